Source: an optimization exercise on an open RTL-to-GDS flow (aim: small area). Production flows keep margins and buffers that such runs may drop. In this exercise RTL edits were held to simulation tests only and were not proved equivalent to the original. The runs stand in the order in which they began. Some may have run side by side, so a run need not build on the results above it, and the first need not be the original design. Not every run is shown, and edits may drop behaviour that the tests do not exercise. Power and IR drop assume default switching activity.

==> design.v <==
module clu_eval (
    input  wire        clk,
    input  wire        rst,         
    input  wire        start,
    input  wire [1:0]  mode,        
    input  wire        rev,
    input  wire        d_on_pv,
    input  wire        irst,
    input  wire        inj_en,
    input  wire        inj_point,   
    input  wire [15:0] inj_sig,
    input  wire [15:0] pv,
    input  wire [15:0] sp,
    input  wire [15:0] ff,
    input  wire [15:0] man,
    input  wire [19:0] kp,          
    input  wire [19:0] ki,
    input  wire [19:0] kd,
    input  wire [15:0] df,
    input  wire [15:0] umin,
    input  wire [15:0] umax,
    input  wire [15:0] rate,
    input  wire [39:0] c_i,         
    input  wire [15:0] c_out,
    input  wire [15:0] c_err,
    input  wire [15:0] c_pv,
    input  wire [15:0] c_dstate,
    output reg         done,
    output reg  [39:0] i_out,
    output reg  [15:0] d_out,
    output reg  [15:0] err_out,
    output reg  [15:0] pv_out,
    output reg  [15:0] cand_out,
    output reg         sat,
    output reg         ova,
    output reg         lim_inv,
    output reg         at_hi,
    output reg         at_lo,
    output reg         rate_lim
);
    localparam [1:0] M_OFF = 2'd0, M_AUTO = 2'd1, M_MAN = 2'd2, M_HOLD = 2'd3;
    localparam signed [47:0] Q15_MAX = 48'sd32767;
    localparam signed [47:0] Q15_MIN = -48'sd32768;
    localparam signed [47:0] ACC_MAX = 48'sh00_7F_FFFF_FFFF;
    localparam signed [47:0] ACC_MIN = -48'sh00_80_0000_0000;
    function automatic signed [47:0] rne(input signed [47:0] x, input [3:0] k);
        reg signed [47:0] q, r, half;
        begin
            if (k == 4'd0) begin
                rne = x;
            end else begin
                q    = x >>> k;
                r    = x - (q <<< k);
                half = 48'sd1 <<< (k - 4'd1);
                if (r > half || (r == half && q[0]))
                    rne = q + 48'sd1;
                else
                    rne = q;
            end
        end
    endfunction
    function automatic ovf_q15(input signed [47:0] x);
        ovf_q15 = (x > Q15_MAX) || (x < Q15_MIN);
    endfunction
    function automatic signed [15:0] sat_q15(input signed [47:0] x);
        if (x > Q15_MAX)      sat_q15 = 16'sh7FFF;
        else if (x < Q15_MIN) sat_q15 = 16'sh8000;
        else                  sat_q15 = x[15:0];
    endfunction
    function automatic ovf_acc(input signed [47:0] x);
        ovf_acc = (x > ACC_MAX) || (x < ACC_MIN);
    endfunction
    function automatic signed [39:0] sat_acc(input signed [47:0] x);
        if (x > ACC_MAX)      sat_acc = 40'sh7F_FFFF_FFFF;
        else if (x < ACC_MIN) sat_acc = 40'sh80_0000_0000;
        else                  sat_acc = x[39:0];
    endfunction
    function automatic signed [47:0] scale(input [19:0] k, input signed [15:0] y);
        reg signed [15:0] m;
        reg signed [3:0]  ex;
        reg signed [47:0] p;
        begin
            m  = k[15:0];
            ex = k[19:16];
            p  = m * y;
            if (ex >= 0)
                scale = p <<< ex;
            else
                scale = rne(p, -ex);
        end
    endfunction
    function automatic signed [15:0] min16(input signed [15:0] a, input signed [15:0] b);
        min16 = (a < b) ? a : b;
    endfunction
    function automatic signed [15:0] max16(input signed [15:0] a, input signed [15:0] b);
        max16 = (a > b) ? a : b;
    endfunction
    wire signed [15:0] s_pv    = pv;
    wire signed [15:0] s_sp    = sp;
    wire signed [15:0] s_ff    = ff;
    wire signed [15:0] s_man   = man;
    wire signed [15:0] s_df    = df;
    wire signed [15:0] s_umin  = umin;
    wire signed [15:0] s_umax  = umax;
    wire signed [15:0] s_rate  = rate;
    wire signed [15:0] s_sig   = inj_sig;
    wire signed [39:0] s_ci    = c_i;
    wire signed [15:0] s_cout  = c_out;
    wire signed [15:0] s_cerr  = c_err;
    wire signed [15:0] s_cpv   = c_pv;
    wire signed [15:0] s_cd    = c_dstate;
    reg signed [47:0] t;
    reg signed [15:0] sp_e, e, x, xp, dx, dq, dd, d_new;
    reg signed [39:0] i_cur, i_int, i_new;
    reg signed [15:0] d_cur;
    reg signed [47:0] p_term, v_sum;
    reg signed [39:0] v;
    reg signed [15:0] lo, hi, u0, u, u_lim, r_lo, r_hi, cand_s, cand;
    reg               f_sat, f_ova, f_inv, f_hi, f_lo, f_rate, v_sat, track;
    always @* begin
        f_sat  = 1'b0;
        f_ova  = 1'b0;
        f_inv  = 1'b0;
        f_hi   = 1'b0;
        f_lo   = 1'b0;
        f_rate = 1'b0;
        v_sat  = 1'b0;
        track  = 1'b0;
        u0     = 16'sd0;
        u      = 16'sd0;
        u_lim  = 16'sd0;
        r_lo   = 16'sd0;
        r_hi   = 16'sd0;
        cand_s = 16'sd0;
        if (inj_en && !inj_point) begin
            t     = s_sp + s_sig;
            sp_e  = sat_q15(t);
            f_sat = f_sat | ovf_q15(t);
        end else begin
            sp_e = s_sp;
        end
        t     = rev ? (s_pv - sp_e) : (sp_e - s_pv);
        e     = sat_q15(t);
        f_sat = f_sat | ovf_q15(t);
        if (d_on_pv) begin
            t     = -s_pv;
            x     = sat_q15(t);
            f_sat = f_sat | ovf_q15(t);
        end else begin
            x = e;
        end
        if (irst) begin
            i_cur = 40'sd0;
            d_cur = 16'sd0;
            xp    = x;
        end else begin
            i_cur = s_ci;
            d_cur = s_cd;
            if (d_on_pv) begin
                t     = -s_cpv;
                xp    = sat_q15(t);
                f_sat = f_sat | ovf_q15(t);
            end else begin
                xp = s_cerr;
            end
        end
        if (mode == M_AUTO) begin
            t     = i_cur + scale(ki, e);
            i_int = sat_acc(t);
            f_ova = f_ova | ovf_acc(t);
        end else begin
            i_int = i_cur;
        end
        t     = x - xp;
        dx    = sat_q15(t);
        f_sat = f_sat | ovf_q15(t);
        t     = rne(scale(kd, dx), 4'd15);
        dq    = sat_q15(t);
        f_sat = f_sat | ovf_q15(t);
        t     = dq - d_cur;
        dd    = sat_q15(t);
        f_sat = f_sat | ovf_q15(t);
        t     = d_cur + rne(s_df * dd, 4'd15);
        d_new = sat_q15(t);
        f_sat = f_sat | ovf_q15(t);
        p_term = scale(kp, e);
        t      = p_term + i_int + (d_new <<< 15) + (s_ff <<< 15);
        v      = sat_acc(t);
        f_ova  = f_ova | ovf_acc(t);
        lo = s_umin;
        hi = s_umax;
        if (lo > hi) begin
            lo    = hi;
            f_inv = 1'b1;
        end
        case (mode)
            M_AUTO: begin
                t     = rne(v, 4'd15);
                u0    = sat_q15(t);
                v_sat = ovf_q15(t);
                f_sat = f_sat | v_sat;
                u     = min16(max16(u0, lo), hi);
                f_hi  = u0 > hi;
                f_lo  = u0 < lo;
                if (s_rate > 16'sd0) begin
                    t     = s_cout - s_rate;
                    r_lo  = sat_q15(t);
                    f_sat = f_sat | ovf_q15(t);
                    t     = s_cout + s_rate;
                    r_hi  = sat_q15(t);
                    f_sat = f_sat | ovf_q15(t);
                    u_lim = min16(max16(u, r_lo), r_hi);
                    f_rate = u_lim != u;
                    u     = u_lim;
                end
                track = v_sat || (u != u0);
            end
            M_MAN: begin
                u     = min16(max16(s_man, lo), hi);
                f_hi  = s_man > hi;
                f_lo  = s_man < lo;
                track = 1'b1;
            end
            M_HOLD: begin
                u     = s_cout;
                track = 1'b1;
            end
            default: begin
                u     = 16'sd0;
                track = 1'b0;
            end
        endcase
        if (track) begin
            t     = i_int + (u <<< 15) - v;
            i_new = sat_acc(t);
            f_ova = f_ova | ovf_acc(t);
        end else begin
            i_new = i_int;
        end
        if (inj_en && inj_point) begin
            t      = u + s_sig;
            cand_s = sat_q15(t);
            f_sat  = f_sat | ovf_q15(t);
            cand   = min16(max16(cand_s, lo), hi);
        end else begin
            cand = u;
        end
    end
    always @(posedge clk) begin
        if (rst)
            done <= 1'b0;
        else
            done <= start;
    end
    always @(posedge clk) begin
        if (start) begin
            if (mode == M_OFF) begin
                i_out    <= c_i;
                d_out    <= c_dstate;
                err_out  <= c_err;
                pv_out   <= c_pv;
                cand_out <= 16'd0;
                sat      <= 1'b0;
                ova      <= 1'b0;
                lim_inv  <= 1'b0;
                at_hi    <= 1'b0;
                at_lo    <= 1'b0;
                rate_lim <= 1'b0;
            end else begin
                i_out    <= i_new;
                d_out    <= d_new;
                err_out  <= e;
                pv_out   <= pv;
                cand_out <= cand;
                sat      <= f_sat;
                ova      <= f_ova;
                lim_inv  <= f_inv;
                at_hi    <= f_hi;
                at_lo    <= f_lo;
                rate_lim <= f_rate;
            end
        end
    end
endmodule
==> run.sh <==
#!/bin/bash
# synth_recipe.tcl (not shown) runs the flow's synth.tcl, then flattens the netlist and writes it again
# the make line also repeats each setting of config.mk as NAME=value (left out here)
make -C /OpenROAD-flow-scripts/flow DESIGN_CONFIG=/design/flow/config.mk WORK_HOME=/design/flow/orfs CLKGATE_MAP_FILE= SYNTH_SCRIPT=/design/flow/synth_recipe.tcl finish
==> config.mk <==
export PLATFORM = sky130hd
export DESIGN_NAME = clu_eval
export DESIGN_NICKNAME = clu_eval
export VERILOG_FILES = /design/flow/design.v
export SDC_FILE = /design/flow/constraint.sdc
export NUM_CORES = 4
export LEC_CHECK = 0
export CAP_MARGIN = 20
export CORE_MARGIN = 2
export CORE_UTILIZATION = 45
export CTS_CLUSTER_DIAMETER = 50
export CTS_CLUSTER_SIZE = 8
export SLEW_MARGIN = 20
==> constraint.sdc <==
create_clock -name core_clock -period 90.0 [get_ports {clk}]
set_input_delay 18.0000 -clock core_clock [delete_from_list [all_inputs] [get_ports {clk}]]
set_output_delay 18.0000 -clock core_clock [all_outputs]
set_load 0.01 [all_outputs]
==> results of run 1 <==
[routing by layer]
metal	part of all wire, %	global-route usage (%)	vias to the layer above
li1	-	-	43500
met2	45	56.0	3884
met1	43	46.8	46800
met3	7.2	4.76	689
met5	0.038	0	-
met4	4.5	13.5	22
[metrics by stage]
step	hold WS [ns]	area (um^2)	setup slack [ns]	instances	utilization, %
floorplan	18.07	97100	12.15	12800	-
global placement	18.48	105000	2.52	15700	48.8
detailed placement	18.48	105000	1.08	15700	48.8
CTS	17.95	105000	1.31	15700	48.9
global route	17.97	105000	0.112	15700	49.0
finish	17.96	105000	4.95	15700	49.0
[final timing paths]
| path | startpoint | to | slack, ns |
|---|---|---|---|
| hold / removal | start | i_out[10]$_DFFE_PP_ | 17.96 |
| setup / recovery | inj_sig[0] | cand_out[2]$_SDFFCE_PP0P_ | 4.95 |
[sequential cells by signal, summed over array words and instances, names as in the netlist, 16 cells and up]
| name | cells |
|---|---|
| cand_out | 16 |
| d_out | 16 |
| err_out | 16 |
| pv_out | 16 |
| i_out | 40 |
[final cells by class]
class / instances / area [um^2] / area share [%]
Multi-Input combinational cell: 10200 / 84800 / 80.6
Clock buffer: 9 / 225 / 0.214
Antenna cell: 5 / 12.5 / 0.0119
Sequential cell: 111 / 3320 / 3.16
Inverter: 1919 / 7210 / 6.85
Clock inverter: 7 / 72.6 / 0.0690
Timing Repair Buffer: 663 / 6010 / 5.71
Tap cell: 2838 / 3550 / 3.37
[what timing repair did]
action / in CTS / in global routing
endpoints found under the hold margin: 0 / 0
setup buffers: 0 / 16
setup endpoints to repair: 0 / 58
hold buffers: 0 / 0
resized for setup: 0 / 33
[cells in the mapped netlist, types with 115 or more instances]
cell / instances / share of area [%]
inv_1: 1895 / 7.3
nand2_1: 1374 / 5.3
fa_1: 1147 / 24
ha_1: 1045 / 13
a21oi_1: 944 / 4.9
nor2_1: 912 / 3.5
o21ai_0: 585 / 3.0
and2_1: 527 / 3.4
clkbuf_1: 484 / 1.9
xnor2_1: 426 / 3.8
a21o_1: 223 / 1.7
nand3_1: 210 / 1.1
nor3_1: 204 / 1.1
mux2i_1: 202 / 2.1
nand2b_1: 160 / 1.0
xor2_1: 152 / 1.4
a211oi_1: 135 / 1.0
a31oi_1: 120 / 0.77
nand4_1: 120 / 0.77
nor2b_1: 115 / 0.74
o21a_1: 115 / 0.89
[kinds of logic (layout without fill, tap and decap cells)]
family,after synthesis,count (layout)
AND/OR/NAND/NOR,4058,4058
AO/OA/AOI/OAI,2991,2991
buffers and inverters,2491,2598
adder cells (fa/ha/maj),2204,2204
XOR/XNOR,581,581
multiplexers,348,348
flip-flops,111,111
other,0,5
==> run notes, run 1 <==
status no timing/DRC/antenna violations; HP Class in -> reg; total CTS buffers 9; initial core utilization 45.2%; worst path buffer plus inverter count 29; DRC Markers 0; Rows 170; critical path's most frequent cell a21oi_1; drt total wl 385 mm; Main synth FF type edfxtp_1; GR Overflow Total 0; Total GRT Usage 34.6%; critical path required time 90.34 ns; CP Depth 293; Area Growth Syn to Fin 8.36%; complex-gate fraction of the synthesized area 19.8%; crit path time final 85.05 ns; commonest non-fill, non-tap cell in the layout inv_1; CP Data Arrival Time 85.39 ns; Slew headroom 12.3%; clk slew on worst S/H paths 0.11 ns; Routed WL per cell 24.5 um; Syn Nets 15300; final period utilization 94.5%; CP endpoint kind register; number of max-cap violations 0; post-synthesis async set-or-reset flop share 0%; Worst-Margin Slew 1.30 ns; #FFs+latches synth 111; hold path cells 1; hpwl dp 319 mm; post-synthesis instance area 97100 um^2; Detailed Route Iter0 Violations 8613; filler instances 21300; Max Slew Vio Count 0; Adder-Cell Fraction of Synth Area 37.2%; CTS root buf clkbuf_16; Clock Path Buffers 2; first-pass GRT wire length 583 mm; main combinational cell family by area after synthesis adder cells; Largest stage delay, worst path 0.93 ns; Distinct cells, synth 128; input/output buffers 428; CTS tree built; RSZ-0062 raised after global routing no; CP max stage cell fa_1; antenna violations before repair 23; EDFF count, synth 110; Top delay family on crit path compound AO/OA/AOI/OAI gates; IO Pins 429; Seq/Total Area, Yosys 3.42%; GPL Wtd Cong 1.01; post-synthesis average cell area 7.60 um^2; Crit Path Class in -> reg; crit path max fanout 32; post-synthesis mux area share 4.43%; vias in the first global route 93800; die area 220000 um^2; Die X 469 um; largest net degree at the start of global routing 72; setup violators final 0; Max Clk Rate 11.8 MHz; CP Launch Type primary input; YS warnings 1; # clock sinks 111; final hold vios 0; Antenna Nets Post-Route 0; H-tree depth 3; DRT Pass-1 Iters 6; DR vias/cell 6.03; Core ar. 215000 um^2; cells after synthesis 12800; xor/xnor cell area share of the yosys netlist 5.27%; Via Count 94900; post-route setup TNS 0 ns; Layout Nets 15400; commonest non-fill, non-tap cells in the layout inv_1, nand2_1, fa_1, ha_1, a21oi_1; simple-gate share of the synthesized area 20.1%; ratio of cells with drive above 1 in the final layout 4.93%; Die Span Y 469 um
Power of run 1 is left out: the tool's default activity adds up to more than one toggle a clock period on the data nets, which glitch-free logic cannot reach.
==> inputs of run 2 (changes only) <==
==> design.v (replaced) <==
module clu_eval (
    input  wire        clk,
    input  wire        rst,         
    input  wire        start,
    input  wire [1:0]  mode,        
    input  wire        rev,
    input  wire        d_on_pv,
    input  wire        irst,
    input  wire        inj_en,
    input  wire        inj_point,   
    input  wire [15:0] inj_sig,
    input  wire [15:0] pv,
    input  wire [15:0] sp,
    input  wire [15:0] ff,
    input  wire [15:0] man,
    input  wire [19:0] kp,          
    input  wire [19:0] ki,
    input  wire [19:0] kd,
    input  wire [15:0] df,
    input  wire [15:0] umin,
    input  wire [15:0] umax,
    input  wire [15:0] rate,
    input  wire [39:0] c_i,         
    input  wire [15:0] c_out,
    input  wire [15:0] c_err,
    input  wire [15:0] c_pv,
    input  wire [15:0] c_dstate,
    output wire        done,
    output wire [39:0] i_out,
    output wire [15:0] d_out,
    output wire [15:0] err_out,
    output wire [15:0] pv_out,
    output wire [15:0] cand_out,
    output wire        sat,
    output wire        ova,
    output wire        lim_inv,
    output wire        at_hi,
    output wire        at_lo,
    output wire        rate_lim
);
    function automatic [47:0] rca(input [47:0] a, input [47:0] b, input ci);
        integer i;
        reg c;
        begin
            c = ci;
            for (i = 0; i < 48; i = i + 1) begin
                rca[i] = a[i] ^ b[i] ^ c;
                c      = (a[i] & b[i]) | (c & (a[i] ^ b[i]));
            end
        end
    endfunction
    function automatic lt16(input [15:0] a, input [15:0] b);
        integer i;
        reg c;
        reg [15:0] x, y;
        begin
            x = {~a[15], a[14:0]};
            y = {~b[15], b[14:0]};
            c = 1'b1;
            for (i = 0; i < 16; i = i + 1)
                c = (x[i] & ~y[i]) | (c & (x[i] | ~y[i]));
            lt16 = ~c;
        end
    endfunction
    function automatic [15:0] sat17(input [16:0] x);
        if (x[16] != x[15]) sat17 = {x[16], {15{~x[16]}}};
        else                sat17 = x[15:0];
    endfunction
    function automatic ovf17(input [16:0] x);
        ovf17 = x[16] ^ x[15];
    endfunction
    reg [4:0] cnt;
    always @(posedge clk) begin
        if (rst)
            cnt <= 5'd0;
        else if (cnt == 5'd0)
            cnt <= start ? 5'd1 : 5'd0;
        else if (cnt == 5'd16)
            cnt <= 5'd0;
        else
            cnt <= cnt + 5'd1;
    end
    wire        fin   = (cnt == 5'd16);
    wire [1:0]  slc   = cnt[1:0];
    wire [1:0]  prod  = cnt[3:2];
    wire        top   = (slc == 2'd0);
    wire        last  = (slc == 2'd3) & ~cnt[4];
    wire        c_dd  = (cnt == 5'd4);
    wire        c_d   = (cnt == 5'd8);
    wire        c_i1  = (cnt == 5'd11);
    wire        c_v   = (cnt == 5'd15);
    assign done = fin;
    wire m_off  = (mode == 2'd0);
    wire m_auto = (mode == 2'd1);
    wire m_man  = (mode == 2'd2);
    wire m_hold = (mode == 2'd3);
    wire irst_e  = irst & ~m_off;
    wire inj_sp  = inj_en & ~inj_point;
    wire inj_out = inj_en & inj_point & ~m_off;
    wire [15:0] sig_sp = inj_sp ? inj_sig : 16'd0;
    wire [16:0] sp_t   = rca({{32{sp[15]}}, sp}, {{32{sig_sp[15]}}, sig_sp}, 1'b0);
    wire [15:0] sp_e   = sat17(sp_t);
    wire        f_sp   = ovf17(sp_t);
    wire [16:0] e_s = rca({{32{sp_e[15]}}, sp_e}, ~{{32{pv[15]}}, pv}, ~rev);
    wire [16:0] e_t = e_s ^ {17{rev}};
    wire [15:0] e   = sat17(e_t);
    wire        f_e = ovf17(e_t);
    wire        pv_min  = (pv == 16'h8000);
    wire        cpv_min = (c_pv == 16'h8000);
    wire [15:0] dxa  = d_on_pv ? ~pv : e;
    wire [15:0] dxb  = d_on_pv ? {c_pv[15:1], c_pv[0] | cpv_min} : ~c_err;
    wire        dxc  = d_on_pv ? ~pv_min : 1'b1;
    wire [16:0] dx_t = rca({{32{dxa[15]}}, dxa}, {{32{dxb[15]}}, dxb}, dxc);
    wire [15:0] dx   = irst ? 16'd0 : sat17(dx_t);
    wire        f_dx = ~irst & ovf17(dx_t);
    wire        f_x  = d_on_pv & pv_min;
    wire        f_xp = ~irst & d_on_pv & cpv_min;
    wire [39:0] i0 = irst_e ? 40'd0 : c_i;
    wire [15:0] d0 = irst_e ? 16'd0 : c_dstate;
    reg  [39:0] A;       
    reg  [39:0] P;       
    reg  [15:0] R;       
    reg         sat_r, ova_r;
    wire [15:0] dd_c;    
    reg  [15:0] ma;
    reg  [15:0] bw0, bw;
    reg  [3:0]  ex;
    always @* begin
        case (prod)
            2'd0: begin ma = dx;                      bw0 = kd[15:0]; bw = kd[15:0]; ex = kd[19:16]; end
            2'd1: begin ma = m_off ? 16'd0 : df;      bw0 = dd_c;     bw = R;        ex = 4'd0;       end
            2'd2: begin ma = m_auto ? e : 16'd0;      bw0 = ki[15:0]; bw = ki[15:0]; ex = ki[19:16]; end
            default: begin ma = e;                    bw0 = kp[15:0]; bw = kp[15:0]; ex = kp[19:16]; end
        endcase
    end
    reg [3:0] bs;
    always @* begin
        case (slc)
            2'd0:    bs = bw0[15:12];
            2'd1:    bs = bw[11:8];
            2'd2:    bs = bw[7:4];
            default: bs = bw[3:0];
        endcase
    end
    reg [31:0] row0, row1, row2, row3, pin, kc;
    reg [31:0] s1, c1, s2, c2, s3, c3, s4, c4;
    integer j;
    always @* begin
        row0 = 32'd0; row1 = 32'd0; row2 = 32'd0; row3 = 32'd0;
        for (j = 0; j < 15; j = j + 1) begin
            row0[j]     = ma[j] & bs[0];
            row1[j + 1] = ma[j] & bs[1];
            row2[j + 2] = ma[j] & bs[2];
            row3[j + 3] = (ma[j] & bs[3]) ^ top;
        end
        row0[15] = ~(ma[15] & bs[0]);
        row1[16] = ~(ma[15] & bs[1]);
        row2[17] = ~(ma[15] & bs[2]);
        row3[18] = ~((ma[15] & bs[3]) ^ top);
        pin = top ? 32'd0 : {P[27:0], 4'd0};
        kc  = {13'h1FFF, 3'b000, 1'b1, 11'd0, top, 3'd0};
        s1 = row0 ^ row1 ^ row2;
        c1 = ((row0 & row1) | (row2 & (row0 ^ row1))) << 1;
        s2 = s1 ^ c1 ^ row3;
        c2 = ((s1 & c1) | (row3 & (s1 ^ c1))) << 1;
        s3 = s2 ^ c2 ^ pin;
        c3 = ((s2 & c2) | (pin & (s2 ^ c2))) << 1;
        s4 = s3 ^ c3 ^ kc;
        c4 = ((s3 & c3) | (kc & (s3 ^ c3))) << 1;
    end
    wire [47:0] m_full = rca({16'd0, s4}, {16'd0, c4}, 1'b0);
    wire [31:0] M      = m_full[31:0];
    wire [3:0]  sh  = {~ex[3], ex[2:0]};
    wire [46:0] t   = {{15{M[31]}}, M} << sh;
    wire [38:0] sc  = t[46:8];
    wire        rnd = t[7] & (t[8] | (|t[6:0]));
    wire        r15a = A[14] & (A[15] | (|A[13:0]));
    wire [23:0] rq   = rca({{24{A[38]}}, A[38:15]}, 48'd0, r15a);
    wire        rq_ovf = ~((&rq[23:15]) | ~(|rq[23:15]));
    wire [15:0] dq   = rq_ovf ? {rq[23], {15{~rq[23]}}} : rq[15:0];
    wire [15:0] u;
    reg  [16:0] qa, qb;
    always @* begin
        if (c_dd) begin
            qa = {dq[15], dq};
            qb = ~{d0[15], d0};
        end else if (c_d) begin
            qa = rq[16:0];
            qb = {d0[15], d0};
        end else if (c_v) begin
            qa = {R[15], R};
            qb = {ff[15], ff};
        end else begin
            qa = {u[15], u};
            qb = inj_out ? {inj_sig[15], inj_sig} : 17'd0;
        end
    end
    wire [16:0] qs    = rca({{31{qa[16]}}, qa}, {{31{qb[16]}}, qb}, c_dd);
    wire [15:0] q_sat = sat17(qs);
    wire        q_ovf = ovf17(qs);
    assign dd_c = q_sat;
    wire        track;
    wire        tr_on = fin & track;
    wire [41:0] xa = (c_i1 ? {{2{i0[39]}}, i0} : 42'd0) |
                     ((c_v | fin) ? {{2{A[39]}}, A} : 42'd0);
    wire [41:0] ya = (last ? {{3{sc[38]}}, sc} : 42'd0) |
                     (tr_on ? ~{{2{P[39]}}, P} : 42'd0);
    wire [26:0] za = (c_v ? {{10{qs[16]}}, qs} : 27'd0) |
                     (tr_on ? {{11{u[15]}}, u} : 27'd0);
    wire        ci = last ? rnd : tr_on;
    wire [41:0] zs  = {za, 15'd0};
    wire [41:0] cs_s = xa ^ ya ^ zs;
    wire [41:0] cs_c = ((xa & ya) | (zs & (xa ^ ya))) << 1;
    wire [47:0] sum_f = rca({6'd0, cs_s}, {6'd0, cs_c}, ci);
    wire [41:0] sum  = sum_f[41:0];
    wire        s_ov = ~((&sum[41:39]) | ~(|sum[41:39]));
    wire [39:0] sa   = s_ov ? {sum[41], {39{~sum[41]}}} : sum[39:0];
    always @(posedge clk) begin
        if ((cnt == 5'd3) | (cnt == 5'd7) | c_i1)
            A <= sa;
        if (c_v)
            P <= sa;
        else
            P <= {sa[39:28], M[27:0]};
        if (c_dd | c_d)
            R <= q_sat;
        if (cnt == 5'd0) begin
            sat_r <= 1'b0;
            ova_r <= 1'b0;
        end else begin
            if (c_dd)
                sat_r <= sat_r | rq_ovf | q_ovf;
            if (c_d)
                sat_r <= sat_r | q_ovf;
            if (c_i1 | c_v)
                ova_r <= ova_r | s_ov;
        end
    end
    wire        r15p = P[14] & (P[15] | (|P[13:0]));
    wire [25:0] uq   = rca({{23{P[39]}}, P[39:15]}, 48'd0, r15p);
    wire        u0_ovf = ~((&uq[25:15]) | ~(|uq[25:15]));
    wire [15:0] u0   = u0_ovf ? {uq[25], {15{~uq[25]}}} : uq[15:0];
    wire        inv = lt16(umax, umin);
    wire [15:0] lo  = inv ? umax : umin;
    wire [15:0] hi  = umax;
    wire [15:0] w    = m_man ? man : u0;
    wire        w_hi = lt16(hi, w);
    wire        w_lo = lt16(w, lo);
    wire [15:0] uc   = w_hi ? hi : (w_lo ? lo : w);
    wire        rpos = ~rate[15] & (|rate[14:0]);
    wire        use_rate = m_auto & rpos;
    wire [16:0] rl_t = rca({{32{c_out[15]}}, c_out}, ~{{32{rate[15]}}, rate}, 1'b1);
    wire [16:0] rh_t = rca({{32{c_out[15]}}, c_out}, {{32{rate[15]}}, rate}, 1'b0);
    wire [15:0] rl   = sat17(rl_t);
    wire [15:0] rh   = sat17(rh_t);
    wire        rl_hit = lt16(uc, rl);
    wire        rh_hit = lt16(rh, uc);
    wire [15:0] ur   = rl_hit ? rl : (rh_hit ? rh : uc);
    assign u = m_hold ? c_out : (m_off ? 16'd0 : (use_rate ? ur : uc));
    assign track = m_auto ? (u0_ovf | (u != u0)) : (m_man | m_hold);
    wire        c_hi = lt16(hi, q_sat);
    wire        c_lo = lt16(q_sat, lo);
    wire [15:0] cand = inj_out ? (c_hi ? hi : (c_lo ? lo : q_sat)) : u;
    assign i_out    = sum[39:0];
    assign d_out    = R;
    assign err_out  = m_off ? c_err : e;
    assign pv_out   = m_off ? c_pv : pv;
    assign cand_out = cand;
    assign sat = ~m_off & (f_sp | f_e | f_x | f_xp | f_dx | sat_r |
                           (m_auto & u0_ovf) |
                           (use_rate & (ovf17(rl_t) | ovf17(rh_t))) |
                           (inj_out & q_ovf));
    assign ova      = ~m_off & ova_r;
    assign lim_inv  = ~m_off & inv;
    assign at_hi    = (m_auto | m_man) & w_hi;
    assign at_lo    = (m_auto | m_man) & w_lo;
    assign rate_lim = use_rate & (rl_hit | rh_hit);
endmodule
==> run 2 against run 1 <==
  * Design area decreased by 74%
  * Global-route usage rose by 3.3 points
  * Maximum frequency increased by 3.9%
  * First-iteration DRC count is 73% lower
  * Flip-flop and latch count shrank 8
  * Area after synthesis fell by 77%
  * Worst setup slack better by 3.2 ns
  * Highest routed layer unchanged
==> run notes, run 2 <==
Reg2Reg Depth 153; CP endpoint kind output port; #FFs+latches synth 103 (-7.2%); # clock sinks 103 (-7.2%); count leader, synth nand2_1; HP Class reg -> reg; share of the core filled with cells 56.0% (+6.9 points); critical path endpoint i_out[39]; GR Overflow Total 0 (unchanged); Distinct cells, synth 107 (-16%); post-synthesis average cell area 8.24 um^2 (+8.5%); Core ar. 48700 um^2 (-77%); post-synthesis instance area 22200 um^2 (-77%); Syn Nets 3334 (-78%); commonest non-fill, non-tap cells in the layout clkdlybuf4s50_1, nand2_1, fa_1, inv_1, a21oi_1; met3 GRT Util 5.41% (+0.65 points); hpwl dp 80.5 mm (-75%); vias in the first global route 23000 (-75%); CP max stage cell nor2b_1; Seq/Total Area, Yosys 11.8% (+8.4 points); post-synthesis async set-or-reset flop share 0% (unchanged); Fin Hold WS 0.504 ns (-17.46 ns); critical path's most frequent cell fa_1; final period utilization 91.0% (-3.5 points); Synth area leader fa_1; H-tree depth 3 (unchanged); Total GRT Usage 38.0% (+3.3 points); Comb power frac 89.2%; Die Span Y 226 um (-52%); Pint 0.000484 W; ratio of cells with drive above 1 in the final layout 7.48% (+2.6 points); peak supply drop 0.0508 mV; post-route setup slack 8.14 ns (+3.19 ns); DRT Pass-1 Iters 6 (unchanged); Worst-Margin Slew 1.11 ns (-0.189 ns); Switching Fraction 55.5%; top flop regs A x40, P x40, R x16; post_cts resized 0 (unchanged); LEAKAGE 11.0 nW; YS warnings 1 (unchanged); CTS tree built; P_sw 0.000604 W; EDFF count, synth 56 (-49%); Reg area 2620 um^2 (-21%); IO Pins 429 (unchanged); RSZ-0062 raised after global routing no; DR vias/cell 6.29 (+4.4%); CTS root buf clkbuf_16; Rows 81 (-52%); initial core utilization 45.5% (+0.21 points); die area 51000 um^2 (-77%); commonest cells in the netlist nand2_1, fa_1, inv_1; commonest non-fill, non-tap cell in the layout clkdlybuf4s50_1; area of the multi-input gates 18000 um^2 (-79%); cells after synthesis 2688 (-79%); largest net degree at the start of global routing 74 (+2.8%); HP Start ova_r$_SDFFE_PP0P_; Area Growth Syn to Fin 23.1%; R2R Path Start P[14]$_DFF_P_; Main synth FF type edfxtp_1; GPL Wtd Cong 1.05 (+4.0%); sequential share of power 7.0%; Routed WL per cell 26.7 um (+9.0%); setup violators final 0 (unchanged); PwrDens 39.9 nW/um^2; antenna violations before repair 9 (-61%); status no timing/DRC/antenna violations; drt total wl 98.1 mm (-75%); register-to-register setup slack 41.90 ns; Slew headroom 25.8% (+14 points); clk slew on worst S/H paths 0.08 ns (-0.03 ns); total CTS buffers 9 (unchanged); crit path max fanout 17 (-47%); DP Cell Count 3655 (-77%); top cells by area, synth fa_1, edfxtp_1, ha_1; Setup Skew 0.0201 ns; post-route setup TNS 0 ns (unchanged); critical path startpoint inj_en; met2 Track Usage GR 63.6% (+7.6 points); Worst R2R End P[23]$_DFF_P_; Via Count 23100 (-76%); top-area cell type share of the netlist area 20.6% (-3.0 points); CP Launch Type primary input; Max Slew Vio Count 0 (unchanged); Max Clk Rate 12.2 MHz (+3.9%); Detailed Route Iter0 Violations 2321 (-73%); dpl ws 8.26 ns (+7.18 ns); non-filler cells, final 3676 (-77%); Clock Latency Late Sink 0.38 ns; filler instances 4506 (-79%); CP Data Arrival Time 63.86 ns (-21.53 ns); final hold vios 0 (unchanged); met1 usage 47.1% (+0.32 points); Setup Buffers After CTS 0 (unchanged); Clock Path Buffers 2 (unchanged); gr busiest metal met2; Antenna Nets Post-Route 0 (unchanged); DRC Markers 0 (unchanged); number of max-cap violations 0 (unchanged); critical path required time 72.00 ns (-18.34 ns); Die X 226 um (-52%); input/output buffers 428 (unchanged); cts hold-fix bufs 0 (unchanged); Layout Nets 3649 (-76%); clock share of power 3.8%; Largest stage delay, worst path 0.77 ns (-0.16 ns); Crit Path Class in -> out; first-pass GRT wire length 144 mm (-75%); crit path time final 81.86 ns (-3.19 ns)
[run 2: cell families (layout without fill, tap and decap cells)]
family          count (synthesis)  count (layout)  synth area share (%)
compound gates                796             796                  24.1
simple gates                  749             749                  15.7
buf+inv                       407             727                  7.33
fa+ha+maj                     380             380                  28.6
mux                           195             195                  10.1
flops                         103             103                  11.8
xor+xnor                       58              58                  2.29
other cells                     0               4                     0
[run 2: area by class of cell]
class | count | share of cell area, %
inverters | 231 | 3.20
repair buffers | 480 | 17.2
diodes | 4 | 0.0367
clock inverters | 6 | 0.220
flip-flops and latches | 103 | 9.62
multi-input cells | 2178 | 65.9
clock buffers | 10 | 0.839
well taps | 664 | 3.05
[run 2: metrics by stage]
stage               area, um^2  power, W
global placement         27000   0.00101
finish                   27300   0.00109
floorplan                22200  0.000723
CTS                      27300   0.00107
detailed placement       27000   0.00102
global route             27300   0.00117
[run 2: worst min-delay path by stage]
stage | slack, ns | end | depth (start not counted)
after floorplan | 0.46 | ova_r$_SDFFE_PP0P_ | 2
after global placement | 0.47 | ova_r$_SDFFE_PP0P_ | 2
after detailed placement | 0.49 | ova_r$_SDFFE_PP0P_ | 2
after CTS | 0.51 | ova_r$_SDFFE_PP0P_ | 2
after global routing | 0.56 | ova_r$_SDFFE_PP0P_ | 2
final | 0.50 | ova_r$_SDFFE_PP0P_ | 2
[run 2: per-layer routing]
metal / up-vias / share of wire (%)
met5: - / 0.012
met1: 11300 / 38
li1: 10300 / -
met3: 258 / 8.6
met2: 1331 / 47
met4: 2 / 6.3
[run 2: power by group through the flow]
stage / combinational (W) / sequential (W) / clock, W
floorplan: 0.000652 / 0.0000703 / 0
global placement: 0.000936 / 0.0000762 / 0
detailed placement: 0.000946 / 0.0000760 / 0
CTS: 0.000953 / 0.0000751 / 0.0000416
global route: 0.00105 / 0.0000758 / 0.0000429
finish: 0.000971 / 0.0000757 / 0.0000415
[run 2: worst max-delay path: cells and delay by family]
| family | cells | cell delay, ns |
|---|---|---|
| AO/OA/AOI/OAI | 10 | 2.42 |
| XOR/XNOR | 2 | 0.38 |
| adder cells (fa/ha/maj) | 100 | 38.89 |
| buffers and inverters | 13 | 1.73 |
| multiplexers | 1 | 0.17 |
| AND/OR/NAND/NOR | 7 | 2.27 |
==> inputs of run 3 (changes only) <==
==> flow/run.sh (new file) <==
#!/bin/bash
# Standard ORFS layout (standard.sh, standard synthesis unchanged), except
# that the port buffers use the smallest buffer cell instead of the resizer's pick.
# Every input and output port still gets its own buffer.
set -euo pipefail
export BUFFER_PORTS_ARGS="-buffer_cell sky130_fd_sc_hd__buf_1"
bash standard.sh finish > standard_flow.log 2>&1
==> standard.sh (new file) <==
#!/bin/bash
# synth_recipe.tcl (not shown) runs the flow's synth.tcl, then flattens the netlist and writes it again
# the make line also repeats each setting of config.mk as NAME=value (left out here)
make -C /OpenROAD-flow-scripts/flow DESIGN_CONFIG=/design/flow/config.mk WORK_HOME=/design/flow/orfs CLKGATE_MAP_FILE= SYNTH_SCRIPT=/design/flow/synth_recipe.tcl "${@:-finish}"
--- a/config.mk
+++ b/config.mk
@@ -5,6 +5,7 @@
 export SDC_FILE = /design/flow/constraint.sdc
 export NUM_CORES = 4
 export LEC_CHECK = 0
+export ABC_AREA = 1
 export CAP_MARGIN = 20
 export CORE_MARGIN = 2
 export CORE_UTILIZATION = 45
removed: run.sh
==> run 3 against run 2 <==
  * Synthesized cell count is 19% higher
  * Die area decreased by 5.2%
  * Flip-flop and latch count unchanged
  * Utilization down 5.6 points
  * Highest routed layer unchanged
  * Via count increased by 2.0%
  * Still clean on timing, DRC and antenna
  * First-iteration DRC count increased by 6.6%
  * Combinational power down 14%
  * Critical path type unchanged
  * Register-to-register slack better by 1.2 ns
  * Non-clock buffer count down 22
  * Area after synthesis fell by 5.2%
  * Largest power group unchanged
  * Critical path depth rose by 10
  * Final cell count up 12%
==> run notes, run 3 <==
status no timing/DRC/antenna violations; Post-DP Area 23000 um^2 (-15%); count leader, synth nand2_1; largest net degree at the start of global routing 96 (+30%); Final Cell Area 23300 um^2 (-15%); Worst R2R End P[23]$_DFF_P_; Layout Nets 4153 (+14%); Worst-Margin Slew 1.07 ns (-0.0441 ns); hold path cells 2 (unchanged); EDFF count, synth 56 (unchanged); Seq/Total Area, Yosys 12.5% (+0.65 points); die area 48400 um^2 (-5.2%); cells after synthesis 3194 (+19%); input/output buffers 428 (unchanged); commonest cells in the netlist nand2_1, inv_1, o21ai_0; DRT Pass-1 Iters 7 (+1); Routed WL per cell 22.8 um (-15%); Switching Fraction 60.4% (+4.8 points); top flop regs A x40, P x40, R x16; Syn Nets 3840 (+15%); clock share of power 4.7% (+0.9 points); post-synthesis async set-or-reset flop share 0% (unchanged); Hold EP ova_r$_SDFFE_PP0P_; Detailed Route Iter0 Violations 2474 (+6.6%); Main synth FF type edfxtp_1; top-area cell type share of the netlist area 21.7% (+1.1 points); Reg2Reg Depth 191 (+25%); Adder-Cell Fraction of Synth Area 27.8% (-0.83 points); top cells by area, synth fa_1, nand2_1, inv_1; GPL Wtd Cong 1.02 (-3.5%); cts hold-fix bufs 0 (unchanged); Via Count 23600 (+2.0%); DR vias/cell 5.72 (-9.1%); Core ar. 46300 um^2 (-5.1%); drt total wl 93.9 mm (-4.3%); post_cts resized 0 (unchanged); clk slew on worst S/H paths 0.07 ns (about the same); Die Span Y 220 um (-2.6%); Die X 220 um (-2.6%); setup violators final 0 (unchanged); CP endpoint kind output port; Antenna Nets Post-Route 0 (unchanged); first-pass GRT wire length 137 mm (-5.4%); RSZ-0062 raised after global routing no; CP max stage cell nor2_1; LEAKAGE 11.0 nW (+0.28%); CP Data Arrival Time 63.15 ns (-0.71 ns); H-tree depth 3 (unchanged); Area Growth Syn to Fin 10.9%; sequential share of power 8.0% (+1.0 points); post-synthesis instance area 21000 um^2 (-5.2%); total CTS buffers 9 (unchanged); R2R Path Start P[14]$_DFF_P_; P_sw 0.000575 W (-4.8%); Total GRT Usage 38.0% (about the same); commonest non-fill, non-tap cells in the layout nand2_1, inv_1, buf_1, o21ai_0, fa_1; non-filler cells, final 4125 (+12%); Setup Skew 0.0206 ns (+0.000465 ns); DP Cell Count 4103 (+12%); commonest non-fill, non-tap cell in the layout nand2_1; YS warnings 1 (unchanged); number of max-cap violations 0 (unchanged); initial core utilization 45.4% (-0.064 points); CTS tree built; vias in the first global route 22700 (-1.2%); Max Slew Vio Count 0 (unchanged); final hold vios 0 (unchanged); CP Launch Type primary input; PwrDens 40.9 nW/um^2 (+2.5%); Rows 79 (-2.5%); post-synthesis mux area share 0.673% (-9.5 points); Pint 0.000377 W (-22%); #FFs+latches synth 103 (unchanged); GR Overflow Total 0 (unchanged); Fin Hold WS 0.482 ns (-0.0225 ns); Synth area leader fa_1; post-synthesis average cell area 6.58 um^2 (-20%); HP Start ova_r$_SDFFE_PP0P_; ratio of cells with drive above 1 in the final layout 3.53% (-3.9 points); Distinct cells, synth 55 (-49%); crit path max fanout 17 (unchanged); simple-gate share of the synthesized area 25.7% (+10 points); CTS root buf clkbuf_16; Clock Path Buffers 2 (unchanged); filler instances 4987 (+11%); peak supply drop 0.0455 mV (-10%); crit path time final 81.15 ns (-0.709 ns); hpwl dp 77.8 mm (-3.4%); HP Class reg -> reg; share of the core filled with cells 50.4% (-5.6 points); post-route setup TNS 0 ns (unchanged); IO Pins 429 (unchanged); Largest stage delay, worst path 0.64 ns (-0.13 ns); Comb power frac 87.3% (-1.9 points); antenna violations before repair 8 (-1); # clock sinks 103 (unchanged); complex-gate fraction of the synthesized area 20.0% (-4.0 points); xor/xnor cell area share of the yosys netlist 0.917% (-1.4 points); Clock Latency Late Sink 0.39 ns (about the same); critical path required time 72.00 ns (about the same); main combinational cell family by area after synthesis adder cells; Slew headroom 28.4% (+2.7 points); final period utilization 90.2% (-0.79 points); Max Clk Rate 12.3 MHz (+0.87%); critical path's most frequent cell fa_1; DRC Markers 0 (unchanged); Setup Buffers After CTS 0 (unchanged); register-to-register setup slack 43.08 ns (+1.18 ns); Crit Path Class in -> out
==> run 3: cell types whose count changed after synthesis, sizes merged, moves of 41 or more <==
cell	previous run	this run
nand2	272	1019
inv	228	504
o21ai	172	435
a21oi	224	82
nand3	42	155
nor2	209	107
mux2i	105	13
mux2	74	1
maj3	52	2
nand2b	42	0
xnor2	45	4
==> run 3: cells by family after synthesis <==
logic type,after synthesis
muxes,14
and+or+nand+nor,1337
xor gates and xnor gates,22
DFF,103
adders and majority gates,330
buffers and inverters,664
AOI/OAI and AO/OA,724
==> run 3: power groups by stage <==
stage,registers (W),logic [W],clock network (W)
after detailed placement,0.0000764,0.000813,0
final,0.0000758,0.000831,0.0000451
after CTS,0.0000756,0.000819,0.0000452
after global placement,0.0000769,0.000802,0
after floorplan,0.0000715,0.000566,0
after global routing,0.0000764,0.000932,0.0000467
==> run 3: worst max path at each step <==
stage	slack [ns]	endpoint	start
floorplan	12.94	i_out[39]	inj_en
global placement	9.98	i_out[39]	inj_en
detailed placement	9.19	i_out[39]	inj_en
CTS	9.19	i_out[39]	inj_en
global route	6.76	i_out[39]	inj_en
finish	8.85	i_out[39]	inj_en
==> run 3: cell type report <==
type	count	area (um^2)	share of cell area, %
flip-flops and latches	103	2620	11.3
well taps	607	759	3.26
multi-input cells	2427	15800	68.0
clock inverters	7	87.6	0.376
inverters	508	1910	8.20
diodes	6	15.0	0.0645
clock buffers	9	225	0.967
repair buffers	458	1830	7.87
==> run 3: critical path: cells and delay by family <==
family | cells | cell delay (ns)
AND/OR/NAND/NOR | 11 | 2.39
AO/OA/AOI/OAI | 10 | 1.55
buffers and inverters | 20 | 1.97
adder cells (fa/ha/maj) | 101 | 39.02
XOR/XNOR | 1 | 0.22
==> run 3: routing by layer <==
| layer | wire [um] | GRT usage (%) |
|---|---|---|
| met4 | 4440 | 17.0 |
| met1 | 37000 | 48.3 |
| met3 | 7020 | 5.56 |
| met2 | 45400 | 63.8 |
| met5 | 47 | 0 |
==> run 3: through the flow <==
step | worst slack, ns | power, W
2_1_floorplan | 12.94 | 0.000637
3_3_place_gp | 9.98 | 0.000879
3_5_place_dp | 9.19 | 0.000890
4_1_cts | 9.19 | 0.000940
5_1_grt | 6.76 | 0.00106
6_report | 8.85 | 0.000952
==> inputs of run 4 (changes only) <==
==> flow/run.sh (replaced) <==
#!/bin/bash
# The standard ORFS layout (standard.sh), with two changes:
#  - the port buffers use the smallest buffer cell instead of the resizer's
#    pick (every input and output port still gets its own buffer);
#  - synthesis maps the logic with an area-oriented ABC script (the flip-flops
#    are mapped before ABC runs, so they are the standard synthesis's).
# The make output goes to standard_flow.log; ORFS keeps each step's log
# under orfs/logs.
set -euo pipefail
here=$(pwd)
rm -rf "$here/scripts_local"
cp -r "$FLOW_HOME/scripts" "$here/scripts_local"
cp "$here/flow/abc_area.script" "$here/scripts_local/abc_area.script"
export BUFFER_PORTS_ARGS="-buffer_cell sky130_fd_sc_hd__buf_1"
bash standard.sh SCRIPTS_DIR="$here/scripts_local" finish > standard_flow.log 2>&1
==> flow/abc_area.script (new file) <==
strash
dch -f
amap -m
mfs2
strash
dch -f
amap -m
topo
dnsize -c
==> run 4 against run 3 <==
  * Clock skew fell by 0.0031 ns
  * Sequential power down 3.4%
  * Flip-flop and latch count stayed put
  * Sequential share of layout area rose by 0.88 points
  * Final cell count decreased by 18%
  * Synthesized cell count decreased by 27%
  * Combinational power is 18% lower
  * Register-to-register slack got worse by 2.8 ns
  * Utilization is 2.6 points higher
  * Critical path depth fell by 9
  * Area after synthesis fell by 12%
  * Largest cell class unchanged
==> run notes, run 4 <==
critical path startpoint inj_point; DRT Pass-1 Iters 7 (unchanged); peak supply drop 0.0421 mV (-7.6%); Reg2Reg Depth 187 (-2.1%); Largest stage delay, worst path 0.78 ns (+0.14 ns); input/output buffers 428 (unchanged); final hold vios 0 (unchanged); hpwl dp 69.7 mm (-10%); Detailed Route Iter0 Violations 2666 (+7.8%); antenna violations before repair 1 (-7); Fin Hold WS 0.487 ns (+0.00540 ns); hold path cells 2 (unchanged); number of max-cap violations 0 (unchanged); Via Count 21600 (-8.4%); crit path time final 81.42 ns (+0.278 ns); Rows 74 (-6.3%); Setup Skew 0.0175 ns (-0.00314 ns); clk slew on worst S/H paths 0.08 ns (about the same); DRC Markers 0 (unchanged); Distinct cells, synth 44 (-20%); YS warnings 1 (unchanged); critical path required time 72.00 ns (about the same); Clock Latency Late Sink 0.39 ns (about the same); post-synthesis average cell area 7.96 um^2 (+21%); Seq/Total Area, Yosys 14.1% (+1.6 points); Setup Buffers After CTS 0 (unchanged); Die Span Y 207 um (-5.8%); count leader, synth clkinv_1; Main synth FF type edfxtp_1; die area 42900 um^2 (-11%); Max Clk Rate 12.3 MHz (-0.34%); drt total wl 85.1 mm (-9.5%); vias in the first global route 21000 (-7.5%); #FFs+latches synth 103 (unchanged); Layout Nets 3469 (-16%); RSZ-0062 raised after global routing no; HP Class reg -> reg; IO Pins 429 (unchanged); total CTS buffers 9 (unchanged); Slew headroom 25.6% (-2.9 points); crit path max fanout 17 (unchanged); Crit Path Class in -> out; Synth area leader fa_1; setup violators final 0 (unchanged); Antenna Nets Post-Route 0 (unchanged); commonest non-fill, non-tap cell in the layout buf_1; commonest cells in the netlist clkinv_1, nor2_1, fa_1; commonest non-fill, non-tap cells in the layout buf_1, clkinv_1, nor2_1, fa_1, a21oi_1; Routed WL per cell 25.3 um (+11%); # clock sinks 103 (unchanged); top cells by area, synth fa_1, edfxtp_1, clkinv_1; final period utilization 90.5% (+0.31 points); CTS tree built; post-synthesis async set-or-reset flop share 0% (unchanged); CP endpoint kind output port; CTS root buf clkbuf_16; top-area cell type share of the netlist area 24.6% (+2.8 points); PwrDens 37.0 nW/um^2 (-9.6%); top flop regs A x40, P x40, R x16; post-synthesis instance area 18600 um^2 (-12%); ratio of cells with drive above 1 in the final layout 2.90% (-0.63 points); R2R Path Start P[14]$_DFF_P_; first-pass GRT wire length 129 mm (-5.7%); CP max stage cell a21oi_1; EDFF count, synth 56 (unchanged); cts hold-fix bufs 0 (unchanged); DR vias/cell 6.43 (+12%); H-tree depth 3 (unchanged); status no timing/DRC/antenna violations; Worst-Margin Slew 1.11 ns (+0.0438 ns); Total GRT Usage 39.0% (+1.1 points); post_cts resized 0 (unchanged); GPL Wtd Cong 1.04 (+2.5%); HP Start ova_r$_SDFFE_PP0P_; Core ar. 40800 um^2 (-12%); cells after synthesis 2333 (-27%); critical path's most frequent cell fa_1; Area Growth Syn to Fin 16.2%; initial core utilization 45.5% (+0.11 points); CP Data Arrival Time 63.42 ns (+0.27 ns); Syn Nets 2979 (-22%); post-route setup TNS 0 ns (unchanged); largest net degree at the start of global routing 68 (-29%); Die X 207 um (-5.8%); CP Launch Type primary input; LEAKAGE 7.38 nW (-33%); filler instances 4091 (-18%); Clock Path Buffers 2 (unchanged); Max Slew Vio Count 0 (unchanged); GR Overflow Total 0 (unchanged)
-- run 4: cell count changes after synthesis, moves of 50 or more --
cell,delta
nand3_1,-136
nor2_1,+250
or2_0,+50
inv_1,-480
clkbuf_1,-116
o22ai_1,+158
o21ai_1,-75
a21oi_1,+128
clkinv_1,+355
nand2_1,-918
o22a_1,+59
o21ai_0,-167
-- run 4: final cells by class --
cell class,instances,area (um^2),share of cell area (%)
inverters,359,1350,6.24
multi-input cells,1871,14700,68.0
repair buffers,479,1990,9.21
diodes,2,5.00,0.0232
well taps,532,666,3.08
clock inverters,6,55.1,0.255
clock buffers,10,229,1.06
flip-flops and latches,103,2620,12.1
-- run 4: logic make-up after synthesis --
family / share of synthesized area [%]
and+or+nand+nor: 13.9
adders and majority gates: 31.3
AOI/OAI and AO/OA: 33.4
DFF: 14.1
buffers and inverters: 7.25
-- run 4: final timing paths --
| check | end | slack, ns |
|---|---|---|
| min | ova_r$_SDFFE_PP0P_ | 0.49 |
| max | i_out[39] | 8.58 |
| min reg2reg | ova_r$_SDFFE_PP0P_ | 0.49 |
| max reg2reg | P[25]$_DFF_P_ | 40.32 |
-- run 4: per-layer routing --
metal	GRT usage (%)	part of all wire [%]	vias up
li1	-	-	9594
met1	51.0	39	10400
met2	62.8	46	1384
met3	7.28	9.9	232
met4	18.1	5.3	0
met5	0	0	-
-- run 4: stage by stage --
stage	total power (W)	setup WS, ns	area, um^2	util, %	std cells
6_report	0.000798	8.58	21600	52.9	3362
5_1_grt	0.000871	6.55	21600	52.9	3361
4_1_cts	0.000785	8.97	21600	52.9	3360
3_5_place_dp	0.000740	8.97	21300	52.2	3344
3_3_place_gp	0.000736	9.87	21300	52.2	3344
2_1_floorplan	0.000546	11.13	18600	-	2333
-- run 4: critical path, delay by kind of cell --
kind                     cells  cell delay (ns)
adder cells (fa/ha/maj)    101            39.13
buffers and inverters       15             1.86
AO/OA/AOI/OAI               10             2.96
AND/OR/NAND/NOR              8             1.48
-- run 4: power breakdown --
group	switching [W]	internal (W)	total (W)
clock	0.0000225	0.0000194	0.0000419
combinational	0.000411	0.000272	0.000683
sequential	0.00000882	0.0000643	0.0000732
==> inputs of run 5 (changes only) <==
--- a/design.v
+++ b/design.v
@@ -134,67 +134,59 @@
         endcase
     end
     reg [3:0] bs;
+    reg       bl;
     always @* begin
         case (slc)
-            2'd0:    bs = bw0[15:12];
-            2'd1:    bs = bw[11:8];
-            2'd2:    bs = bw[7:4];
-            default: bs = bw[3:0];
+            2'd0:    begin bs = bw0[15:12]; bl = bw0[11]; end
+            2'd1:    begin bs = bw[11:8];   bl = bw[7];   end
+            2'd2:    begin bs = bw[7:4];    bl = bw[3];   end
+            default: begin bs = bw[3:0];    bl = 1'b0;    end
         endcase
     end
-    reg [31:0] row0, row1, row2, row3, pin, kc;
-    reg [31:0] s1, c1, s2, c2, s3, c3, s4, c4;
+    wire        ng0 = bs[1];
+    wire        on0 = bs[0] ^ bl;
+    wire        tw0 = (bs[1] & ~bs[0] & ~bl) | (~bs[1] & bs[0] & bl);
+    wire        ng1 = bs[3];
+    wire        on1 = bs[2] ^ bs[1];
+    wire        tw1 = (bs[3] & ~bs[2] & ~bs[1]) | (~bs[3] & bs[2] & bs[1]);
+    wire [16:0] ax  = {ma[15], ma};
+    wire [17:0] ax2 = {ax, 1'b0};
+    reg  [31:0] row0, row1, pin, kc;
+    reg  [31:0] s1, c1, s2, c2;
     integer j;
     always @* begin
-        row0 = 32'd0; row1 = 32'd0; row2 = 32'd0; row3 = 32'd0;
-        for (j = 0; j < 15; j = j + 1) begin
-            row0[j]     = ma[j] & bs[0];
-            row1[j + 1] = ma[j] & bs[1];
-            row2[j + 2] = ma[j] & bs[2];
-            row3[j + 3] = (ma[j] & bs[3]) ^ top;
-        end
-        row0[15] = ~(ma[15] & bs[0]);
-        row1[16] = ~(ma[15] & bs[1]);
-        row2[17] = ~(ma[15] & bs[2]);
-        row3[18] = ~((ma[15] & bs[3]) ^ top);
+        row0 = 32'd0; row1 = 32'd0;
+        for (j = 0; j < 17; j = j + 1) begin
+            row0[j]     = ((on0 & ax[j]) | (tw0 & ax2[j])) ^ ng0;
+            row1[j + 2] = ((on1 & ax[j]) | (tw1 & ax2[j])) ^ ng1;
+        end
+        row0[16] = ~row0[16];
+        row1[18] = ~row1[18];
+        row0[2]  = row0[2];
         pin = top ? 32'd0 : {P[27:0], 4'd0};
-        kc  = {13'h1FFF, 3'b000, 1'b1, 11'd0, top, 3'd0};
-        s1 = row0 ^ row1 ^ row2;
-        c1 = ((row0 & row1) | (row2 & (row0 ^ row1))) << 1;
-        s2 = s1 ^ c1 ^ row3;
-        c2 = ((s1 & c1) | (row3 & (s1 ^ c1))) << 1;
-        s3 = s2 ^ c2 ^ pin;
-        c3 = ((s2 & c2) | (pin & (s2 ^ c2))) << 1;
-        s4 = s3 ^ c3 ^ kc;
-        c4 = ((s3 & c3) | (kc & (s3 ^ c3))) << 1;
-    end
-    wire [47:0] m_full = rca({16'd0, s4}, {16'd0, c4}, 1'b0);
+        kc  = 32'hFFFB0000 | {29'd0, ng1, 1'b0, ng0};
+        s1 = row0 ^ row1 ^ pin;
+        c1 = ((row0 & row1) | (pin & (row0 ^ row1))) << 1;
+        s2 = s1 ^ c1 ^ kc;
+        c2 = ((s1 & c1) | (kc & (s1 ^ c1))) << 1;
+    end
+    wire [47:0] m_full = rca({16'd0, s2}, {16'd0, c2}, 1'b0);
     wire [31:0] M      = m_full[31:0];
     wire [3:0]  sh  = {~ex[3], ex[2:0]};
     wire [46:0] t   = {{15{M[31]}}, M} << sh;
     wire [38:0] sc  = t[46:8];
     wire        rnd = t[7] & (t[8] | (|t[6:0]));
-    wire        r15a = A[14] & (A[15] | (|A[13:0]));
-    wire [23:0] rq   = rca({{24{A[38]}}, A[38:15]}, 48'd0, r15a);
-    wire        rq_ovf = ~((&rq[23:15]) | ~(|rq[23:15]));
-    wire [15:0] dq   = rq_ovf ? {rq[23], {15{~rq[23]}}} : rq[15:0];
+    wire        r15p = P[14] & (P[15] | (|P[13:0]));
+    wire [25:0] rq   = rca({{23{P[39]}}, P[39:15]}, 48'd0, r15p);
+    wire        rq_ovf = ~((&rq[25:15]) | ~(|rq[25:15]));
+    wire [15:0] dq   = rq_ovf ? {rq[25], {15{~rq[25]}}} : rq[15:0];
     wire [15:0] u;
-    reg  [16:0] qa, qb;
-    always @* begin
-        if (c_dd) begin
-            qa = {dq[15], dq};
-            qb = ~{d0[15], d0};
-        end else if (c_d) begin
-            qa = rq[16:0];
-            qb = {d0[15], d0};
-        end else if (c_v) begin
-            qa = {R[15], R};
-            qb = {ff[15], ff};
-        end else begin
-            qa = {u[15], u};
-            qb = inj_out ? {inj_sig[15], inj_sig} : 17'd0;
-        end
-    end
+    wire [16:0] d0x = {d0[15], d0};
+    wire [16:0] qa = ({17{c_dd}} & {dq[15], dq}) | ({17{c_d}} & rq[16:0]) |
+                     ({17{c_v}} & {R[15], R}) | ({17{fin}} & {u[15], u});
+    wire [16:0] qb = ({17{c_dd | c_d}} & (d0x ^ {17{c_dd}})) |
+                     ({17{c_v}} & {ff[15], ff}) |
+                     ({17{fin & inj_out}} & {inj_sig[15], inj_sig});
     wire [16:0] qs    = rca({{31{qa[16]}}, qa}, {{31{qb[16]}}, qb}, c_dd);
     wire [15:0] q_sat = sat17(qs);
     wire        q_ovf = ovf17(qs);
@@ -216,9 +208,9 @@
     wire        s_ov = ~((&sum[41:39]) | ~(|sum[41:39]));
     wire [39:0] sa   = s_ov ? {sum[41], {39{~sum[41]}}} : sum[39:0];
     always @(posedge clk) begin
-        if ((cnt == 5'd3) | (cnt == 5'd7) | c_i1)
+        if (c_i1)
             A <= sa;
-        if (c_v)
+        if (last)
             P <= sa;
         else
             P <= {sa[39:28], M[27:0]};
@@ -236,17 +228,19 @@
                 ova_r <= ova_r | s_ov;
         end
     end
-    wire        r15p = P[14] & (P[15] | (|P[13:0]));
-    wire [25:0] uq   = rca({{23{P[39]}}, P[39:15]}, 48'd0, r15p);
-    wire        u0_ovf = ~((&uq[25:15]) | ~(|uq[25:15]));
-    wire [15:0] u0   = u0_ovf ? {uq[25], {15{~uq[25]}}} : uq[15:0];
+    wire        u0_ovf = rq_ovf;
+    wire [15:0] u0   = dq;
     wire        inv = lt16(umax, umin);
     wire [15:0] lo  = inv ? umax : umin;
     wire [15:0] hi  = umax;
     wire [15:0] w    = m_man ? man : u0;
     wire        w_hi = lt16(hi, w);
     wire        w_lo = lt16(w, lo);
-    wire [15:0] uc   = w_hi ? hi : (w_lo ? lo : w);
+    wire        uc_mx = w_hi | (w_lo & inv);
+    wire        uc_mn = ~w_hi & w_lo & ~inv;
+    wire        uc_w  = ~w_hi & ~w_lo;
+    wire [15:0] uc   = ({16{uc_mx}} & umax) | ({16{uc_mn}} & umin) |
+                       ({16{uc_w & m_man}} & man) | ({16{uc_w & ~m_man}} & u0);
     wire        rpos = ~rate[15] & (|rate[14:0]);
     wire        use_rate = m_auto & rpos;
     wire [16:0] rl_t = rca({{32{c_out[15]}}, c_out}, ~{{32{rate[15]}}, rate}, 1'b1);
@@ -255,12 +249,19 @@
     wire [15:0] rh   = sat17(rh_t);
     wire        rl_hit = lt16(uc, rl);
     wire        rh_hit = lt16(rh, uc);
-    wire [15:0] ur   = rl_hit ? rl : (rh_hit ? rh : uc);
-    assign u = m_hold ? c_out : (m_off ? 16'd0 : (use_rate ? ur : uc));
+    wire        s_rl = use_rate & rl_hit;
+    wire        s_rh = use_rate & ~rl_hit & rh_hit;
+    wire        s_uc = (m_auto | m_man) & ~s_rl & ~s_rh;
+    assign u = ({16{s_rl}} & rl) | ({16{s_rh}} & rh) | ({16{s_uc}} & uc) |
+               ({16{m_hold}} & c_out);
     assign track = m_auto ? (u0_ovf | (u != u0)) : (m_man | m_hold);
     wire        c_hi = lt16(hi, q_sat);
     wire        c_lo = lt16(q_sat, lo);
-    wire [15:0] cand = inj_out ? (c_hi ? hi : (c_lo ? lo : q_sat)) : u;
+    wire        cd_mx = inj_out & (c_hi | (c_lo & inv));
+    wire        cd_mn = inj_out & ~c_hi & c_lo & ~inv;
+    wire        cd_q  = inj_out & ~c_hi & ~c_lo;
+    wire [15:0] cand = ({16{cd_mx}} & umax) | ({16{cd_mn}} & umin) |
+                       ({16{cd_q}} & q_sat) | ({16{~inj_out}} & u);
     assign i_out    = sum[39:0];
     assign d_out    = R;
     assign err_out  = m_off ? c_err : e;
==> run 5 against run 4 <==
  * Clock skew decreased by 0.0071 ns
  * Maximum frequency decreased by 2.9%
  * Sequential power decreased by 4.8%
  * Design area decreased by 6.1%
  * Flip-flop and latch count unchanged
  * Critical path depth increased by 1
  * Worst setup slack got worse by 2.5 ns
  * Area after synthesis decreased by 6.8%
  * Worst hold slack got worse by 0.0047 ns
  * Utilization increased by 0.84 points
==> run notes, run 5 <==
commonest non-fill, non-tap cells in the layout buf_1, clkinv_1, nor2_1, o22ai_1, fa_1; CP Data Arrival Time 65.88 ns (+2.46 ns); Die X 200 um (-3.4%); count leader, synth clkinv_1; Rows 71 (-4.1%); # clock sinks 103 (unchanged); Setup Buffers After CTS 0 (unchanged); Syn Nets 2769 (-7.0%); cts hold-fix bufs 0 (unchanged); H-tree depth 3 (unchanged); CP Launch Type primary input; Layout Nets 3258 (-6.1%); Slew headroom 26.5% (+0.97 points); Adder-Cell Fraction of Synth Area 29.1% (-2.2 points); post-route setup slack 6.12 ns (-2.45 ns); Max Slew Vio Count 0 (unchanged); post-route setup TNS 0 ns (unchanged); Total GRT Usage 39.1% (about the same); final hold vios 0 (unchanged); top-area cell type share of the netlist area 23.0% (-1.6 points); initial core utilization 45.9% (+0.36 points); clk slew on worst S/H paths 0.08 ns (about the same); main combinational cell family by area after synthesis compound AO/OA/AOI/OAI gates; Worst-Margin Slew 1.10 ns (-0.0112 ns); DR vias/cell 6.42 (-0.11%); crit path time final 83.88 ns (+2.45 ns); IO Pins 429 (unchanged); Clock Latency Late Sink 0.38 ns (about the same); Seq/Total Area, Yosys 15.1% (+1.0 points); GPL Wtd Cong 1.05 (+0.54%); simple-gate share of the synthesized area 11.6% (-2.3 points); Via Count 20400 (-5.7%); post-synthesis async set-or-reset flop share 0% (unchanged); drt total wl 80.2 mm (-5.7%); Setup Skew 0.0104 ns (-0.00710 ns); CP endpoint kind output port; GR Overflow Total 0 (unchanged); PwrDens 32.1 nW/um^2 (-13%); ratio of cells with drive above 1 in the final layout 2.97% (+0.069 points); DRT Pass-1 Iters 7 (unchanged); vias in the first global route 20000 (-4.9%); critical path required time 72.00 ns (about the same); first-pass GRT wire length 120 mm (-6.7%); dpl ws 6.25 ns (-2.72 ns); cells after synthesis 2167 (-7.1%); YS warnings 1 (unchanged); Max Clk Rate 11.9 MHz (-2.9%); Clock Path Buffers 2 (unchanged); critical path's most frequent cell fa_1; number of max-cap violations 0 (unchanged); complex-gate fraction of the synthesized area 36.9% (+3.5 points); Antenna Nets Post-Route 0 (unchanged); CTS tree built; Main synth FF type edfxtp_1; setup violators final 0 (unchanged); Routed WL per cell 25.3 um (about the same); CP max stage cell a21oi_1; input/output buffers 428 (unchanged); LEAKAGE 6.94 nW (-5.9%); Core ar. 37800 um^2 (-7.5%); total CTS buffers 9 (unchanged); antenna violations before repair 4 (+3); post-synthesis mux area share 0.0578% (+0.058 points); peak supply drop 0.0315 mV (-25%); commonest cells in the netlist clkinv_1, nor2_1, o22ai_1; final period utilization 93.2% (+2.7 points); status no timing/DRC/antenna violations; EDFF count, synth 56 (unchanged); die area 40100 um^2 (-6.7%); commonest non-fill, non-tap cell in the layout buf_1; #FFs+latches synth 103 (unchanged); Synth area leader fa_1; Largest stage delay, worst path 0.85 ns (+0.07 ns); RSZ-0062 raised after global routing no; CTS root buf clkbuf_16; hpwl dp 65.7 mm (-5.7%); Detailed Route Iter0 Violations 2627 (-1.5%); xor/xnor cell area share of the yosys netlist 0% (unchanged); Area Growth Syn to Fin 17.2%; top flop regs A x40, P x40, R x16; Distinct cells, synth 44 (unchanged); Crit Path Class in -> out; post-synthesis instance area 17300 um^2 (-6.8%); HP Class reg -> reg; top cells by area, synth fa_1, edfxtp_1, o22ai_1; post-synthesis average cell area 7.99 um^2 (+0.33%); largest net degree at the start of global routing 48 (-29%); DRC Markers 0 (unchanged); crit path max fanout 17 (unchanged); post_cts resized 0 (unchanged); Die Span Y 200 um (-3.4%)
[run 5: final cells by class]
class	instances	area, um^2
tap	511	639
inverter	327	1230
antenna	1	2.50
clock buffer	10	239
multi-input combinational	1736	13500
fill	3849	17500
sequential	103	2620
clock inverter	6	50.0
timing repair buffer	479	1990
[run 5: cell families after synthesis]
| logic type | Yosys count |
|---|---|
| AND/OR/NAND/NOR | 481 |
| adder cells (fa/ha/maj) | 284 |
| buffers and inverters | 328 |
| flip-flops | 103 |
| multiplexers | 1 |
| AO/OA/AOI/OAI | 970 |
[run 5: critical path: cells and delay by family]
kind	cells	cell delay (ns)
fa+ha+maj	101	41.02
compound gates	11	3.06
simple gates	9	1.94
buf+inv	14	1.71
[run 5: final timing paths]
kind | startpoint | to | slack (ns) | depth (start not counted)
setup / recovery | inj_point | i_out[39] | 6.12 | 135
hold / removal | ova_r$_SDFFE_PP0P_ | ova_r$_SDFFE_PP0P_ | 0.48 | 1
setup reg to reg | P[15]$_DFF_P_ | A[24]$_DFFE_PN_ | 37.23 | 194
hold reg to reg | ova_r$_SDFFE_PP0P_ | ova_r$_SDFFE_PP0P_ | 0.48 | 1
[run 5: metrics by stage]
stage / hold slack (ns) / util, % / cell area (um^2) / total power (W) / cells
2_1_floorplan: 0.433 / - / 17300 / 0.000445 / 2167
3_3_place_gp: 0.442 / 53.0 / 20000 / 0.000590 / 3156
3_5_place_dp: 0.465 / 53.0 / 20000 / 0.000596 / 3156
4_1_cts: 0.483 / 53.7 / 20300 / 0.000640 / 3172
5_1_grt: 0.492 / 53.7 / 20300 / 0.000703 / 3173
6_report: 0.482 / 53.7 / 20300 / 0.000652 / 3173
[run 5: where the power goes]
| part | leakage, nW | internal [W] | switching (W) | total (W) |
|---|---|---|---|---|
| Combinational | 5.89 | 0.000215 | 0.000325 | 0.000540 |
| Sequential | 0.909 | 0.0000613 | 0.00000843 | 0.0000697 |
| Clock | 0.143 | 0.0000200 | 0.0000218 | 0.0000419 |
| Total | 6.94 | 0.000296 | 0.000355 | 0.000652 |
[run 5: per-layer routing]
layer | part of all wire [%] | track usage [%] | up-vias
met4 | 4.4 | 15.2 | 6
met2 | 46 | 63.9 | 1264
met1 | 39 | 51.1 | 9774
li1 | - | - | 9135
met5 | 0.050 | 0 | -
met3 | 10 | 7.57 | 194
==> inputs of run 6 (changes only) <==
--- a/design.v
+++ b/design.v
@@ -172,7 +172,7 @@
     end
     wire [47:0] m_full = rca({16'd0, s2}, {16'd0, c2}, 1'b0);
     wire [31:0] M      = m_full[31:0];
-    wire [3:0]  sh  = {~ex[3], ex[2:0]};
+    wire [3:0]  sh  = last ? {~ex[3], ex[2:0]} : 4'd8;
     wire [46:0] t   = {{15{M[31]}}, M} << sh;
     wire [38:0] sc  = t[46:8];
     wire        rnd = t[7] & (t[8] | (|t[6:0]));
@@ -195,7 +195,7 @@
     wire        tr_on = fin & track;
     wire [41:0] xa = (c_i1 ? {{2{i0[39]}}, i0} : 42'd0) |
                      ((c_v | fin) ? {{2{A[39]}}, A} : 42'd0);
-    wire [41:0] ya = (last ? {{3{sc[38]}}, sc} : 42'd0) |
+    wire [41:0] ya = (~fin ? {{3{sc[38]}}, sc} : 42'd0) |
                      (tr_on ? ~{{2{P[39]}}, P} : 42'd0);
     wire [26:0] za = (c_v ? {{10{qs[16]}}, qs} : 27'd0) |
                      (tr_on ? {{11{u[15]}}, u} : 27'd0);
@@ -210,10 +210,7 @@
     always @(posedge clk) begin
         if (c_i1)
             A <= sa;
-        if (last)
-            P <= sa;
-        else
-            P <= {sa[39:28], M[27:0]};
+        P <= sa;
         if (c_dd | c_d)
             R <= q_sat;
         if (cnt == 5'd0) begin
--- a/config.mk
+++ b/config.mk
@@ -9,6 +9,7 @@
 export CAP_MARGIN = 20
 export CORE_MARGIN = 2
 export CORE_UTILIZATION = 45
+export CTS_BUF_LIST = sky130_fd_sc_hd__clkbuf_4 sky130_fd_sc_hd__clkbuf_8
 export CTS_CLUSTER_DIAMETER = 50
 export CTS_CLUSTER_SIZE = 8
 export SLEW_MARGIN = 20
==> run 6 against run 5 <==
  * Global-route usage shrank 1.3 points
  * Sequential share of layout area increased by 0.24 points
  * Synthesized cell count shrank 0.74%
  * Die area decreased by 1.9%
  * Highest routed layer is now met4
  * Final cell count is essentially flat
  * Worst setup slack better by 3.5 ns
  * Clock skew is 0.012 ns higher
  * Still clean
==> run notes, run 6 <==
status no timing/DRC/antenna violations; Main synth FF type edfxtp_1; hpwl dp 63.1 mm (-4.0%); Setup Skew 0.0224 ns (+0.0120 ns); die area 39300 um^2 (-1.9%); post-synthesis async set-or-reset flop share 0% (unchanged); crit path max fanout 17 (unchanged); DR vias/cell 6.28 (-2.2%); post-synthesis mux area share 0.0590% (+0.0012 points); crit path time final 80.36 ns (-3.52 ns); total CTS buffers 9 (unchanged); ratio of cells with drive above 1 in the final layout 3.32% (+0.35 points); antenna violations before repair 2 (-2); commonest non-fill, non-tap cells in the layout buf_1, clkinv_1, nor2_1, o21ai_0, o22ai_1; Total GRT Usage 37.7% (-1.3 points); CP max stage cell nor2_1; Layout Nets 3246 (-0.37%); vias in the first global route 18900 (-5.3%); EDFF count, synth 56 (unchanged); Synth area leader fa_1; post-synthesis average cell area 7.89 um^2 (-1.2%); HP Class reg -> reg; top flop regs A x40, P x40, R x16; initial core utilization 45.4% (-0.47 points); final period utilization 89.3% (-3.9 points); Die Span Y 198 um (-0.96%); clk slew on worst S/H paths 0.10 ns (+0.02 ns); drt total wl 75.2 mm (-6.3%); main combinational cell family by area after synthesis compound AO/OA/AOI/OAI gates; number of max-cap violations 0 (unchanged); xor/xnor cell area share of the yosys netlist 0% (unchanged); Post-DP Area 19700 um^2 (-1.4%); Syn Nets 2749 (-0.72%); Largest stage delay, worst path 0.73 ns (-0.12 ns); H-tree depth 3 (unchanged); post_cts resized 0 (unchanged); dpl ws 9.49 ns (+3.24 ns); IO Pins 429 (unchanged); complex-gate fraction of the synthesized area 35.6% (-1.3 points); setup violators final 0 (unchanged); CTS tree built; worst path buffer plus inverter count 17 (+3); DRC Markers 0 (unchanged); Seq/Total Area, Yosys 15.4% (+0.30 points); Detailed Route Iter0 Violations 2125 (-19%); Die X 198 um (-0.96%); Area Growth Syn to Fin 17.3%; cells after synthesis 2151 (-0.74%); Via Count 19900 (-2.3%); Crit Path Class in -> out; GR Overflow Total 0 (unchanged); cts hold-fix bufs 0 (unchanged); Slew headroom 23.3% (-3.2 points); GPL Wtd Cong 1.05 (about the same); simple-gate share of the synthesized area 12.3% (+0.63 points); count leader, synth clkinv_1; top-area cell type share of the netlist area 23.6% (+0.58 points); Setup Buffers After CTS 0 (unchanged); post-synthesis instance area 17000 um^2 (-2.0%); Core ar. 37400 um^2 (-0.94%); Max Slew Vio Count 0 (unchanged); CP Launch Type primary input; Worst-Margin Slew 1.14 ns (+0.0362 ns); input/output buffers 428 (unchanged); Top delay family on crit path adder cells; final hold vios 0 (unchanged); top cells by area, synth fa_1, edfxtp_1, o22ai_1; Clock Path Buffers 2 (unchanged); Final Cell Area 19900 um^2 (-1.8%); Distinct cells, synth 43 (-2.3%); critical path's most frequent cell fa_1; Antenna Nets Post-Route 0 (unchanged); YS warnings 1 (unchanged); Max Clk Rate 12.4 MHz (+4.4%); post-route setup TNS 0 ns (unchanged); Rows 71 (unchanged); critical path required time 72.00 ns (about the same); post-route setup slack 9.64 ns (+3.52 ns); largest net degree at the start of global routing 58 (+21%); CP Data Arrival Time 62.36 ns (-3.52 ns); first-pass GRT wire length 112 mm (-7.1%); CTS root buf clkbuf_8; commonest cells in the netlist clkinv_1, nor2_1, o21ai_0; Adder-Cell Fraction of Synth Area 29.5% (+0.33 points); Routed WL per cell 23.7 um (-6.2%); CP endpoint kind output port; RSZ-0062 raised after global routing no; DRT Pass-1 Iters 8 (+1); #FFs+latches synth 103 (unchanged); Clock Latency Late Sink 0.41 ns (+0.03 ns); filler instances 3859 (+0.26%); commonest non-fill, non-tap cell in the layout buf_1; # clock sinks 103 (unchanged)
==> run 6: cell types whose count changed in the layout (fill, tap and decap cells not counted), moves of 6 or more <==
cell	delta
a211oi_1	+11
a31oi_1	-8
o22ai_1	-8
a221oi_1	-11
clkinv_1	-6
nor2_1	+37
a21oi_1	-6
clkbuf_16	-9
buf_4	+7
o22a_1	-30
o21ai_0	+43
clkbuf_8	+8
nand2_1	-12
==> run 6: per-stage QoR <==
stage	hold slack, ns	std cells	utilization, %
after floorplan	0.433	2151	-
after global placement	0.447	3148	52.7
after detailed placement	0.468	3148	52.7
after CTS	0.492	3164	53.2
after global routing	0.503	3164	53.2
final	0.483	3170	53.3
==> run 6: final timing paths <==
check	from	to	slack, ns	cells after the start
worst max-delay path	inj_point	i_out[39]	9.64	137
worst min-delay path	ova_r$_SDFFE_PP0P_	ova_r$_SDFFE_PP0P_	0.48	1
worst max register to register	P[14]$_DFF_P_	ova_r$_SDFFE_PP0P_	41.31	204
worst min register to register	ova_r$_SDFFE_PP0P_	ova_r$_SDFFE_PP0P_	0.48	1
==> run 6: cell families after synthesis <==
group	count (synthesis)
AO/OA/AOI/OAI	944
AND/OR/NAND/NOR	501
buffers and inverters	322
adder cells (fa/ha/maj)	280
flip-flops	103
multiplexers	1
==> run 6: area by class of cell <==
cell class | count | area, um^2 | area share, %
Clock inverter | 6 | 52.6 | 0.264
Antenna cell | 6 | 15.0 | 0.0754
Multi-Input combinational cell | 1726 | 13200 | 66.3
Timing Repair Buffer | 486 | 2040 | 10.3
Inverter | 322 | 1210 | 6.07
Sequential cell | 103 | 2620 | 13.2
Tap cell | 511 | 639 | 3.21
Clock buffer | 10 | 131 | 0.660
==> run 6: layer usage <==
layer / GRT usage [%] / up-vias / share of wire [%]
met5: 0 / - / 0
met4: 16.5 / 0 / 5.1
met3: 7.49 / 228 / 9.8
met2: 60.9 / 1236 / 46
met1: 49.1 / 9430 / 39
li1: - / 9003 / -
Power of run 6 is not shown: the default activity estimate is doubtful for this run.
==> inputs of run 7 (changes only) <==
==> flow/abc_area.script (replaced) <==
strash
dch -f
amap -m -F 4 -A 10
mfs2 -a
strash
dch -f
amap -m -F 4 -A 10
mfs2 -a
strash
dch -f
amap -m -F 4 -A 10
topo
dnsize -c
--- a/config.mk
+++ b/config.mk
@@ -9,7 +9,6 @@
 export CAP_MARGIN = 20
 export CORE_MARGIN = 2
 export CORE_UTILIZATION = 45
-export CTS_BUF_LIST = sky130_fd_sc_hd__clkbuf_4 sky130_fd_sc_hd__clkbuf_8
 export CTS_CLUSTER_DIAMETER = 50
 export CTS_CLUSTER_SIZE = 8
 export SLEW_MARGIN = 20
==> run 7 against run 6 <==
  * Register-to-register slack got worse by 1.2 ns
  * Non-clock buffer count is 14 lower
  * Final cell count is 4.3% lower
  * Critical path type unchanged
  * Critical endpoint unchanged
==> run notes, run 7 <==
status no timing/DRC/antenna violations; DR vias/cell 6.47 (+3.0%); commonest non-fill, non-tap cell in the layout buf_1; ratio of cells with drive above 1 in the final layout 2.92% (-0.39 points); total CTS buffers 9 (unchanged); DRC Markers 0 (unchanged); Largest stage delay, worst path 0.57 ns (-0.16 ns); critical path required time 72.00 ns (about the same); critical path's most frequent cell fa_1; Rows 70 (-1.4%); #FFs+latches synth 103 (unchanged); Setup Buffers After CTS 0 (unchanged); GPL Wtd Cong 1.02 (-2.4%); diode count 0 (-6); commonest cells in the netlist clkinv_1, o21ai_0, nor2_1; Die X 197 um (-0.54%); YS warnings 1 (unchanged); worst path buffer plus inverter count 19 (+2); top flop regs A x40, P x40, R x16; RSZ-0062 raised after global routing no; CP Data Arrival Time 62.95 ns (+0.59 ns); Max Slew Vio Count 0 (unchanged); Clock Latency Late Sink 0.38 ns (-0.03 ns); Distinct cells, synth 43 (unchanged); Antenna Nets Post-Route 0 (unchanged); EDFF count, synth 56 (unchanged); Reg area 2620 um^2 (unchanged); Top delay family on crit path adder cells; post-synthesis average cell area 8.08 um^2 (+2.4%); hpwl dp 62.5 mm (-0.96%); post-synthesis instance area 16800 um^2 (-1.1%); post-synthesis async set-or-reset flop share 0% (unchanged); DRT Pass-1 Iters 10 (+2); largest net degree at the start of global routing 66 (+14%); Routed WL per cell 24.8 um (+4.7%); cells after synthesis 2078 (-3.4%); top-area cell type share of the netlist area 23.8% (+0.26 points); met1 usage 50.2% (+1.1 points); gr busiest metal met2; met2 Track Usage GR 62.3% (+1.4 points); Slew headroom 24.4% (+1.1 points); filler instances 3711 (-3.8%); number of max-cap violations 0 (unchanged); CTS tree built; Via Count 19600 (-1.4%); non-filler cells, final 3033 (-4.3%); cts hold-fix bufs 0 (unchanged); post_cts resized 0 (unchanged); setup violators final 0 (unchanged); Core ar. 36700 um^2 (-1.9%); Syn Nets 2676 (-2.7%); crit path max fanout 17 (unchanged); # clock sinks 103 (unchanged); Die Span Y 197 um (-0.54%); CP Launch Type primary input; initial core utilization 45.8% (+0.36 points); Synth area leader fa_1; top cells by area, synth fa_1, edfxtp_1, o21ai_0; Layout Nets 3159 (-2.7%); vias in the first global route 19000 (+0.29%); commonest non-fill, non-tap cells in the layout buf_1, clkinv_1, o21ai_0, nor2_1, fa_1; Crit Path Class in -> out; DP Cell Count 3018 (-4.1%); Main synth FF type edfxtp_1; Setup Skew 0.0133 ns (-0.00912 ns); die area 38900 um^2 (-1.1%); antenna violations before repair 1 (-1); IO Pins 429 (unchanged); area of the multi-input gates 13100 um^2 (-1.2%); first-pass GRT wire length 113 mm (+1.4%); GR Overflow Total 0 (unchanged); CP max stage cell o21ai_0; post-route setup TNS 0 ns (unchanged); Seq/Total Area, Yosys 15.6% (+0.17 points); final period utilization 89.9% (+0.65 points); HP Class reg -> reg; Clock Path Buffers 2 (unchanged); Worst-Margin Slew 1.13 ns (-0.0128 ns); drt total wl 75.3 mm (+0.22%); CP endpoint kind output port; crit path time final 80.95 ns (+0.589 ns); final hold vios 0 (unchanged); met3 GRT Util 9.71% (+2.2 points); Total GRT Usage 38.6% (+0.85 points); Max Clk Rate 12.4 MHz (-0.73%); Detailed Route Iter0 Violations 2861 (+35%); count leader, synth clkinv_1; Area Growth Syn to Fin 17.2%; CTS root buf clkbuf_16; H-tree depth 3 (unchanged); clk slew on worst S/H paths 0.07 ns (-0.03 ns); input/output buffers 428 (unchanged)
## run 7: stage by stage
step	util, %	setup slack [ns]	instance area [um^2]	hold WS (ns)
CTS	53.6	9.11	19700	0.467
global route	53.6	6.09	19700	0.488
finish	53.6	9.05	19700	0.463
global placement	52.8	9.30	19400	0.443
detailed placement	52.8	9.06	19400	0.450
floorplan	-	11.33	16800	0.433
## run 7: worst reg2reg max path: cells and delay by family, from the launching register on
family	cells	cell delay, ns
and+or+nand+nor	28	4.98
adders and majority gates	91	29.91
AOI/OAI and AO/OA	54	10.47
buffers and inverters	24	3.89
DFF	1	0.32
## run 7: cell type report
cell class	instances	area share, %
inverters	312	5.95
flip-flops and latches	103	13.3
well taps	468	2.98
clock inverters	5	0.324
multi-input cells	1663	66.3
repair buffers	472	9.85
clock buffers	10	1.21
## run 7: per-layer routing
layer | wire length [um] | part of all wire [%]
met4 | 2980 | 4.0
met3 | 8240 | 11
met5 | 0 | 0
met2 | 34600 | 46
met1 | 29500 | 39
## run 7: path summary, 6_finish.rpt
kind / startpoint / to / slack, ns / depth (start not counted)
setup / recovery: inj_point / i_out[39] / 9.05 / 138
hold / removal: ova_r$_SDFFE_PP0P_ / ova_r$_SDFFE_PP0P_ / 0.46 / 1
setup reg to reg: P[14]$_DFF_P_ / A[20]$_DFFE_PN_ / 40.08 / 197
hold reg to reg: ova_r$_SDFFE_PP0P_ / ova_r$_SDFFE_PP0P_ / 0.46 / 1
## run 7: logic make-up (layout without fill, tap and decap cells)
group	Yosys count	after routing	share of synthesized area [%]
and+or+nand+nor	463	463	11.7
AOI/OAI and AO/OA	920	920	35.9
buffers and inverters	312	799	6.98
DFF	103	103	15.6
adders and majority gates	280	280	29.8
Power of run 7 is not shown: the default activity estimate is doubtful for this run.
==> inputs of run 8 (changes only) <==
--- a/design.v
+++ b/design.v
@@ -110,9 +110,7 @@
     wire [15:0] dxa  = d_on_pv ? ~pv : e;
     wire [15:0] dxb  = d_on_pv ? {c_pv[15:1], c_pv[0] | cpv_min} : ~c_err;
     wire        dxc  = d_on_pv ? ~pv_min : 1'b1;
-    wire [16:0] dx_t = rca({{32{dxa[15]}}, dxa}, {{32{dxb[15]}}, dxb}, dxc);
-    wire [15:0] dx   = irst ? 16'd0 : sat17(dx_t);
-    wire        f_dx = ~irst & ovf17(dx_t);
+    wire        c_dx = (cnt[4:2] == 3'd0);    
     wire        f_x  = d_on_pv & pv_min;
     wire        f_xp = ~irst & d_on_pv & cpv_min;
     wire [39:0] i0 = irst_e ? 40'd0 : c_i;
@@ -121,7 +119,9 @@
     reg  [39:0] P;       
     reg  [15:0] R;       
     reg         sat_r, ova_r;
-    wire [15:0] dd_c;    
+    wire [15:0] dd_c;
+    wire [15:0] q_sat;
+    wire [15:0] dx = irst ? 16'd0 : q_sat;    
     reg  [15:0] ma;
     reg  [15:0] bw0, bw;
     reg  [3:0]  ex;
@@ -182,31 +182,31 @@
     wire [15:0] dq   = rq_ovf ? {rq[25], {15{~rq[25]}}} : rq[15:0];
     wire [15:0] u;
     wire [16:0] d0x = {d0[15], d0};
-    wire [16:0] qa = ({17{c_dd}} & {dq[15], dq}) | ({17{c_d}} & rq[16:0]) |
+    wire [16:0] qa = ({17{c_dx}} & {dxa[15], dxa}) | ({17{c_dd}} & {dq[15], dq}) | ({17{c_d}} & rq[16:0]) |
                      ({17{c_v}} & {R[15], R}) | ({17{fin}} & {u[15], u});
-    wire [16:0] qb = ({17{c_dd | c_d}} & (d0x ^ {17{c_dd}})) |
+    wire [16:0] qb = ({17{c_dx}} & {dxb[15], dxb}) | ({17{c_dd | c_d}} & (d0x ^ {17{c_dd}})) |
                      ({17{c_v}} & {ff[15], ff}) |
                      ({17{fin & inj_out}} & {inj_sig[15], inj_sig});
-    wire [16:0] qs    = rca({{31{qa[16]}}, qa}, {{31{qb[16]}}, qb}, c_dd);
-    wire [15:0] q_sat = sat17(qs);
+    wire [16:0] qs    = rca({{31{qa[16]}}, qa}, {{31{qb[16]}}, qb}, c_dd | (c_dx & dxc));
+    assign      q_sat = sat17(qs);
     wire        q_ovf = ovf17(qs);
     assign dd_c = q_sat;
     wire        track;
     wire        tr_on = fin & track;
-    wire [41:0] xa = (c_i1 ? {{2{i0[39]}}, i0} : 42'd0) |
-                     ((c_v | fin) ? {{2{A[39]}}, A} : 42'd0);
-    wire [41:0] ya = (~fin ? {{3{sc[38]}}, sc} : 42'd0) |
-                     (tr_on ? ~{{2{P[39]}}, P} : 42'd0);
-    wire [26:0] za = (c_v ? {{10{qs[16]}}, qs} : 27'd0) |
-                     (tr_on ? {{11{u[15]}}, u} : 27'd0);
-    wire        ci = last ? rnd : tr_on;
-    wire [41:0] zs  = {za, 15'd0};
-    wire [41:0] cs_s = xa ^ ya ^ zs;
-    wire [41:0] cs_c = ((xa & ya) | (zs & (xa ^ ya))) << 1;
-    wire [47:0] sum_f = rca({6'd0, cs_s}, {6'd0, cs_c}, ci);
-    wire [41:0] sum  = sum_f[41:0];
-    wire        s_ov = ~((&sum[41:39]) | ~(|sum[41:39]));
-    wire [39:0] sa   = s_ov ? {sum[41], {39{~sum[41]}}} : sum[39:0];
+    wire [40:0] xa = (c_i1 ? {i0[39], i0} : 41'd0) |
+                     ((c_v | fin) ? {A[39], A} : 41'd0);
+    wire [40:0] ya = (~fin ? {{2{sc[38]}}, sc} : 41'd0) |
+                     (tr_on ? ~{P[39], P} : 41'd0);
+    wire [25:0] za = (c_v ? {{9{qs[16]}}, qs} : 26'd0) |
+                     (tr_on ? {{10{u[15]}}, u} : 26'd0);
+    wire        ci = rnd | tr_on;
+    wire [40:0] zs  = {za, 15'd0};
+    wire [40:0] cs_s = xa ^ ya ^ zs;
+    wire [40:0] cs_c = ((xa & ya) | (zs & (xa ^ ya))) << 1;
+    wire [47:0] sum_f = rca({7'd0, cs_s}, {7'd0, cs_c}, ci);
+    wire [40:0] sum  = sum_f[40:0];
+    wire        s_ov = sum[40] ^ sum[39];
+    wire [39:0] sa   = s_ov ? {sum[40], {39{~sum[40]}}} : sum[39:0];
     always @(posedge clk) begin
         if (c_i1)
             A <= sa;
@@ -214,7 +214,7 @@
         if (c_dd | c_d)
             R <= q_sat;
         if (cnt == 5'd0) begin
-            sat_r <= 1'b0;
+            sat_r <= ~irst & q_ovf;      
             ova_r <= 1'b0;
         end else begin
             if (c_dd)
@@ -264,7 +264,7 @@
     assign err_out  = m_off ? c_err : e;
     assign pv_out   = m_off ? c_pv : pv;
     assign cand_out = cand;
-    assign sat = ~m_off & (f_sp | f_e | f_x | f_xp | f_dx | sat_r |
+    assign sat = ~m_off & (f_sp | f_e | f_x | f_xp | sat_r |
                            (m_auto & u0_ovf) |
                            (use_rate & (ovf17(rl_t) | ovf17(rh_t))) |
                            (inj_out & q_ovf));
==> run 8 against run 7 <==
  * First-iteration DRC count rose by 7.1%
  * Design area decreased by 0.39%
  * Final cell count barely moved
  * Critical path depth is 8 higher
  * Synthesized cell count down 0.34%
  * Sequential share of layout area rose by 0.10 points
  * Register-to-register slack worse by 0.96 ns
  * Via count increased by 1.3%
  * Global-route usage rose by 0.80 points
  * Routed wire length is 2.8% higher
  * Critical endpoint unchanged
==> run notes, run 8 <==
non-filler cells, final 3031 (-0.066%); # clock sinks 103 (unchanged); post-synthesis mux area share 0% (unchanged); Crit Path Class in -> out; xor/xnor cell area share of the yosys netlist 0% (unchanged); CP endpoint kind output port; EDFF count, synth 57 (+1.8%); IO Pins 429 (unchanged); Worst-Margin Slew 0.983 ns (-0.143 ns); Clock Latency Late Sink 0.37 ns (about the same); drt total wl 77.5 mm (+2.8%); HP Class reg -> reg; H-tree depth 3 (unchanged); CP Data Arrival Time 67.97 ns (+5.02 ns); DRC Markers 0 (unchanged); Detailed Route Iter0 Violations 3064 (+7.1%); Setup Buffers After CTS 0 (unchanged); count leader, synth clkinv_1; cts hold-fix bufs 0 (unchanged); post-route setup TNS 0 ns (unchanged); top flop regs A x40, P x40, R x16; commonest cells in the netlist clkinv_1, o21ai_0, nor2_1; Worst R2R End A[13]$_DFFE_PN_; Seq/Total Area, Yosys 15.8% (+0.17 points); main combinational cell family by area after synthesis compound AO/OA/AOI/OAI gates; status no timing/DRC/antenna violations; YS warnings 1 (unchanged); crit path time final 85.97 ns (+5.02 ns); Synth area leader fa_1; crit path max fanout 30 (+13); setup violators final 0 (unchanged); total CTS buffers 9 (unchanged); initial core utilization 45.6% (-0.11 points); hold path cells 1 (unchanged); largest net degree at the start of global routing 53 (-20%); Area Growth Syn to Fin 17.5%; Die Span Y 196 um (-0.36%); Layout Nets 3141 (-0.57%); Via Count 19900 (+1.3%); post_cts resized 0 (unchanged); critical path startpoint inj_point; Antenna Nets Post-Route 0 (unchanged); #FFs+latches synth 103 (unchanged); Main synth FF type edfxtp_1; Max Slew Vio Count 0 (unchanged); Adder-Cell Fraction of Synth Area 28.2% (-1.6 points); post-synthesis average cell area 8.05 um^2 (-0.39%); first-pass GRT wire length 114 mm (+0.74%); DRT Pass-1 Iters 13 (+3); final hold vios 0 (unchanged); Core ar. 36500 um^2 (-0.48%); commonest non-fill, non-tap cell in the layout buf_1; RSZ-0062 raised after global routing no; critical path required time 72.00 ns (about the same); ratio of cells with drive above 1 in the final layout 3.04% (+0.12 points); Max Clk Rate 11.6 MHz (-5.8%); post-synthesis instance area 16700 um^2 (-0.72%); number of max-cap violations 0 (unchanged); Syn Nets 2655 (-0.78%); Largest stage delay, worst path 0.71 ns (+0.14 ns); top-area cell type share of the netlist area 21.9% (-2.0 points); clk slew on worst S/H paths 0.08 ns (about the same); vias in the first global route 18800 (-0.99%); Distinct cells, synth 43 (unchanged); Routed WL per cell 25.6 um (+2.9%); CTS root buf clkbuf_16; DP Cell Count 3013 (-0.17%); GR Overflow Total 0 (unchanged); complex-gate fraction of the synthesized area 37.5% (+1.6 points); cells after synthesis 2071 (-0.34%); critical path endpoint i_out[39]; antenna violations before repair 2 (+1); Clock Path Buffers 2 (unchanged); GPL Wtd Cong 1.05 (+2.3%); top cells by area, synth fa_1, edfxtp_1, o21ai_0; Rows 70 (unchanged); input/output buffers 428 (unchanged); CTS tree built; die area 38600 um^2 (-0.71%); CP Launch Type primary input; commonest non-fill, non-tap cells in the layout buf_1, clkinv_1, o21ai_0, nor2_1, fa_1; post-synthesis async set-or-reset flop share 0% (unchanged); Slew headroom 33.8% (+9.4 points); CP max stage cell ha_1; simple-gate share of the synthesized area 10.9% (-0.75 points); Setup Skew 0.0147 ns (+0.00141 ns); Die X 196 um (-0.36%); final period utilization 95.5% (+5.6 points); R2R Path Start P[15]$_DFF_P_; DR vias/cell 6.56 (+1.4%); register-to-register setup slack 39.12 ns (-0.96 ns); Total GRT Usage 39.4% (+0.80 points); critical path's most frequent cell fa_1; hpwl dp 64.4 mm (+3.0%); Reg2Reg Depth 196 (-0.51%)
==> run 8: changes by cell type after synthesis, moves of 9 or more <==
cell,previous run,this run
a221oi_1,11,20
fa_1,200,182
a31oi_1,0,15
nand2b_1,13,2
o22ai_1,185,175
o22a_1,22,37
nand2_1,125,108
o221ai_1,18,28
a21oi_1,138,122
o21ai_0,287,264
clkinv_1,312,338
==> run 8: area by class of cell <==
type / instances / area [um^2]
multi-input combinational: 1630 / 12800
antenna: 1 / 2.50
clock inverter: 7 / 97.6
tap: 468 / 586
clock buffer: 9 / 225
fill: 3684 / 16900
sequential: 103 / 2630
inverter: 338 / 1270
timing repair buffer: 475 / 1960
==> run 8: how the worst min path moves through the flow <==
stage	from	end
2_1_floorplan	ova_r$_SDFFE_PP0P_	ova_r$_SDFFE_PP0P_
3_3_place_gp	cnt[0]$_SDFF_PP0_	cnt[0]$_SDFF_PP0_
3_5_place_dp	cnt[0]$_SDFF_PP0_	cnt[0]$_SDFF_PP0_
4_1_cts	cnt[0]$_SDFF_PP0_	cnt[0]$_SDFF_PP0_
5_1_grt	cnt[0]$_SDFF_PP0_	cnt[0]$_SDFF_PP0_
6_report	cnt[0]$_SDFF_PP0_	cnt[0]$_SDFF_PP0_
==> run 8: worst max-delay path, delay by kind of cell <==
| kind | cells | cell delay, ns |
|---|---|---|
| buffers and inverters | 19 | 2.66 |
| adders and majority gates | 101 | 40.75 |
| and+or+nand+nor | 7 | 1.85 |
| AOI/OAI and AO/OA | 19 | 4.64 |
==> run 8: logic make-up (layout without fill, tap and decap cells) <==
family,count (synthesis),after routing
AO/OA/AOI/OAI,929,929
adder cells (fa/ha/maj),266,266
buffers and inverters,338,829
other,0,1
flip-flops,103,103
AND/OR/NAND/NOR,435,435
==> run 8: metrics by stage <==
step / hold slack [ns] / cell area [um^2] / utilization (%) / setup WS [ns]
floorplan: 0.432 / 16700 / - / 6.55
global placement: 0.520 / 19300 / 52.7 / 5.13
detailed placement: 0.488 / 19300 / 52.7 / 3.80
CTS: 0.514 / 19600 / 53.6 / 3.87
global route: 0.541 / 19600 / 53.6 / 1.55
finish: 0.521 / 19600 / 53.6 / 4.03
==> run 8: per-layer routing <==
layer,up-vias,GRT usage [%],wire (um),part of all wire (%)
met5,-,0,4,0.0052
met4,2,16.7,3850,5.0
met3,197,5.89,8030,10
met2,1268,63.4,34900,45
met1,9532,52.9,30700,40
li1,8882,-,-,-
Power of run 8 is not shown: the default activity estimate is doubtful for this run.
==> inputs of run 9 (changes only) <==
==> flow/run.sh (replaced) <==
#!/bin/bash
# The standard ORFS layout (standard.sh), with these changes:
#  - the port buffers use the smallest buffer cell instead of the resizer's
#    pick (every input and output port still gets its own buffer);
#  - synthesis maps all logic, adders included, with an area-oriented ABC
#    script instead of first extracting full/half-adder cells (the
#    flip-flops are mapped before ABC runs, so they are the standard
#    synthesis's).
# The make output goes to standard_flow.log; ORFS keeps each step's log
# under orfs/logs.
set -euo pipefail
here=$(pwd)
rm -rf "$here/scripts_local"
cp -r "$FLOW_HOME/scripts" "$here/scripts_local"
cp "$here/flow/abc_area.script" "$here/scripts_local/abc_area.script"
export BUFFER_PORTS_ARGS="-buffer_cell sky130_fd_sc_hd__buf_1"
bash standard.sh SCRIPTS_DIR="$here/scripts_local" ADDER_MAP_FILE= finish > standard_flow.log 2>&1
--- a/flow/abc_area.script
+++ b/flow/abc_area.script
@@ -1,3 +1,11 @@
+strash
+dch -f
+amap -m -F 4 -A 10
+mfs2 -a
+strash
+dch -f
+amap -m -F 4 -A 10
+mfs2 -a
 strash
 dch -f
 amap -m -F 4 -A 10
==> run 9 against run 8 <==
  * Register-to-register slack improved by 14 ns
  * Sequential share of layout area fell by 0.063 points
  * Worst hold slack improved by 0.025 ns
  * Design area rose by 0.47%
  * Worst setup slack improved by 16 ns
  * Maximum frequency rose by 23%
==> run notes, run 9 <==
status no timing/DRC/antenna violations; die area 38200 um^2 (-1.1%); H-tree depth 3 (unchanged); crit path time final 70.04 ns (-15.92 ns); post-synthesis average cell area 6.17 um^2 (-23%); IO Pins 429 (unchanged); Rows 70 (unchanged); Reg area 2630 um^2 (unchanged); Max Slew Vio Count 0 (unchanged); Layout Nets 3511 (+12%); top cells by area, synth o21ai_0, edfxtp_1, nor2_1; GPL Wtd Cong 1.07 (+2.1%); Crit Path Class in -> out; CP max stage cell a21oi_1; Slew headroom 18.4% (-15 points); commonest non-fill, non-tap cells in the layout o21ai_0, buf_1, nand2_1, nor2_1, clkinv_1; DRC Markers 0 (unchanged); Syn Nets 2991 (+13%); Clock Latency Late Sink 0.37 ns (about the same); commonest cells in the netlist o21ai_0, nor2_1, nand2_1; clk slew on worst S/H paths 0.09 ns (about the same); top flop regs A x40, P x40, R x16; Core ar. 36300 um^2 (-0.48%); number of max-cap violations 0 (unchanged); total CTS buffers 9 (unchanged); count leader, synth o21ai_0; first-pass GRT wire length 130 mm (+14%); post_cts resized 0 (unchanged); Distinct cells, synth 46 (+7.0%); CP endpoint kind output port; ratio of cells with drive above 1 in the final layout 3.60% (+0.55 points); Worst-Margin Slew 1.21 ns (+0.229 ns); final hold vios 0 (unchanged); Clock Path Buffers 2 (unchanged); largest net degree at the start of global routing 45 (-15%); Via Count 24500 (+23%); critical path's most frequent cell nor2_1; # clock sinks 103 (unchanged); CP Launch Type primary input; Largest stage delay, worst path 0.79 ns (+0.08 ns); Die X 195 um (-0.56%); post-route setup TNS 0 ns (unchanged); Main synth FF type edfxtp_1; crit path max fanout 27 (-10%); Synth area leader o21ai_0; cts hold-fix bufs 0 (unchanged); Setup Buffers After CTS 0 (unchanged); Seq/Total Area, Yosys 16.0% (+0.18 points); commonest non-fill, non-tap cell in the layout o21ai_0; critical path required time 72.00 ns (about the same); Total GRT Usage 44.3% (+4.9 points); DRT Pass-1 Iters 9 (-4); Routed WL per cell 23.9 um (-6.6%); GR Overflow Total 0 (unchanged); RSZ-0062 raised after global routing no; vias in the first global route 21600 (+15%); Detailed Route Iter0 Violations 3449 (+13%); Area Growth Syn to Fin 19.5%; CP Data Arrival Time 52.04 ns (-15.93 ns); initial core utilization 45.3% (-0.30 points); setup violators final 0 (unchanged); Die Span Y 195 um (-0.56%); post-synthesis instance area 16500 um^2 (-1.1%); post-synthesis async set-or-reset flop share 0% (unchanged); Setup Skew 0.0149 ns (+0.000206 ns); input/output buffers 428 (unchanged); #FFs+latches synth 103 (unchanged); CTS tree built; Antenna Nets Post-Route 0 (unchanged); final period utilization 77.8% (-18 points); area of the multi-input gates 13000 um^2 (+1.2%); top-area cell type share of the netlist area 16.1% (-5.7 points); CTS root buf clkbuf_16; HP Class reg -> reg; DR vias/cell 6.68 (+1.8%); EDFF count, synth 57 (unchanged); drt total wl 87.6 mm (+13%); Max Clk Rate 14.3 MHz (+23%); YS warnings 1 (unchanged); cells after synthesis 2673 (+29%); filler instances 3779 (+2.6%); hpwl dp 71.4 mm (+11%); antenna violations before repair 6 (+4)
## run 9: cell count changes after synthesis, sizes merged, moves of 20 or more
cell,change
o22a,+112
a22oi,+20
o21a,+21
ha,-84
a32o,-21
fa,-182
o21ai,+267
clkinv,-87
a21o,+40
a21oi,+65
nand2,+286
nor2,+150
## run 9: cells by family after synthesis
family          Yosys count  synth area share (%)
flops                   103                  16.0
buf+inv                 251                  5.72
compound gates         1437                  56.9
simple gates            881                  21.3
xor+xnor                  1                0.0532
## run 9: path summary, 6_finish.rpt
kind                     start                end  slack, ns  cells after the start
max reg2reg      P[15]$_DFF_P_    A[17]$_DFFE_PN_      52.91                    219
min          cnt[0]$_SDFF_PP0_  cnt[0]$_SDFF_PP0_       0.55                      1
max                    umax[1]          i_out[39]      19.96                    207
min reg2reg  cnt[0]$_SDFF_PP0_  cnt[0]$_SDFF_PP0_       0.55                      1
## run 9: metal layers
| layer | GRT usage, % | wire length [um] | vias to the layer above |
|---|---|---|---|
| li1 | - | - | 11500 |
| met1 | 57.9 | 34300 | 11100 |
| met2 | 67.9 | 36700 | 1692 |
| met3 | 10.4 | 11300 | 294 |
| met4 | 22.6 | 5430 | 2 |
| met5 | 0 | 13 | - |
## run 9: cell type report
type,count,share of cell area [%]
clock buffer,9,1.14
clock inverter,7,0.496
timing repair buffer,509,11.2
inverter,251,4.79
antenna,6,0.0763
tap,468,2.97
sequential,103,13.4
multi-input combinational,2319,65.9
## run 9: worst max-delay path: cells and delay by family
| kind | cells | cell delay (ns) |
|---|---|---|
| AND/OR/NAND/NOR | 74 | 8.67 |
| AO/OA/AOI/OAI | 119 | 21.84 |
| buffers and inverters | 14 | 3.47 |
## run 9: stage by stage
step                      area [um^2]  std cells  utilization, %  hold slack, ns  setup WS, ns
after CTS                       19700       3664            54.1           0.547         20.71
after detailed placement        19300       3648            53.2           0.527         20.93
final                           19700       3672            54.2           0.546         19.96
after global placement          19300       3648            53.2           0.523         21.96
after global routing            19700       3670            54.1           0.568         16.03
after floorplan                 16500       2673               -           0.432         24.40
Power of run 9 is not shown: the default activity estimate is doubtful for this run.
==> inputs of run 10 (changes only) <==
--- a/config.mk
+++ b/config.mk
@@ -9,6 +9,6 @@
 export CAP_MARGIN = 20
 export CORE_MARGIN = 2
 export CORE_UTILIZATION = 45
-export CTS_CLUSTER_DIAMETER = 50
-export CTS_CLUSTER_SIZE = 8
+export CTS_CLUSTER_DIAMETER = 100
+export CTS_CLUSTER_SIZE = 20
 export SLEW_MARGIN = 20
==> run 10 against run 9 <==
  * Die area unchanged
  * Critical path depth is the same
  * Largest cell class unchanged
  * Routed wire length did not move
==> run notes, run 10 <==
Clock Path Buffers 2 (unchanged); first-pass GRT wire length 130 mm (unchanged); Routed WL per cell 23.9 um (unchanged); vias in the first global route 21600 (unchanged); Total GRT Usage 44.3% (unchanged); top-area cell type share of the netlist area 16.1% (unchanged); CP Launch Type primary input; Clock Latency Late Sink 0.37 ns (about the same); top flop regs A x40, P x40, R x16; post_cts resized 0 (unchanged); post-route setup TNS 0 ns (unchanged); hpwl dp 71.4 mm (unchanged); count leader, synth o21ai_0; commonest cells in the netlist o21ai_0, nor2_1, nand2_1; # clock sinks 103 (unchanged); Crit Path Class in -> out; ratio of cells with drive above 1 in the final layout 3.60% (unchanged); Core ar. 36300 um^2 (unchanged); drt total wl 87.6 mm (unchanged); CP Data Arrival Time 52.04 ns (about the same); Max Clk Rate 14.3 MHz (unchanged); post-synthesis instance area 16500 um^2 (unchanged); Seq/Total Area, Yosys 16.0% (unchanged); H-tree depth 3 (unchanged); Largest stage delay, worst path 0.79 ns (about the same); largest net degree at the start of global routing 45 (unchanged); commonest non-fill, non-tap cell in the layout o21ai_0; Detailed Route Iter0 Violations 3449 (unchanged); YS warnings 1 (unchanged); Hold EP cnt[0]$_SDFF_PP0_; DRT Pass-1 Iters 9 (unchanged); input/output buffers 428 (unchanged); Synth area leader o21ai_0; HP Class reg -> reg; total CTS buffers 9 (unchanged); worst path buffer plus inverter count 14 (unchanged); Worst-Margin Slew 1.21 ns (unchanged); CTS root buf clkbuf_16; GR Overflow Total 0 (unchanged); Layout Nets 3511 (unchanged); DR vias/cell 6.68 (unchanged); commonest non-fill, non-tap cells in the layout o21ai_0, buf_1, nand2_1, nor2_1, clkinv_1; GPL Wtd Cong 1.07 (unchanged); HP Start cnt[0]$_SDFF_PP0_; final period utilization 77.8% (unchanged); Die Span Y 195 um (unchanged); CP max stage cell a21oi_1; critical path's most frequent cell nor2_1; initial core utilization 45.3% (unchanged); DRC Markers 0 (unchanged); Rows 70 (unchanged); R2R Path Start P[15]$_DFF_P_; post-synthesis async set-or-reset flop share 0% (unchanged); CTS tree built; post-synthesis average cell area 6.17 um^2 (unchanged); #FFs+latches synth 103 (unchanged); clk slew on worst S/H paths 0.09 ns (about the same); hold path cells 1 (unchanged); setup violators final 0 (unchanged); top cells by area, synth o21ai_0, edfxtp_1, nor2_1; EDFF count, synth 57 (unchanged); IO Pins 429 (unchanged); Main synth FF type edfxtp_1; final hold vios 0 (unchanged); crit path time final 70.04 ns (unchanged); cells after synthesis 2673 (unchanged); Via Count 24500 (unchanged); Syn Nets 2991 (unchanged); crit path max fanout 27 (unchanged); Max Slew Vio Count 0 (unchanged); Worst R2R End A[17]$_DFFE_PN_; Area Growth Syn to Fin 19.5% (unchanged); die area 38200 um^2 (unchanged); CP endpoint kind output port; critical path required time 72.00 ns (about the same); status no timing/DRC/antenna violations; Distinct cells, synth 46 (unchanged); Antenna Nets Post-Route 0 (unchanged); Die X 195 um (unchanged); cts hold-fix bufs 0 (unchanged); Setup Skew 0.0149 ns (unchanged); register-to-register setup slack 52.91 ns (about the same); Setup Buffers After CTS 0 (unchanged); antenna violations before repair 6 (unchanged); Slew headroom 18.4% (unchanged); RSZ-0062 raised after global routing no; Reg2Reg Depth 219 (unchanged); Top delay family on crit path compound AO/OA/AOI/OAI gates; number of max-cap violations 0 (unchanged)
==> run 10: cell counts after synthesis <==
No cell type changed its count.
==> run 10: layout make-up <==
class / instances / area, um^2
tap: 468 / 586
clock buffer: 9 / 225
clock inverter: 7 / 97.6
fill: 3779 / 16700
multi-input combinational: 2319 / 13000
antenna: 6 / 15.0
inverter: 251 / 942
sequential: 103 / 2630
timing repair buffer: 509 / 2210
==> run 10: worst max path at each step <==
stage                     cells past startpoint        end  slack, ns    start
after floorplan                             192  i_out[39]      24.40  umax[1]
after global placement                      207  i_out[39]      21.96  umax[1]
after detailed placement                    207  i_out[39]      20.93  umax[1]
after CTS                                   207  i_out[39]      20.71  umax[1]
after global routing                        220  i_out[39]      16.03  umax[1]
final                                       207  i_out[39]      19.96  umax[1]
==> run 10: through the flow <==
| stage | setup WS (ns) | instance area (um^2) | util [%] | hold WS (ns) | instances |
|---|---|---|---|---|---|
| after floorplan | 24.40 | 16500 | - | 0.432 | 2673 |
| after global placement | 21.96 | 19300 | 53.2 | 0.523 | 3648 |
| after detailed placement | 20.93 | 19300 | 53.2 | 0.527 | 3648 |
| after CTS | 20.71 | 19700 | 54.1 | 0.547 | 3664 |
| after global routing | 16.03 | 19700 | 54.1 | 0.568 | 3670 |
| final | 19.96 | 19700 | 54.2 | 0.546 | 3672 |
==> run 10: cell families after synthesis <==
logic type / Yosys count / share of synthesized area, %
AOI/OAI and AO/OA: 1437 / 56.9
xor gates and xnor gates: 1 / 0.0532
buffers and inverters: 251 / 5.72
DFF: 103 / 16.0
and+or+nand+nor: 881 / 21.3
==> run 10: metal layers <==
layer  up-vias  global-route usage, %  part of all wire (%)
li1      11500                      -                     -
met1     11100                   57.9                    39
met2      1692                   67.9                    42
met3       294                   10.4                    13
met4         2                   22.6                   6.2
met5         -                      0                 0.015
Power of run 10 is not shown: the default activity estimate is doubtful for this run.
==> inputs of run 11 (changes only) <==
--- a/config.mk
+++ b/config.mk
@@ -9,6 +9,7 @@
 export CAP_MARGIN = 20
 export CORE_MARGIN = 2
 export CORE_UTILIZATION = 45
-export CTS_CLUSTER_DIAMETER = 100
-export CTS_CLUSTER_SIZE = 20
+export CTS_CLUSTER_DIAMETER = 50
+export CTS_CLUSTER_SIZE = 8
+export GPL_TIMING_DRIVEN = 0
 export SLEW_MARGIN = 20
==> run 11 against run 10 <==
  * Still clean on timing, DRC and antenna
  * Sequential share of layout area increased by 0.17 points
  * Maximum frequency decreased by 4.9%
  * Clock skew decreased by 0.0055 ns
  * Synthesized cell count unchanged
  * Die area unchanged
  * Clock-buffer cell count unchanged
  * Highest routed layer unchanged
==> run notes, run 11 <==
ratio of cells with drive above 1 in the final layout 2.48% (-1.1 points); initial core utilization 45.3% (unchanged); Area Growth Syn to Fin 18.0%; filler instances 3810 (+0.82%); input/output buffers 428 (unchanged); final hold vios 0 (unchanged); Layout Nets 3454 (-1.6%); Max Clk Rate 13.6 MHz (-4.9%); H-tree depth 3 (unchanged); Largest stage delay, worst path 0.94 ns (+0.15 ns); total CTS buffers 9 (unchanged); status no timing/DRC/antenna violations; CP Launch Type primary input; Clock Path Buffers 2 (unchanged); Core ar. 36300 um^2 (unchanged); Total GRT Usage 42.1% (-2.2 points); clk slew on worst S/H paths 0.08 ns (about the same); Distinct cells, synth 46 (unchanged); Die X 195 um (unchanged); CP Data Arrival Time 55.62 ns (+3.58 ns); met3 GRT Util 7.98% (-2.5 points); GPL Wtd Cong 1.05 (-1.3%); Syn Nets 2991 (unchanged); Synth area leader o21ai_0; post_cts resized 0 (unchanged); top cells by area, synth o21ai_0, edfxtp_1, nor2_1; share of the core filled with cells 53.5% (-0.66 points); DRT Pass-1 Iters 10 (+1); Crit Path Class in -> out; critical path's most frequent cell nor2_1; RSZ-0062 raised after global routing no; commonest non-fill, non-tap cell in the layout o21ai_0; #FFs+latches synth 103 (unchanged); Clock Latency Late Sink 0.38 ns (about the same); Max Slew Vio Count 0 (unchanged); first-pass GRT wire length 124 mm (-4.6%); Slew headroom 14.4% (-4.0 points); met2 Track Usage GR 64.5% (-3.5 points); count leader, synth o21ai_0; register-to-register setup slack 49.73 ns (-3.18 ns); # clock sinks 103 (unchanged); cells after synthesis 2673 (unchanged); post-synthesis instance area 16500 um^2 (unchanged); Setup Skew 0.00938 ns (-0.00551 ns); CP endpoint kind output port; final period utilization 81.8% (+4.0 points); Main synth FF type edfxtp_1; EDFF count, synth 57 (unchanged); critical path required time 72.00 ns (about the same); largest net degree at the start of global routing 42 (-6.7%); cts hold-fix bufs 0 (unchanged); Reg area 2630 um^2 (unchanged); Rows 70 (unchanged); Seq/Total Area, Yosys 16.0% (unchanged); area of the multi-input gates 13100 um^2 (+0.71%); post-route setup TNS 0 ns (unchanged); post-synthesis async set-or-reset flop share 0% (unchanged); GR Overflow Total 0 (unchanged); Via Count 24000 (-1.9%); top flop regs A x40, P x40, R x16; Routed WL per cell 23.3 um (-2.4%); drt total wl 84.2 mm (-4.0%); Setup Buffers After CTS 0 (unchanged); setup violators final 0 (unchanged); DRC Markers 0 (unchanged); number of max-cap violations 0 (unchanged); antenna violations before repair 7 (+1); met1 usage 55.7% (-2.2 points); CP max stage cell nor2_1; Final Cell Area 19400 um^2 (-1.2%); YS warnings 1 (unchanged); commonest cells in the netlist o21ai_0, nor2_1, nand2_1; vias in the first global route 21200 (-2.0%); die area 38200 um^2 (unchanged); crit path max fanout 23 (-15%); gr busiest metal met2; Fin Hold WS 0.490 ns (-0.0565 ns); hpwl dp 68.7 mm (-3.9%); DR vias/cell 6.65 (-0.36%); Die Span Y 195 um (unchanged); HP Class reg -> reg; CTS root buf clkbuf_16; CTS tree built; top-area cell type share of the netlist area 16.1% (unchanged); commonest non-fill, non-tap cells in the layout o21ai_0, buf_1, nand2_1, nor2_1, clkinv_1; crit path time final 73.62 ns (+3.57 ns); Antenna Nets Post-Route 0 (unchanged); Detailed Route Iter0 Violations 3169 (-8.1%); Worst-Margin Slew 1.27 ns (+0.0588 ns); IO Pins 429 (unchanged); Post-DP Area 19100 um^2 (-1.1%); post-synthesis average cell area 6.17 um^2 (unchanged)
==> run 11: cell count changes in the layout (fill, tap and decap cells not counted), moves of 3 or more <==
cell / previous run / this run
buf_4: 79 / 9
nor2_1: 384 / 371
nor2_2: 8 / 16
o21ai_0: 528 / 522
buf_6: 0 / 5
nor2_4: 3 / 8
o21ai_1: 2 / 7
buf_12: 0 / 4
buf_8: 0 / 3
==> run 11: through the flow <==
| stage | setup WS, ns | std cells |
|---|---|---|
| after floorplan | 24.40 | 2673 |
| after CTS | 17.39 | 3608 |
| after global routing | 13.15 | 3614 |
| after global placement | 15.55 | 3569 |
| after detailed placement | 17.51 | 3592 |
| final | 16.38 | 3614 |
==> run 11: cell families after synthesis <==
kind of cell / share of synthesized area [%]
compound gates: 56.9
buf+inv: 5.72
flops: 16.0
xor+xnor: 0.0532
simple gates: 21.3
==> run 11: layout make-up <==
class / count / area share, %
repair buffers: 452 / 9.86
clock buffers: 9 / 1.16
multi-input cells: 2319 / 67.2
inverters: 251 / 4.85
diodes: 5 / 0.0643
well taps: 468 / 3.01
flip-flops and latches: 103 / 13.5
clock inverters: 7 / 0.315
==> run 11: critical path: cells and delay by family <==
kind | cells | cell delay, ns
compound gates | 127 | 25.40
simple gates | 60 | 8.71
buf+inv | 12 | 3.42
==> run 11: path summary, 6_finish.rpt <==
check                          start  cells after the start                 end
setup / recovery             umax[1]                    199           i_out[39]
hold / removal    ova_r$_SDFFE_PP0P_                      2  ova_r$_SDFFE_PP0P_
setup reg to reg       P[14]$_DFF_P_                    210     A[20]$_DFFE_PN_
hold reg to reg   ova_r$_SDFFE_PP0P_                      2  ova_r$_SDFFE_PP0P_
==> run 11: layer usage <==
metal,up-vias,wire length [um]
met3,303,9980
met4,4,5330
met1,10800,33400
met2,1629,35400
li1,11300,-
met5,-,26
Power of run 11 is not shown: the default activity estimate is doubtful for this run.
==> inputs of run 12 (changes only) <==
==> flow/run.sh (replaced) <==
#!/bin/bash
# The standard ORFS layout (standard.sh), with two changes:
#  - the port buffers use the smallest buffer cell instead of the resizer's
#    pick (every input and output port still gets its own buffer);
#  - synthesis maps the logic with an area-oriented ABC script (the flip-flops
#    are mapped before ABC runs, so they are the standard synthesis's).
# The make output goes to standard_flow.log; ORFS keeps each step's log
# under orfs/logs.
set -euo pipefail
here=$(pwd)
rm -rf "$here/scripts_local"
cp -r "$FLOW_HOME/scripts" "$here/scripts_local"
cp "$here/flow/abc_area.script" "$here/scripts_local/abc_area.script"
export BUFFER_PORTS_ARGS="-buffer_cell sky130_fd_sc_hd__buf_1"
bash standard.sh SCRIPTS_DIR="$here/scripts_local" finish > standard_flow.log 2>&1
==> flow/abc_area.script (replaced) <==
strash
dch -f
amap -m -F 4 -A 10
mfs2 -a
strash
dch -f
amap -m -F 4 -A 10
mfs2 -a
strash
dch -f
amap -m -F 4 -A 10
topo
dnsize -c
==> run 12 against run 11 <==
  * Still clean on timing, DRC and antenna
  * Critical path depth is 55 lower
  * Worst setup slack worse by 14 ns
  * Routed wire length is 8.9% lower
  * Utilization is 0.60 points higher
  * Clock-buffer cell count is 1 higher
  * Largest cell class unchanged
==> run notes, run 12 <==
DR vias/cell 6.59 (-0.91%); HP Class reg -> reg; Detailed Route Iter0 Violations 2412 (-24%); Max Clk Rate 11.4 MHz (-16%); Seq/Total Area, Yosys 15.8% (-0.18 points); ratio of cells with drive above 1 in the final layout 2.91% (+0.43 points); antenna violations before repair 2 (-5); HP Start cnt[0]$_SDFF_PP0_; Slew headroom 19.4% (+5.0 points); CP endpoint kind output port; Clock Path Buffers 2 (unchanged); filler instances 3691 (-3.1%); Core ar. 36500 um^2 (+0.48%); Synth area leader fa_1; crit path max fanout 30 (+30%); #FFs+latches synth 103 (unchanged); initial core utilization 45.6% (+0.30 points); Hold EP cnt[0]$_SDFF_PP0_; post-synthesis average cell area 8.05 um^2 (+31%); Syn Nets 2655 (-11%); CP Launch Type primary input; RSZ-0062 raised after global routing no; DRT Pass-1 Iters 11 (+1); post_cts resized 0 (unchanged); clk slew on worst S/H paths 0.08 ns (about the same); Rows 70 (unchanged); top cells by area, synth fa_1, edfxtp_1, o21ai_0; top flop regs A x40, P x40, R x16; count leader, synth clkinv_1; die area 38600 um^2 (+1.1%); Routed WL per cell 25.5 um (+9.4%); drt total wl 76.7 mm (-8.9%); Crit Path Class in -> out; # clock sinks 103 (unchanged); EDFF count, synth 57 (unchanged); YS warnings 1 (unchanged); commonest cells in the netlist clkinv_1, o21ai_0, nor2_1; final hold vios 0 (unchanged); input/output buffers 428 (unchanged); first-pass GRT wire length 114 mm (-8.3%); post-synthesis async set-or-reset flop share 0% (unchanged); Clock Latency Late Sink 0.37 ns (about the same); cells after synthesis 2071 (-23%); H-tree depth 3 (unchanged); commonest non-fill, non-tap cell in the layout buf_1; critical path required time 72.00 ns (about the same); IO Pins 429 (unchanged); register-to-register setup slack 38.25 ns (-11.48 ns); post-synthesis instance area 16700 um^2 (+1.1%); CTS root buf clkbuf_16; Die X 196 um (+0.56%); Largest stage delay, worst path 0.89 ns (-0.05 ns); Max Slew Vio Count 0 (unchanged); CTS tree built; crit path time final 87.78 ns (+14.16 ns); total CTS buffers 9 (unchanged); critical path's most frequent cell fa_1; status no timing/DRC/antenna violations; Total GRT Usage 39.1% (-3.0 points); vias in the first global route 18900 (-11%); R2R Path Start P[14]$_DFF_P_; Area Growth Syn to Fin 18.5%; number of max-cap violations 0 (unchanged); Distinct cells, synth 43 (-6.5%); GPL Wtd Cong 1.02 (-3.5%); Worst-Margin Slew 1.20 ns (-0.0736 ns); Main synth FF type edfxtp_1; Die Span Y 196 um (+0.56%); CP max stage cell clkinv_1; hold path cells 1 (-1); Reg2Reg Depth 190 (-9.5%); top-area cell type share of the netlist area 21.9% (+5.7 points); Antenna Nets Post-Route 0 (unchanged); cts hold-fix bufs 0 (unchanged); Layout Nets 3120 (-9.7%); setup violators final 0 (unchanged); DRC Markers 0 (unchanged); GR Overflow Total 0 (unchanged); largest net degree at the start of global routing 42 (unchanged); hpwl dp 63.4 mm (-7.7%); CP Data Arrival Time 69.78 ns (+14.16 ns); final period utilization 97.5% (+16 points); Via Count 19900 (-17%); Setup Skew 0.0133 ns (+0.00393 ns); post-route setup TNS 0 ns (unchanged); commonest non-fill, non-tap cells in the layout buf_1, clkinv_1, o21ai_0, nor2_1, fa_1; Worst R2R End A[14]$_DFFE_PN_; Setup Buffers After CTS 0 (unchanged)
run 12: worst max-delay path by stage:
stage,start,to,slack [ns],cells after the start
6_report,inj_point,i_out[39],2.22,144
2_1_floorplan,inj_point,i_out[39],6.55,142
4_1_cts,inj_point,i_out[39],2.37,145
3_5_place_dp,inj_point,i_out[39],2.43,145
5_1_grt,inj_point,i_out[39],0.04,145
3_3_place_gp,inj_point,i_out[39],1.88,143
run 12: cell families (layout without fill, tap and decap cells):
kind of cell | Yosys count | in the layout | synth area share [%]
adder cells (fa/ha/maj) | 266 | 266 | 28.2
buffers and inverters | 338 | 808 | 7.61
flip-flops | 103 | 103 | 15.8
other | 0 | 2 | 0
AND/OR/NAND/NOR | 435 | 435 | 10.9
AO/OA/AOI/OAI | 929 | 929 | 37.5
run 12: final cells by class:
cell class                      count  area, um^2  area share [%]
Multi-Input combinational cell   1630       12900            65.3
Inverter                          338        1270            6.43
Timing Repair Buffer              454        2040            10.3
Sequential cell                   103        2630            13.3
Clock inverter                      6        73.8           0.374
Tap cell                          468         586            2.96
Antenna cell                        2        5.00          0.0253
Clock buffer                       10         239            1.21
run 12: worst max-delay path, delay by kind of cell:
| family | cells | cell delay [ns] |
|---|---|---|
| AND/OR/NAND/NOR | 9 | 2.47 |
| buffers and inverters | 16 | 2.50 |
| adder cells (fa/ha/maj) | 100 | 40.94 |
| AO/OA/AOI/OAI | 19 | 5.83 |
run 12: stage by stage:
step                instances  utilization [%]  area (um^2)  setup slack (ns)  hold WS (ns)
CTS                      3006             53.9        19700              2.37         0.508
global placement         2967             51.6        18900              1.88         0.480
detailed placement       2990             53.0        19400              2.43         0.490
finish                   3011             54.1        19800              2.22         0.519
floorplan                2071                -        16700              6.55         0.432
global route             3009             54.1        19800            0.0403         0.547
run 12: per-layer routing:
metal	vias to the layer above	track usage [%]	share of wire, %
li1	8868	-	-
met1	9517	52.1	40
met2	1273	61.7	44
met3	192	7.94	11
met4	0	16.9	5.0
met5	-	0	0
Power of run 12 is not shown: the default activity estimate is doubtful for this run.
==> inputs of run 13 (changes only) <==
==> flow/run.sh (replaced) <==
#!/bin/bash
# The standard ORFS layout (standard.sh), with these changes:
#  - the port buffers use the smallest buffer cell instead of the resizer's
#    pick (every input and output port still gets its own buffer);
#  - synthesis maps all logic, adders included, with an area-oriented ABC
#    script instead of first extracting full/half-adder cells (the
#    flip-flops are mapped before ABC runs, so they are the standard
#    synthesis's).
# The make output goes to standard_flow.log; ORFS keeps each step's log
# under orfs/logs.
set -euo pipefail
here=$(pwd)
rm -rf "$here/scripts_local"
cp -r "$FLOW_HOME/scripts" "$here/scripts_local"
cp "$here/flow/abc_area.script" "$here/scripts_local/abc_area.script"
export BUFFER_PORTS_ARGS="-buffer_cell sky130_fd_sc_hd__buf_1"
bash standard.sh SCRIPTS_DIR="$here/scripts_local" ADDER_MAP_FILE= finish > standard_flow.log 2>&1
--- a/flow/abc_area.script
+++ b/flow/abc_area.script
@@ -1,3 +1,11 @@
+strash
+dch -f
+amap -m -F 4 -A 10
+mfs2 -a
+strash
+dch -f
+amap -m -F 4 -A 10
+mfs2 -a
 strash
 dch -f
 amap -m -F 4 -A 10
--- a/config.mk
+++ b/config.mk
@@ -6,10 +6,10 @@
 export NUM_CORES = 4
 export LEC_CHECK = 0
 export ABC_AREA = 1
-export CAP_MARGIN = 20
+export CAP_MARGIN = 5
 export CORE_MARGIN = 2
 export CORE_UTILIZATION = 45
 export CTS_CLUSTER_DIAMETER = 50
 export CTS_CLUSTER_SIZE = 8
 export GPL_TIMING_DRIVEN = 0
-export SLEW_MARGIN = 20
+export SLEW_MARGIN = 5
==> run 13 against run 12 <==
  * The layout now fails its checks (capacitance limit, slew limit)
  * Register-to-register slack better by 11 ns
  * Design area fell by 1.4%
  * Sequential share of layout area grew 0.19 points
  * Clock-buffer cell count down 1
  * Worst setup slack improved by 14 ns
  * Worst hold slack got worse by 0.032 ns
  * First-iteration DRC count rose by 29%
  * Global-route usage up 2.6 points
  * Area after synthesis decreased by 1.1%
  * Synthesized cell count up 29%
  * Die area shrank 1.1%
  * Non-clock buffer count is 2 higher
  * Largest cell class unchanged
==> run notes, run 13 <==
status complete, but fails checks; Layout Check Failures capacitance limit, slew limit; drt total wl 83.4 mm (+8.8%); count leader, synth o21ai_0; DR vias/cell 6.58 (-0.22%); crit path time final 74.19 ns (-13.59 ns); post_cts resized 0 (unchanged); top-area cell type share of the netlist area 16.1% (-5.7 points); CP Data Arrival Time 56.19 ns (-13.59 ns); IO Pins 429 (unchanged); Synth area leader o21ai_0; register-to-register setup slack 49.62 ns (+11.37 ns); CTS tree built; Clock Path Buffers 2 (unchanged); first-pass GRT wire length 123 mm (+7.7%); cts hold-fix bufs 0 (unchanged); Reg2Reg Depth 210 (+11%); Main synth FF type edfxtp_1; Layout Nets 3458 (+11%); Detailed Route Iter0 Violations 3110 (+29%); Routed WL per cell 23.1 um (-9.5%); #FFs+latches synth 103 (unchanged); RSZ-0062 raised after global routing no; vias in the first global route 20900 (+11%); input/output buffers 428 (unchanged); die area 38200 um^2 (-1.1%); Die X 195 um (-0.56%); Syn Nets 2991 (+13%); Seq/Total Area, Yosys 16.0% (+0.18 points); final hold vios 0 (unchanged); initial core utilization 45.3% (-0.30 points); ratio of cells with drive above 1 in the final layout 2.23% (-0.69 points); Area Growth Syn to Fin 18.2%; top cells by area, synth o21ai_0, edfxtp_1, nor2_1; DRC Markers 0 (unchanged); post-synthesis instance area 16500 um^2 (-1.1%); Max Clk Rate 13.5 MHz (+18%); CP Launch Type primary input; Antenna Nets Post-Route 0 (unchanged); Rows 70 (unchanged); GR Overflow Total 0 (unchanged); Clock Latency Late Sink 0.38 ns (about the same); largest net degree at the start of global routing 42 (unchanged); Max Slew Vio Count 8 (+8); Setup Buffers After CTS 0 (unchanged); Setup Skew 0.00895 ns (-0.00436 ns); share of the core filled with cells 53.6% (-0.50 points); commonest non-fill, non-tap cells in the layout o21ai_0, buf_1, nand2_1, nor2_1, clkinv_1; GPL Wtd Cong 1.05 (+3.6%); Crit Path Class in -> out; post-synthesis average cell area 6.17 um^2 (-23%); Distinct cells, synth 46 (+7.0%); commonest non-fill, non-tap cell in the layout o21ai_0; critical path required time 72.00 ns (about the same); Largest stage delay, worst path 0.98 ns (+0.09 ns); commonest cells in the netlist o21ai_0, nor2_1, nand2_1; number of max-cap violations 1 (+1); post-route setup TNS 0 ns (unchanged); hpwl dp 68.5 mm (+8.1%); HP Class reg -> reg; filler instances 3881 (+5.1%); Core ar. 36300 um^2 (-0.48%); YS warnings 1 (unchanged); Hold EP ova_r$_SDFFE_PP0P_; critical path's most frequent cell nor2_1; final period utilization 82.4% (-15 points); R2R Path Start P[14]$_DFF_P_; CP endpoint kind output port; DRT Pass-1 Iters 9 (-2); clk slew on worst S/H paths 0.08 ns (about the same); post-synthesis async set-or-reset flop share 0% (unchanged); CP max stage cell and2_0; cells after synthesis 2673 (+29%); Worst-Margin Slew 1.51 ns (+0.318 ns); hold path cells 2 (+1); H-tree depth 3 (unchanged); Slew headroom -2.03% (-21 points); setup violators final 0 (unchanged); crit path max fanout 25 (-17%); CTS root buf clkbuf_16; # clock sinks 103 (unchanged); top flop regs A x40, P x40, R x16; antenna violations before repair 6 (+4); total CTS buffers 9 (unchanged); HP Start ova_r$_SDFFE_PP0P_; Worst R2R End A[18]$_DFFE_PN_; Die Span Y 195 um (-0.56%); Via Count 23800 (+20%); EDFF count, synth 57 (unchanged); Total GRT Usage 41.7% (+2.6 points)
run 13: cell types whose count changed in the layout (fill, tap and decap cells not counted), sizes merged, moves of 84 or more:
cell    before  now
fa         182    0
o21ai      264  531
ha          84    0
nand2      108  394
clkinv     337  253
nor2       245  395
o22a        37  149
run 13: cell type report:
type	count	area [um^2]	share of cell area, %
clock buffer	9	225	1.16
clock inverter	7	61.3	0.315
multi-input combinational	2319	13000	66.8
sequential	103	2630	13.5
timing repair buffer	456	2020	10.4
tap	468	586	3.01
inverter	251	942	4.84
antenna	5	12.5	0.0642
run 13: worst max-delay path by stage:
stage                 start   endpoint  slack (ns)
finish              umax[1]  i_out[39]       15.81
global route        umax[1]  i_out[39]       12.61
CTS                 umax[1]  i_out[39]       17.14
detailed placement  umax[1]  i_out[39]       17.31
global placement    umax[1]  i_out[39]       15.55
floorplan           umax[1]  i_out[39]       24.40
run 13: kinds of logic after synthesis:
group,synth area share (%)
flip-flops,16.0
buffers and inverters,5.72
XOR/XNOR,0.0532
AND/OR/NAND/NOR,21.3
AO/OA/AOI/OAI,56.9
run 13: critical path: cells and delay by family:
family | cells | cell delay [ns]
compound gates | 127 | 25.31
simple gates | 60 | 9.30
buf+inv | 11 | 3.51
run 13: per-layer routing:
metal	GRT usage (%)	wire, um	vias to the layer above	part of all wire [%]
met3	8.53	9590	245	11
met2	63.6	35100	1501	42
met4	23.1	5090	2	6.1
met5	0	9	-	0.011
li1	-	-	11400	-
met1	54.9	33600	10700	40
run 13: through the flow:
step | hold WS [ns] | setup WS (ns) | cells | area (um^2)
6_report | 0.487 | 15.81 | 3618 | 19500
5_1_grt | 0.523 | 12.61 | 3617 | 19500
4_1_cts | 0.484 | 17.14 | 3613 | 19500
3_5_place_dp | 0.465 | 17.31 | 3597 | 19200
3_3_place_gp | 0.449 | 15.55 | 3569 | 18700
2_1_floorplan | 0.432 | 24.40 | 2673 | 16500
Power of run 13 is not shown: the default activity estimate is doubtful for this run.

-- afterwards: timing with drivers on the ports --
How much do the figures lean on ideal ports? The routed layouts below were timed once more, with nothing changed but the port constraints. Step 1 (the two cells are an assumption about what drives the block):
set clk [get_ports {clk}]
set_driving_cell -lib_cell sky130_fd_sc_hd__clkbuf_16 $clk
set_driving_cell -lib_cell sky130_fd_sc_hd__buf_2 [delete_from_list [all_inputs] $clk]
Step 2 times the ports against the registers' clock, not the clock port: input delays grow and output delays shrink by t, the midpoint of the rising clock arrivals with the driver on. a / b / c = no drivers / after step 1 / after step 2; a / b = the first two.
run	t, ns	setup WS [ns]	hold slack, ns	clock arrival spread, ns	worst register clock-pin slew, ns
run 1	0.572	4.954 / 5.019 / 4.448	17.964 / 17.909 / 18.480	0.037 / 0.037	0.13 / 0.13
run 2	0.428	8.144 / 8.119 / 8.119	0.504 / 0.504 / 0.504	0.020 / 0.020	0.10 / 0.10
run 3	0.435	8.853 / 8.828 / 8.828	0.482 / 0.482 / 0.482	0.020 / 0.021	0.09 / 0.09
run 4	0.435	8.575 / 8.552 / 8.552	0.487 / 0.487 / 0.487	0.017 / 0.017	0.09 / 0.09
run 5	0.422	6.122 / 6.099 / 6.099	0.482 / 0.482 / 0.482	0.011 / 0.010	0.08 / 0.08
run 6	0.440	9.642 / 9.623 / 9.623	0.483 / 0.483 / 0.483	0.022 / 0.022	0.12 / 0.12
run 7	0.421	9.054 / 9.033 / 9.033	0.463 / 0.463 / 0.463	0.013 / 0.013	0.08 / 0.08
run 8	0.412	4.033 / 4.009 / 4.009	0.521 / 0.521 / 0.521	0.015 / 0.015	0.08 / 0.08
run 9	0.416	19.957 / 19.929 / 19.929	0.546 / 0.546 / 0.546	0.015 / 0.015	0.09 / 0.09
run 10	0.416	19.957 / 19.929 / 19.929	0.546 / 0.546 / 0.546	0.015 / 0.015	0.09 / 0.09
run 11	0.419	16.385 / 16.309 / 16.309	0.490 / 0.490 / 0.490	0.009 / 0.010	0.08 / 0.08
run 12	0.417	2.225 / 2.198 / 2.198	0.519 / 0.519 / 0.519	0.013 / 0.013	0.09 / 0.09
run 13	0.424	15.814 / 15.728 / 15.728	0.487 / 0.487 / 0.487	0.009 / 0.008	0.08 / 0.08
The setup slack of run 1, which loses most, moves by +0.065 ns with the drivers and by -0.506 ns with both steps.
